Background: an optimization exercise with open tools, aiming at small area, a short achievable clock period and few clock cycles. Do not read the settings as production practice.
At most, simulation tests tie the RTL to the original design; equivalence was not proved.
Runs are listed by start time; runs that overlapped did not see each other's results, and the first one shown may already differ from the original design.
The series may have gaps, and a smaller design here may also do less where the tests do not look.
The RTL of runs 5 and 6 was laid out without a check of its function.

--- flow/config.mk ---
export PLATFORM = sky130hd
export DESIGN_NAME = crc_unit
export DESIGN_NICKNAME = crc_unit
export VERILOG_FILES = /design/flow/design.v
export SDC_FILE = /design/flow/constraint.sdc
export NUM_CORES = 4
export LEC_CHECK = 0
export CAP_MARGIN = 20
export CORE_MARGIN = 2
export CORE_UTILIZATION = 25
export SLEW_MARGIN = 20
--- flow/run.sh ---
#!/bin/bash
# synth_recipe.tcl (not shown) runs the flow's synth.tcl, then flattens the netlist and writes it again
# the make line also repeats each setting of config.mk as NAME=value (left out here)
make -C /OpenROAD-flow-scripts/flow DESIGN_CONFIG=/design/flow/config.mk WORK_HOME=/design/flow/orfs CLKGATE_MAP_FILE= SYNTH_SCRIPT=/design/flow/synth_recipe.tcl finish
--- flow/constraint.sdc ---
create_clock -name core_clock -period 17.0 [get_ports {clk}]
set_input_delay 3.4000 -clock core_clock [delete_from_list [all_inputs] [get_ports {clk}]]
set_output_delay 3.4000 -clock core_clock [all_outputs]
set_load 0.01 [all_outputs]
--- flow/design.v ---
module crc_unit (
    input  wire        clk,
    input  wire        rst,           
    input  wire        req_valid,
    output wire        req_ready,
    input  wire        req_write,
    input  wire [2:0]  req_addr,      
    input  wire [31:0] req_wdata,
    output reg         rsp_valid,
    output reg  [31:0] rsp_rdata,
    output reg         exc            
);
    localparam [2:0] A_POLY   = 3'd0,
                     A_CFG    = 3'd1,
                     A_INIT   = 3'd2,
                     A_VALUE  = 3'd3,
                     A_RESULT = 3'd4,
                     A_IN8    = 3'd5,
                     A_IN16   = 3'd6,
                     A_IN32   = 3'd7;
    reg [31:0] poly;
    reg [31:0] init;
    reg [31:0] r;
    reg [4:0]  wm1;                   
    reg        refin, refout, invert;
    reg [31:0] pend;
    reg [2:0]  pend_cnt;
    reg [2:0]  rd_addr;
    function [31:0] width_mask(input [4:0] m1);
        width_mask = 32'hFFFF_FFFF >> (5'd31 - m1);
    endfunction
    function [31:0] reflect(input [31:0] v, input [4:0] m1);
        integer i;
        reg [31:0] rev;
        begin
            for (i = 0; i < 32; i = i + 1)
                rev[i] = v[31 - i];
            reflect = rev >> (5'd31 - m1);
        end
    endfunction
    function [31:0] crc_byte(input [31:0] cur, input [7:0] data, input [31:0] g,
                             input [4:0] m1, input lsb_first);
        integer i;
        reg [31:0] v, mask;
        reg top, x;
        begin
            v = cur;
            mask = width_mask(m1);
            for (i = 0; i < 8; i = i + 1) begin
                x   = lsb_first ? data[i] : data[7 - i];
                top = v[m1];
                v   = (v << 1) & mask;
                if (top ^ x)
                    v = v ^ (g & mask);
            end
            crc_byte = v;
        end
    endfunction
    wire [31:0] mask     = width_mask(wm1);
    wire [31:0] r_fed    = (pend_cnt != 3'd0) ? crc_byte(r, pend[7:0], poly, wm1, refin) : r;
    wire [31:0] res_refl = refout ? reflect(r, wm1) : r;
    wire [31:0] result   = invert ? (res_refl ^ mask) : res_refl;
    assign req_ready = (pend_cnt <= 3'd1);
    wire accept = req_valid && req_ready;
    always @(posedge clk) begin
        if (rst) begin
            poly      <= 32'd0;
            init      <= 32'd0;
            r         <= 32'd0;
            wm1       <= 5'd0;
            refin     <= 1'b0;
            refout    <= 1'b0;
            invert    <= 1'b0;
            pend      <= 32'd0;
            pend_cnt  <= 3'd0;
            rd_addr   <= 3'd0;
            rsp_valid <= 1'b0;
            exc       <= 1'b0;
        end else begin
            rsp_valid <= accept && !req_write;
            exc       <= 1'b0;
            if (accept && !req_write)
                rd_addr <= req_addr;
            r <= r_fed;
            if (pend_cnt != 3'd0) begin
                pend     <= pend >> 8;
                pend_cnt <= pend_cnt - 3'd1;
            end
            if (accept && req_write) begin
                case (req_addr)
                    A_POLY:  poly <= req_wdata;
                    A_CFG: begin
                        if (req_wdata[4:0] < 5'd2) begin
                            exc <= 1'b1;       
                        end else begin
                            wm1    <= req_wdata[4:0];
                            refin  <= req_wdata[8];
                            refout <= req_wdata[9];
                            invert <= req_wdata[10];
                            r      <= r_fed & width_mask(req_wdata[4:0]);
                        end
                    end
                    A_INIT: begin
                        init <= req_wdata;
                        r    <= req_wdata & mask;
                    end
                    A_VALUE: r <= req_wdata & mask;
                    A_IN8: begin
                        pend     <= req_wdata;
                        pend_cnt <= 3'd1;
                    end
                    A_IN16: begin
                        pend     <= req_wdata;
                        pend_cnt <= 3'd2;
                    end
                    A_IN32: begin
                        pend     <= req_wdata;
                        pend_cnt <= 3'd4;
                    end
                    default: ;                 
                endcase
            end
        end
    end
    always @(*) begin
        case (rd_addr)
            A_POLY:   rsp_rdata = poly & mask;
            A_CFG:    rsp_rdata = {21'd0, invert, refout, refin, 3'd0, wm1};
            A_INIT:   rsp_rdata = init & mask;
            A_VALUE:  rsp_rdata = r;
            A_RESULT: rsp_rdata = result;
            default:  rsp_rdata = 32'd0;       
        endcase
    end
endmodule
==> flow_summary.ini, run 1 <==
[floorplanning]
rows = 106
ios = 74
dieArea_sq_um = 86740
die_y_um = 294.5
die_x_um = 294.5
core-area_sq_um = 83560
initial_core_util_pct = 25.25

[cts]
cts_buffers = 17
insertion_delay_ns = 0.46
cts_sinks = 144
holdBufCountCts = 0
clkTransAtPathRegs_ns = 0.07
cts_root_buf = clkbuf_16
h-tree-depth = 4
clk_path_buf_depth = 2
cts_tree = done

[route]
drt_first_iter_violations = 5886
ant_nets = 0
drcViolationCount = 0
vias = 29885
post_drt_via_cell_ratio = 6.711
wl_um = 164600
dr.pass1.iters = 9
avgRoutedWirePerCell_um = 36.96

[global_routing]
overflow = 0
grt_max_degree = 88
grtUsageTotal_pct = 36.51
grt_pass1_vias = 26657
grt_pass1_wl_um = 220600
antenna_found_initial = 25

[timing]
relSlewSlack_pct = 10.11
rsz0062_at_grt = no
setup_viol = 0
timing.fmax_mhz = 60.92
finalSetupTns_ns = 0
hold_viol = 0
worst_slew_pin_slew_ns = 1.343
finalCriticalPeriod_ns = 16.42
post-route-period-util_pct = 96.56
slew_violations = 0
finClkSkew_ns = 0.02363

[worst_setup_path]
ff2ff_path_depth = 51
max_stage_delay_ns = 1.07
critPathCaptureType = flop
cp.arrival_ns = 16.71
cpMostUsedCell = buf_4
cp-start-kind = flop
critPathRequiredTime_ns = 17.29
crit_fanout = 27
crit_type = reg -> reg
crit_slowest_cell = nor2_1

[final_layout]
area_delta_synth_final_pct = 17.85
nFillCells = 9392
layout.nets = 3387
drive_gt1_share_pct = 13.28

[min_path]
min_path_cells = 2
min_path_type = reg -> reg

[logic_synthesis]
yosys_warnings = 1
async_flop_share_pct = 0
synth_area_sq_um = 21100
yosysSeqAreaShare_pct = 13.66
synthFlopType = dfxtp_1
synth_seq_cells = 144
synth_area_per_cell_sq_um = 6.453
synth_edf_count = 0
syn_inst = 3270
synth_fp_nets = 3312
yosysUniqueCellTypes = 109

[place]
gp_congestion = 1.145
dp_hpwl_um = 123000
portBuffers = 73

[outcome]
status = timing/DRC/antenna clean

[job]
drv_cap = 0
[metrics by stage]
| step | cell area [sq um] | hold WS (ns) | util [%] | cells | setup slack, ns |
|---|---|---|---|---|---|
| after detailed placement | 24170 | 0.4474 | 28.93 | 4405 | 0.6699 |
| after CTS | 24800 | 0.4567 | 29.68 | 4437 | 0.6234 |
| final | 24870 | 0.4556 | 29.76 | 4453 | 0.5843 |
| after global routing | 24830 | 0.4699 | 29.72 | 4439 | 0.1898 |
| after floorplan | 21100 | 0.4333 | - | 3270 | 4.241 |
| after global placement | 24170 | 0.4419 | 28.93 | 4405 | 0.5648 |
[placed cells by master (no fill, tap or decap), types with 19 or more instances in the layout]
cell type	instances
nand3_1	135
o21ai_0	135
mux2i_1	103
dfxtp_1	139
clkdlybuf4s50_1	72
nor3_1	100
xor2_1	74
and3_1	72
o221ai_1	33
nor2_1	329
mux2_2	24
buf_4	277
o21ai_1	45
a22oi_1	41
a31oi_1	51
a21o_1	22
inv_1	34
o211ai_1	29
nand4_1	38
nand2_1	623
nor4_1	30
xnor2_1	137
a211oi_1	28
a221oi_1	21
o22ai_1	26
a21oi_1	226
a32oi_1	19
a311oi_1	44
[metal layers]
layer	wire length [um]	global-route usage, %
met5	137	0
met4	15130	26.31
met3	26370	15.34
met2	62820	50.09
met1	60110	45.26
[logic make-up (layout without fill, tap and decap cells)]
family	after synthesis	after routing	share of synthesized area [%]
flops	144	144	13.66
other cells	0	15	0
buf+inv	333	421	6.422
simple gates	1494	1494	32.57
compound gates	935	935	30.49
xor+xnor	212	212	8.835
mux	149	149	7.851
fa+ha+maj	3	3	0.1779
[Yosys cell counts (15+ instances only)]
master / n / area, sq um
a21o_1: 22 / 165.2
or2_2: 17 / 106.4
o2111ai_1: 16 / 140.1
o22ai_1: 26 / 162.7
buf_1: 34 / 127.6
o211ai_1: 29 / 217.7
a22oi_1: 41 / 307.8
nand2b_1: 15 / 93.84
o221ai_1: 33 / 289.0
or3_1: 18 / 112.6
a221oi_1: 21 / 183.9
o21ai_1: 44 / 220.2
nand4_1: 38 / 237.7
a21oi_1: 227 / 1136
a211oi_1: 28 / 210.2
a31oi_1: 52 / 325.3
dfxtp_1: 144 / 2883
a311oi_1: 44 / 385.4
mux2i_1: 107 / 1071
buf_2: 27 / 135.1
inv_1: 34 / 127.6
o21ai_0: 139 / 695.7
nor4_1: 31 / 193.9
mux2_2: 24 / 270.3
nand2_1: 624 / 2342
xnor2_1: 137 / 1200
nand3_1: 135 / 675.7
and2_1: 15 / 93.84
nor3_1: 102 / 510.5
and3_1: 72 / 450.4
nor2_1: 335 / 1257
a32oi_1: 19 / 166.4
xor2_1: 74 / 648.1
clkbuf_1: 223 / 837.1
[path summary, 6_finish.rpt]
path / slack, ns / to / from
max reg2reg: 0.58 / r[8] / wm1[3]
max: 0.58 / r[8] / wm1[3]
min: 0.46 / poly[17] / poly[17]
min reg2reg: 0.46 / poly[17] / poly[17]
[state kept, by name (all words and copies together), names as in the netlist]
name and count:
poly 32, refin 1, init 32, refout 1
rd_addr 3, pend_cnt 3, r 32, rsp_valid 1
pend 32, exc 1, invert 1, wm1 5
[area by class of cell]
| cell class | instances | area, sq um | area share (%) |
|---|---|---|---|
| antenna | 15 | 37.54 | 0.1509 |
| timing repair buffer | 352 | 2860 | 11.50 |
| clock inverter | 13 | 173.9 | 0.6994 |
| sequential | 144 | 2894 | 11.64 |
| tap | 1080 | 1351 | 5.434 |
| multi-input combinational | 2793 | 16960 | 68.20 |
| inverter | 37 | 138.9 | 0.5585 |
| clock buffer | 19 | 452.9 | 1.821 |
[critical path, delay by kind of cell (launching register included)]
| family | cells | cell delay, ns |
|---|---|---|
| flops | 1 | 0.81 |
| mux | 2 | 0.59 |
| buf+inv | 8 | 1.61 |
| xor+xnor | 2 | 0.54 |
| simple gates | 15 | 5.27 |
| compound gates | 24 | 7.35 |
[what timing repair did]
| item | CTS | global route |
|---|---|---|
| setup buffers | 0 | 1 |
| setup endpoints to repair | 0 | 32 |
| endpoints found under the hold margin | 0 | 0 |
| resized for setup | 0 | 2 |
Testbench counts, summed over its fixed seeds: cycles 113,702.
Power of run 1 is not shown: the default activity estimate is doubtful for this run.
==> inputs of run 2 (changes only) <==
==> flow/design.v (replaced) <==
module crc_unit (
    input  wire        clk,
    input  wire        rst,           
    input  wire        req_valid,
    output wire        req_ready,
    input  wire        req_write,
    input  wire [2:0]  req_addr,      
    input  wire [31:0] req_wdata,
    output reg         rsp_valid,
    output reg  [31:0] rsp_rdata,
    output reg         exc            
);
    localparam [2:0] A_POLY   = 3'd0,
                     A_CFG    = 3'd1,
                     A_INIT   = 3'd2,
                     A_VALUE  = 3'd3,
                     A_RESULT = 3'd4,
                     A_IN8    = 3'd5,
                     A_IN16   = 3'd6,
                     A_IN32   = 3'd7;
    reg [31:0] poly;                  
    reg [31:0] init;                  
    reg [31:0] rref;                  
    reg [4:0]  wm1;                   
    reg        refin, refout, invert;
    reg [31:0] gref;                  
    reg        g_ok;                  
    reg [15:1] mu;                    
    reg        mu_ok;                 
    reg        q_v;
    reg [2:0]  q_a;
    reg [31:0] q_d;
    reg        q_c;                   
    reg        rdy;
    assign req_ready = rdy;
    wire accept = req_valid & rdy;
    wire q_poly = q_v & (q_a == A_POLY);
    wire q_cfg  = q_v & (q_a == A_CFG) & (|q_d[4:1]);    
    wire q_init = q_v & (q_a == A_INIT);
    wire q_val  = q_v & (q_a == A_VALUE);
    wire q_dat  = q_v & q_a[2] & (q_a[1] | q_a[0]);
    wire q_8    = (q_a == A_IN8);
    wire go     = g_ok & mu_ok;
    wire d_exec = q_dat & go;
    wire [4:0]  wm1_n    = q_cfg ? q_d[4:0] : wm1;
    wire        refin_n  = q_cfg ? q_d[8]   : refin;
    wire        refout_n = q_cfg ? q_d[9]   : refout;
    wire        invert_n = q_cfg ? q_d[10]  : invert;
    wire [31:0] mask     = 32'hFFFF_FFFF >> (~wm1);
    wire [31:0] mask_n   = 32'hFFFF_FFFF >> (~wm1_n);
    wire [31:0] poly_n   = q_poly ? q_d : poly;
    wire [31:0] init_n   = q_init ? q_d : init;
    reg [15:0] x;
    integer i, j, k;
    always @(*) begin
        for (i = 0; i < 8; i = i + 1) begin
            x[i]     = refin ? q_d[i]     : q_d[7 - i];
            x[8 + i] = refin ? q_d[8 + i] : q_d[15 - i];
        end
    end
    wire [15:0] dv = q_8 ? {rref[7:0] ^ x[15:8], 8'd0} : (rref[15:0] ^ x);
    wire [31:0] rs = q_8 ? (rref >> 8) : (rref >> 16);
    reg [15:0] t;
    always @(*) begin
        for (k = 0; k < 16; k = k + 1) begin
            t[k] = dv[k];
            for (j = 0; j < k; j = j + 1)
                t[k] = t[k] ^ (mu[k - j] & dv[j]);
        end
    end
    reg [31:0] crc_out;
    always @(*) begin
        for (i = 0; i < 32; i = i + 1) begin
            crc_out[i] = rs[i];
            for (k = 0; k < 16; k = k + 1)
                if (i + 15 - k <= 31)
                    crc_out[i] = crc_out[i] ^ (t[k] & gref[i + 15 - k]);
        end
    end
    reg [15:0] m;
    always @(*) begin
        m[0] = 1'b1;
        for (k = 1; k < 16; k = k + 1) begin
            m[k] = gref[k - 1];
            for (j = 1; 2 * j <= k; j = j + 1)
                m[k] = m[k] ^ (m[j] & ((2 * j == k) ? 1'b1 : gref[k - 2 * j - 1]));
        end
    end
    function [31:0] rev32(input [31:0] v);
        integer n;
        for (n = 0; n < 32; n = n + 1)
            rev32[n] = v[31 - n];
    endfunction
    wire [31:0] fsh_in  = d_exec ? crc_out : rref;
    wire [31:0] fsh_out = rev32(fsh_in) >> (~wm1);
    wire        wr_r    = q_init | q_val;
    wire        g_fill  = ~g_ok & ~(wr_r | q_cfg | q_poly);
    wire [31:0] wsh_in  = (wr_r | q_poly) ? q_d : q_cfg ? fsh_out : poly;
    wire [31:0] wsh_out = rev32(wsh_in) >> (~wm1_n);
    wire [31:0] rref_n  = d_exec ? crc_out : (wr_r | q_cfg) ? wsh_out : rref;
    wire [31:0] rnat_n  = (wr_r ? q_d : fsh_out) & mask_n;
    wire [31:0] res_n   = (refout_n ? rref_n : rnat_n) ^ (invert_n ? mask_n : 32'd0);
    wire        q_v_n  = rdy ? (req_valid & req_write) : q_v;
    wire [2:0]  q_a_n  = rdy ? req_addr : q_a;
    wire        q_c_n  = rdy ? 1'b0 : (q_c | d_exec);
    wire        g_wr   = q_poly | g_fill;
    wire        g_ok_n = q_cfg ? 1'b0 : (g_wr ? 1'b1 : g_ok);
    wire        mu_ok_n = ~g_wr;
    wire        n_dat  = q_v_n & q_a_n[2] & (q_a_n[1] | q_a_n[0]);
    wire        rdy_n  = ~n_dat | (g_ok_n & mu_ok_n & ((q_a_n != A_IN32) | q_c_n));
    always @(posedge clk) begin
        if (rst) begin
            poly   <= 32'd0;
            init   <= 32'd0;
            rref   <= 32'd0;
            wm1    <= 5'd0;
            refin  <= 1'b0;
            refout <= 1'b0;
            invert <= 1'b0;
            gref   <= 32'd0;
            g_ok   <= 1'b1;
            mu     <= 15'd0;
            mu_ok  <= 1'b1;
            q_v    <= 1'b0;
            q_c    <= 1'b0;
            rdy    <= 1'b1;
            rsp_valid <= 1'b0;
            exc    <= 1'b0;
        end else begin
            poly   <= poly_n;
            init   <= init_n;
            rref   <= rref_n;
            wm1    <= wm1_n;
            refin  <= refin_n;
            refout <= refout_n;
            invert <= invert_n;
            if (g_wr)
                gref <= wsh_out;
            g_ok   <= g_ok_n;
            mu     <= m[15:1];
            mu_ok  <= mu_ok_n;
            q_v    <= q_v_n;
            q_c    <= q_c_n;
            rdy    <= rdy_n;
            rsp_valid <= accept & ~req_write;
            exc    <= accept & req_write & (req_addr == A_CFG) & ~(|req_wdata[4:1]);
        end
    end
    always @(posedge clk) begin
        q_a <= q_a_n;
        if (rdy) begin
            q_d[31:16] <= req_wdata[31:16];
            q_d[15:8]  <= (req_addr == A_IN8) ? req_wdata[7:0] : req_wdata[15:8];
            q_d[7:0]   <= req_wdata[7:0];
        end else if (d_exec) begin
            q_d[15:0]  <= q_d[31:16];    
        end
    end
    always @(posedge clk) begin
        case (req_addr)
            A_POLY:   rsp_rdata <= poly_n & mask_n;
            A_CFG:    rsp_rdata <= {21'd0, invert_n, refout_n, refin_n, 3'd0, wm1_n};
            A_INIT:   rsp_rdata <= init_n & mask_n;
            A_VALUE:  rsp_rdata <= rnat_n;
            A_RESULT: rsp_rdata <= res_n;
            default:  rsp_rdata <= 32'd0;      
        endcase
    end
endmodule
==> run 2 against run 1 <==
Against the previous run: utilization down 1.7 points; via count down 6.3%; critical path depth down 28; fmax up 62%; worst setup slack better by 6.3 ns; register-to-register slack better by 6.3 ns; wire length down 16%; synthesized cell count up 6.6%; clock-buffer cell count up 19; design area up 18%; die area up 24%.
==> flow_summary.ini, run 2 <==
[cts]
clk_path_buf_depth = 3
cts_buffers = 27
clkTransAtPathRegs_ns = 0.07
postCtsSetupBuffers = 0
insertion_delay_ns = 0.63
cts_sinks = 225
cts_root_buf = clkbuf_16
cts_tree = done
h-tree-depth = 1
cts_resized = 0
holdBufCountCts = 0

[timing]
rsz0062_at_grt = no
post-route-period-util_pct = 59.47
timing.fmax_mhz = 98.92
setup_viol = 0
finalCriticalPeriod_ns = 10.11
worst_slew_pin_slew_ns = 1.162
setup_slack_ns = 6.890
slew_violations = 0
finClkSkew_ns = 0.05542
hold_viol = 0
finalSetupTns_ns = 0
relSlewSlack_pct = 22.54

[final_layout]
layout_commonest_cell = nand2_1
fin_cells = 4798
area_delta_synth_final_pct = 11.62
drive_gt1_share_pct = 8.717
layout.nets = 3432
layout_common_cells = nand2_1 (704), nor2_1 (369), a21oi_1 (216), xnor2_1 (212), dfxtp_1 (191)
antenna_cells = 0
nFillCells = 11503

[route]
dr.pass1.iters = 6
ant_nets = 0
post_drt_via_cell_ratio = 5.836
wl_um = 139000
drt_first_iter_violations = 4253
drcViolationCount = 0
avgRoutedWirePerCell_um = 28.97
vias = 28001

[global_routing]
grt_max_degree = 71
top_usage_layer = met2
grtUsageMet3_pct = 4.746
met2_usage_pct = 37.07
antenna_found_initial = 1
grt_pass1_vias = 25433
gr-usage-met1_pct = 35.01
grt_pass1_wl_um = 196000
overflow = 0
grtUsageTotal_pct = 24.89

[logic_synthesis]
synth.area.mux_share_pct = 9.060
yosys_warnings = 1
synthAdderAreaFrac_pct = 0.2853
synthFlopType = dfxtp_1
yosysSeqAreaShare_pct = 18.34
synth_area_per_cell_sq_um = 7.549
yosysMostFrequentCell = nand2_1
synthXorXnorAreaFrac_pct = 21.75
yosysTopAreaCellShare_pct = 14.69
synth_fp_nets = 3530
synth_comb_area_leader = compound AO/OA/AOI/OAI gates
yosys.area_share.simple_pct = 22.19
synth_area_sq_um = 26310
synth_seq_cells = 225
synth_compound_area_share_pct = 22.92
synth.area.top_cells = dfxtp_1 (15%), xnor3_1 (10%), nand2_1 (10%), xnor2_1 (7.2%), nor2_1 (5.4%)
yosysTopAreaCell = dfxtp_1
yosysUniqueCellTypes = 105
synth_common_cells = nand2_1 (706), nor2_1 (375), clkbuf_1 (227), a21oi_1 (218), xnor2_1 (216)
synth_edf_count = 32
async_flop_share_pct = 0
syn_inst = 3485

[floorplanning]
dieArea_sq_um = 107800
ios = 74
die_y_um = 328.4
core-area_sq_um = 104800
initial_core_util_pct = 25.10
rows = 119
die_x_um = 328.4

[worst_setup_path]
crit_slowest_cell = o21ai_0
critPathRequiredTime_ns = 17.46
crit_fanout = 64
cp-start-kind = flop
crit_type = reg -> reg
cpLargestDelayFamily = compound AO/OA/AOI/OAI gates
max_stage_delay_ns = 0.79
crit_chain = nand3b_1 -> buf_4 -> mux2i_1 -> xor2_1 -> o211a_1 -> a211oi_1 -> o211ai_1 -> nand4_2 -> nand2_1 -> xnor2_1 -> xnor3_1 -> mux2i_1 -> o21ai_1 -> o21ai_0 -> o22ai_1 -> a21oi_1 -> a21oi_1 -> mux2i_1 -> a21oi_1 -> mux2_2 -> a221oi_1 -> a21oi_1 -> o22ai_1
cp.arrival_ns = 10.57
cpMostUsedCell = a21oi_1
path_buf_inv = 1
critPathCaptureType = flop

[job]
drv_cap = 0

[place]
dp_hpwl_um = 102900
gp_congestion = 1.023
pre_cts_ws_ns = 7.343
placed_cells = 4749
portBuffers = 73

[outcome]
status = timing/DRC/antenna clean

[min_path]
min_path_type = reg -> reg
run 2: path summary, 6_finish.rpt:
kind / from / to / slack (ns) / cells past startpoint
min reg2reg: gref[26] / gref[26] / 0.46 / 2
max reg2reg: q_a[1] / rsp_rdata[17] / 6.89 / 23
max: q_a[1] / rsp_rdata[17] / 6.89 / 23
min: gref[26] / gref[26] / 0.46 / 2
run 2: metal layers:
metal,part of all wire [%],vias to the layer above
met1,43,13724
met3,10,318
met4,5.1,2
li1,-,12169
met5,0.0094,-
met2,42,1788
run 2: through the flow:
step	area, sq um	hold slack, ns	util (%)
global route	29370	0.4774	28.02
detailed placement	28500	0.4490	27.19
floorplan	26310	0.4365	-
global placement	28500	0.4429	27.19
CTS	29360	0.4572	28.01
finish	29370	0.4577	28.02
run 2: kinds of logic (layout without fill, tap and decap cells):
family          after synthesis  count (layout)
mux                         197             197
fa+ha+maj                     6               6
flops                       225             225
simple gates               1389            1389
buf+inv                     352             274
compound gates              879             879
xor+xnor                    437             437
run 2: tightest hold or removal path, cell delays in order (launching register included):
cell     delay, ns
dfxtp_1       0.31
nand2_1       0.05
a21oi_1       0.05
run 2: layout make-up:
| cell class | count | area [sq um] | area share (%) |
|---|---|---|---|
| Tap cell | 1391 | 1740 | 5.927 |
| Clock buffer | 38 | 770.7 | 2.625 |
| Multi-Input combinational cell | 2908 | 20240 | 68.94 |
| Timing Repair Buffer | 178 | 1516 | 5.164 |
| Sequential cell | 225 | 4827 | 16.44 |
| Clock inverter | 11 | 90.09 | 0.3068 |
| Inverter | 47 | 176.4 | 0.6008 |
Testbench counts for the RTL of run 2, summed over its fixed seeds: cycles 69,597.
Power of run 2 is not shown: the default activity estimate is doubtful for this run.
==> inputs of run 3 (changes only) <==
--- a/flow/config.mk
+++ b/flow/config.mk
@@ -7,5 +7,6 @@
 export LEC_CHECK = 0
-export CAP_MARGIN = 20
+export ABC_AREA = 1
+export CAP_MARGIN = 60
 export CORE_MARGIN = 2
-export CORE_UTILIZATION = 25
-export SLEW_MARGIN = 20
+export CORE_UTILIZATION = 50
+export SLEW_MARGIN = 60
==> run 3 against run 2 <==
Against the previous run: hold slack gained 0.017 ns; critical path depth up 21; first-iteration DRC count is 1.1% higher; critical path type unchanged.
==> flow_summary.ini, run 3 <==
[logic_synthesis]
yosysSeqAreaShare_pct = 17.20
yosysTopAreaCellShare_pct = 24.55
synth_area_sq_um = 28060
syn_inst = 5275
synth_area_per_cell_sq_um = 5.319
synth_fp_nets = 5320
synth_common_cells = nand2_1 (1835), nand3_1 (897), inv_1 (586), nor2_1 (475), dfxtp_1 (193)
yosysTopAreaCell = nand2_1
synth_edf_count = 32
async_flop_share_pct = 0
yosysMostFrequentCell = nand2_1
synth_seq_cells = 225
synthFlopType = dfxtp_1
yosysUniqueCellTypes = 57
yosys_warnings = 1
synth.area.top_cells = nand2_1 (25%), nand3_1 (16%), dfxtp_1 (14%), inv_1 (7.8%), nor2_1 (6.4%)

[place]
portBuffers = 73
dp_hpwl_um = 98450
gp_congestion = 1.069
placed_cells = 5870

[route]
drt_first_iter_violations = 4298
post_drt_via_cell_ratio = 5.880
avgRoutedWirePerCell_um = 22.31
drcViolationCount = 0
ant_nets = 0
wl_um = 132200
dr.pass1.iters = 9
vias = 34841

[min_path]
min_path_type = reg -> reg

[final_layout]
area_delta_synth_final_pct = 6.203
layout_common_cells = nand2_1 (1828), nand3_1 (896), inv_1 (578), nor2_1 (468), dfxtp_1 (180)
drive_gt1_share_pct = 6.244
layout_commonest_cell = nand2_1
fin_util_pct = 53.88
fin_cells = 5925
nFillCells = 6077
layout.nets = 5199

[global_routing]
overflow = 0
antenna_found_initial = 5
grt_pass1_vias = 30276
grtUsageTotal_pct = 44.59
grt_max_degree = 71
grt_pass1_wl_um = 193300

[worst_setup_path]
critPathRequiredTime_ns = 17.49
critPathCaptureType = flop
cpLargestDelayFamily = simple AND/OR/NAND/NOR gates
crit_slowest_cell = dfxtp_1
crit_type = reg -> reg
cpMostUsedCell = nand2_1
cp-start-kind = flop
max_stage_delay_ns = 0.61
crit_fanout = 32
path_buf_inv = 4
cp.arrival_ns = 8.26

[floorplanning]
ios = 74
core-area_sq_um = 55310
die_x_um = 240.9
rows = 86
dieArea_sq_um = 58030
die_y_um = 240.9
initial_core_util_pct = 50.73

[timing]
slew_violations = 0
post-route-period-util_pct = 45.68
worst_slew_pin_slew_ns = 0.6919
finalCriticalPeriod_ns = 7.765
setup_viol = 0
relSlewSlack_pct = 53.87
hold_viol = 0
finClkSkew_ns = 0.04490
holdWs_ns = 0.4749
timing.fmax_mhz = 128.8
finalSetupTns_ns = 0
rsz0062_at_grt = no

[cts]
cts_tree = done
clk_path_buf_depth = 3
cts_sinks = 225
postCtsSetupBuffers = 0
cts_resized = 0
insertion_delay_ns = 0.61
cts_root_buf = clkbuf_16
clkTransAtPathRegs_ns = 0.06
cts_buffers = 25
h-tree-depth = 1
holdBufCountCts = 0

[outcome]
status = timing/DRC/antenna clean

[job]
drv_cap = 0
-- run 3: cell count changes in the layout (fill, tap and decap cells not counted), sizes merged, moves of 39 or more --
cell | before | now
a211oi | 69 | 15
a21oi | 220 | 173
buf | 106 | 67
inv | 49 | 617
mux2i | 153 | 0
nand2 | 709 | 1870
nand3 | 80 | 945
nand4 | 8 | 73
nor2 | 376 | 498
nor3 | 67 | 11
o21ai | 166 | 260
xnor2 | 226 | 46
xnor3 | 120 | 0
-- run 3: layout make-up --
cell class	count	area, sq um	share of cell area (%)
inverters	632	2384	7.999
flip-flops and latches	225	4841	16.25
clock buffers	35	693.2	2.326
repair buffers	141	1314	4.409
diodes	4	10.01	0.03359
clock inverters	11	120.1	0.4031
multi-input cells	4129	19500	65.44
well taps	748	935.9	3.141
-- run 3: logic make-up (layout without fill, tap and decap cells) --
logic type,count (synthesis),count (layout),synth area share [%]
DFF,225,225,17.20
buffers and inverters,921,819,14.10
adders and majority gates,6,6,0.2676
AOI/OAI and AO/OA,541,541,10.68
and+or+nand+nor,3449,3449,53.55
xor gates and xnor gates,133,133,4.205
other,0,4,0
-- run 3: final timing paths --
check                              start       endpoint  slack, ns  cells past startpoint
worst max-delay path               refin  rsp_rdata[11]       9.24                     44
worst min-delay path            init[15]       init[15]       0.47                      2
worst max register to register     refin  rsp_rdata[11]       9.24                     44
worst min register to register  init[15]       init[15]       0.47                      2
-- run 3: worst reg2reg max path: cells and delay by family, from the launching register on --
kind	cells	cell delay, ns
AOI/OAI and AO/OA	2	0.50
buffers and inverters	4	1.02
DFF	1	0.61
and+or+nand+nor	38	5.53
-- run 3: routing by layer --
layer / part of all wire [%] / wire [um] / up-vias / track usage, %
met5: 0.022 / 29 / - / 0
met4: 9.4 / 12460 / 6 / 34.70
met3: 11 / 14190 / 531 / 7.961
met2: 42 / 55480 / 2093 / 68.09
met1: 38 / 50050 / 15614 / 55.61
li1: - / - / 16597 / -
-- run 3: per-stage QoR --
step           instance area, sq um  setup WS (ns)
6_report                      29800          9.235
3_5_place_dp                  28860          9.567
4_1_cts                       29670          9.569
5_1_grt                       29790          8.774
2_1_floorplan                 28060          12.04
3_3_place_gp                  28690          9.527
Power of run 3 is not shown: the default activity estimate is doubtful for this run.
==> inputs of run 4 (changes only) <==
--- a/flow/config.mk
+++ b/flow/config.mk
@@ -7,6 +7,5 @@
 export LEC_CHECK = 0
-export ABC_AREA = 1
-export CAP_MARGIN = 60
+export CAP_MARGIN = 80
 export CORE_MARGIN = 2
-export CORE_UTILIZATION = 50
-export SLEW_MARGIN = 60
+export CORE_UTILIZATION = 25
+export SLEW_MARGIN = 80
==> run 4 against run 3 <==
Against the previous run: utilization decreased by 19 points; die area increased by 86%; fmax decreased by 19%; first-iteration DRC count decreased by 5.2%.
==> flow_summary.ini, run 4 <==
[floorplanning]
die_y_um = 328.4
core-area_sq_um = 104800
ios = 74
rows = 119
die_x_um = 328.4
initial_core_util_pct = 25.10
dieArea_sq_um = 107800

[timing]
hold_viol = 0
worst_slew_pin_slew_ns = 0.3218
finClkSkew_ns = 0.06070
rsz0062_at_grt = no
finalCriticalPeriod_ns = 9.562
slew_violations = 0
finalSetupTns_ns = 0
setup_viol = 0
timing.fmax_mhz = 104.6
relSlewSlack_pct = 77.93
post-route-period-util_pct = 56.25

[logic_synthesis]
yosysSeqAreaShare_pct = 18.34
synth_area_per_cell_sq_um = 7.549
synth_area_sq_um = 26310
synthFlopType = dfxtp_1
yosys_warnings = 1
yosysTopAreaCell = dfxtp_1
async_flop_share_pct = 0
yosysTopAreaCellShare_pct = 14.69
synth_fp_nets = 3530
synth_seq_cells = 225
synth.area.top_cells = dfxtp_1 (15%), xnor3_1 (10%), nand2_1 (10%), xnor2_1 (7.2%), nor2_1 (5.4%)
yosysUniqueCellTypes = 105
syn_inst = 3485
synth_common_cells = nand2_1 (706), nor2_1 (375), clkbuf_1 (227), a21oi_1 (218), xnor2_1 (216)
yosysMostFrequentCell = nand2_1
synth_edf_count = 32

[worst_setup_path]
worstReg2RegEnd = rsp_rdata[9]
critPathCaptureType = flop
ff2ff_path_depth = 37
cp-start-kind = flop
cp.arrival_ns = 10.05
critPathRequiredTime_ns = 17.49
crit_type = reg -> reg
r2r-start = refin
reg2reg_slack_ns = 7.44
crit_slowest_cell = mux4_2
crit_fanout = 12
max_stage_delay_ns = 0.61

[final_layout]
seq_area_sq_um = 4995
drive_gt1_share_pct = 30.10
layout_common_cells = nand2_1 (676), nor2_1 (297), xnor2_1 (183), a21oi_1 (167), dfxtp_1 (127)
antenna_cells = 0
layout.nets = 3717
nFillCells = 10727
layout_commonest_cell = nand2_1
multi_input_area_sq_um = 24490
area_delta_synth_final_pct = 40.88

[route]
wl_um = 143200
ant_nets = 0
vias = 29506
drt_first_iter_violations = 4076
avgRoutedWirePerCell_um = 28.17
drcViolationCount = 0
post_drt_via_cell_ratio = 5.803
dr.pass1.iters = 6

[cts]
holdBufCountCts = 0
cts_resized = 0
postCtsSetupBuffers = 0
cts_sinks = 225
cts_buffers = 28
cts_root_buf = clkbuf_16
h-tree-depth = 1
clk_path_buf_depth = 3
cts_tree = done
insertion_delay_ns = 0.64
clkTransAtPathRegs_ns = 0.07

[min_path]
min_path_type = reg -> reg
hold_end = gref[26]
hp-start = gref[26]
min_path_cells = 2

[place]
portBuffers = 73
dp_hpwl_um = 110400
gp_congestion = 1.023

[global_routing]
antenna_found_initial = 4
grt_max_degree = 36
grtUsageTotal_pct = 25.60
grt_pass1_vias = 27119
grt_pass1_wl_um = 203200
overflow = 0

[job]
drv_cap = 0

[outcome]
status = timing/DRC/antenna clean
==> run 4: changes by cell type after synthesis, sizes merged, moves of 122 or more <==
cell / delta
inv: -571
nand2: -1161
mux2i: +153
xnor2: +180
nor2: -122
nand3: -865
==> run 4: layout make-up <==
cell class	instances	area share (%)
Tap cell	1391	4.696
Clock inverter	12	0.3140
Timing Repair Buffer	462	12.64
Sequential cell	225	13.48
Multi-Input combinational cell	2908	66.07
Clock buffer	40	2.299
Inverter	47	0.5098
==> run 4: worst max path at each step <==
stage | from | endpoint | slack [ns] | cells after the start
5_1_grt | refin | rsp_rdata[9] | 7.14 | 37
6_report | refin | rsp_rdata[9] | 7.44 | 37
4_1_cts | refin | rsp_rdata[9] | 7.73 | 33
3_3_place_gp | q_a[1] | rsp_rdata[0] | 7.29 | 23
2_1_floorplan | refin | rsp_rdata[9] | 10.57 | 25
3_5_place_dp | refin | rsp_rdata[9] | 7.74 | 35
==> run 4: kinds of logic (layout without fill, tap and decap cells) <==
kind of cell / Yosys count / after routing / share of synthesized area, %
AND/OR/NAND/NOR: 1389 / 1389 / 22.19
AO/OA/AOI/OAI: 879 / 879 / 22.92
flip-flops: 225 / 225 / 18.34
XOR/XNOR: 437 / 437 / 21.75
buffers and inverters: 352 / 561 / 5.455
adder cells (fa/ha/maj): 6 / 6 / 0.2853
multiplexers: 197 / 197 / 9.060
==> run 4: routing by layer <==
| layer | global-route usage [%] | vias up | part of all wire [%] |
|---|---|---|---|
| li1 | - | 12777 | - |
| met1 | 35.50 | 14503 | 41 |
| met2 | 38.08 | 1858 | 42 |
| met3 | 5.192 | 364 | 11 |
| met4 | 11.50 | 4 | 5.5 |
| met5 | 0 | - | 0.017 |
==> run 4: critical path: cells and delay by family, from the launching register on <==
kind                      cells  cell delay [ns]
buffers and inverters        14             3.41
xor gates and xnor gates      6             1.86
AOI/OAI and AO/OA             9             1.61
muxes                         3             1.21
and+or+nand+nor               5             1.00
DFF                           1             0.34
==> run 4: through the flow <==
| stage | setup slack (ns) | instances | hold slack, ns | area (sq um) | util (%) |
|---|---|---|---|---|---|
| 6_report | 7.438 | 5085 | 0.4526 | 37060 | 35.36 |
| 3_3_place_gp | 7.287 | 4749 | 0.4429 | 28500 | 27.19 |
| 2_1_floorplan | 10.57 | 3485 | 0.4365 | 26310 | - |
| 5_1_grt | 7.140 | 5085 | 0.4724 | 37060 | 35.36 |
| 4_1_cts | 7.728 | 5061 | 0.4537 | 36060 | 34.40 |
| 3_5_place_dp | 7.741 | 5009 | 0.4475 | 35090 | 33.48 |
Power of run 4 is not shown: the default activity estimate is doubtful for this run.
==> inputs of run 5 (changes only) <==
==> flow/design.v (replaced) <==
module crc_unit (
    input  wire        clk,
    input  wire        rst,           
    input  wire        req_valid,
    output wire        req_ready,
    input  wire        req_write,
    input  wire [2:0]  req_addr,      
    input  wire [31:0] req_wdata,
    output reg         rsp_valid,
    output reg  [31:0] rsp_rdata,
    output reg         exc            
);
    localparam [2:0] A_POLY   = 3'd0,
                     A_CFG    = 3'd1,
                     A_INIT   = 3'd2,
                     A_VALUE  = 3'd3,
                     A_RESULT = 3'd4,
                     A_IN8    = 3'd5,
                     A_IN16   = 3'd6,
                     A_IN32   = 3'd7;
    reg [31:0] poly;                  
    reg [31:0] init;                  
    reg [31:0] rref;                  
    reg [4:0]  wm1;                   
    reg        refin, refout, invert;
    reg [31:0] gref;                  
    reg        g_ok;                  
    reg [15:1] mu;                    
    reg        mu_ok;                 
    reg        s_dat;                 
    reg        s_8;                   
    reg        s_32;                  
    reg        s_r;                   
    reg        s_cfg;                 
    reg [31:0] q_d;                   
    reg        rdy;
    assign req_ready = rdy;
    wire accept = req_valid & rdy;
    wire wr     = accept & req_write;
    wire [4:0]  wm1_n    = s_cfg ? q_d[4:0] : wm1;
    wire        refin_n  = s_cfg ? q_d[8]   : refin;
    wire        refout_n = s_cfg ? q_d[9]   : refout;
    wire        invert_n = s_cfg ? q_d[10]  : invert;
    wire [31:0] mask_n   = 32'hFFFF_FFFF >> (~wm1_n);
    wire        go       = g_ok & mu_ok;
    wire        d_exec   = s_dat & go;
    wire [7:0]  r_hi = s_8 ? rref[7:0] : rref[15:8];
    wire [15:0] dv   = {(r_hi ^ q_d[15:8]) & {8{d_exec}},
                        (rref[7:0] ^ q_d[7:0]) & {8{d_exec & ~s_8}}};
    wire [31:0] rs   = ~d_exec ? rref : s_8 ? (rref >> 8) : (rref >> 16);
    reg [15:0] t;
    integer i, j, k;
    always @(*) begin
        for (k = 0; k < 16; k = k + 1) begin
            t[k] = dv[k];
            for (j = 0; j < k; j = j + 1)
                t[k] = t[k] ^ (mu[k - j] & dv[j]);
        end
    end
    reg [31:0] crc_out;
    always @(*) begin
        for (i = 0; i < 32; i = i + 1) begin
            crc_out[i] = rs[i];
            for (k = 0; k < 16; k = k + 1)
                if (i + 15 - k <= 31)
                    crc_out[i] = crc_out[i] ^ (t[k] & gref[i + 15 - k]);
        end
    end
    reg [15:0] m;
    always @(*) begin
        m[0] = 1'b1;
        for (k = 1; k < 16; k = k + 1) begin
            m[k] = gref[k - 1];
            for (j = 1; 2 * j <= k; j = j + 1)
                m[k] = m[k] ^ (m[j] & ((2 * j == k) ? 1'b1 : gref[k - 2 * j - 1]));
        end
    end
    function [31:0] rev32(input [31:0] v);
        integer n;
        for (n = 0; n < 32; n = n + 1)
            rev32[n] = v[31 - n];
    endfunction
    wire [31:0] fsh_out = rev32(crc_out) >> (~wm1);
    wire        g_fill  = ~g_ok & ~(s_r | s_cfg);
    wire [31:0] wsh_in  = s_r ? q_d : s_cfg ? fsh_out : poly;
    wire [31:0] wsh_out = rev32(wsh_in) >> (~wm1_n);
    wire [31:0] rref_n  = (s_r | s_cfg) ? wsh_out : crc_out;
    wire [31:0] rnat_n  = s_r ? (q_d & mask_n) : s_cfg ? (fsh_out & mask_n) : fsh_out;
    wire [31:0] invm    = invert_n ? mask_n : 32'd0;
    wire [31:0] res_n   = refout_n ? (rref_n ^ invm) : (rnat_n ^ invm);
    wire        a_dat   = req_addr[2] & (req_addr[1] | req_addr[0]);
    wire        s_dat_n = rdy ? (wr & a_dat) : s_dat;
    wire        s_32_n  = rdy ? (wr & (req_addr == A_IN32)) : (s_32 & ~d_exec);
    wire        poly_wr = wr & (req_addr == A_POLY);
    wire        g_ok_n  = ~(poly_wr | s_cfg) & (g_ok | g_fill);
    wire        mu_ok_n = ~g_fill;
    wire        rdy_n   = ~s_dat_n | (g_ok_n & mu_ok_n & ~s_32_n);
    function [7:0] order(input [7:0] b, input lsb_first);
        integer n;
        for (n = 0; n < 8; n = n + 1)
            order[n] = lsb_first ? b[n] : b[7 - n];
    endfunction
    always @(posedge clk) begin
        if (rst) begin
            poly   <= 32'd0;
            init   <= 32'd0;
            rref   <= 32'd0;
            wm1    <= 5'd0;
            refin  <= 1'b0;
            refout <= 1'b0;
            invert <= 1'b0;
            gref   <= 32'd0;
            g_ok   <= 1'b1;
            mu     <= 15'd0;
            mu_ok  <= 1'b1;
            s_dat  <= 1'b0;
            s_8    <= 1'b0;
            s_32   <= 1'b0;
            s_r    <= 1'b0;
            s_cfg  <= 1'b0;
            rdy    <= 1'b1;
            rsp_valid <= 1'b0;
            exc    <= 1'b0;
        end else begin
            if (poly_wr)
                poly <= req_wdata;
            if (wr & (req_addr == A_INIT))
                init <= req_wdata;
            rref   <= rref_n;
            wm1    <= wm1_n;
            refin  <= refin_n;
            refout <= refout_n;
            invert <= invert_n;
            if (g_fill)
                gref <= wsh_out;
            g_ok   <= g_ok_n;
            mu     <= m[15:1];
            mu_ok  <= mu_ok_n;
            s_dat  <= s_dat_n;
            s_32   <= s_32_n;
            if (rdy) begin
                s_8   <= wr & (req_addr == A_IN8);
                s_r   <= wr & ((req_addr == A_INIT) | (req_addr == A_VALUE));
                s_cfg <= wr & (req_addr == A_CFG) & (|req_wdata[4:1]);
            end
            rdy    <= rdy_n;
            rsp_valid <= accept & ~req_write;
            exc    <= wr & (req_addr == A_CFG) & ~(|req_wdata[4:1]);
        end
    end
    always @(posedge clk) begin
        if (rdy) begin
            if (a_dat) begin
                q_d[31:24] <= order(req_wdata[31:24], refin_n);
                q_d[23:16] <= order(req_wdata[23:16], refin_n);
                q_d[15:8]  <= order(req_addr == A_IN8 ? req_wdata[7:0] : req_wdata[15:8], refin_n);
                q_d[7:0]   <= order(req_wdata[7:0], refin_n);
            end else begin
                q_d <= req_wdata;
            end
        end else if (d_exec) begin
            q_d[15:0] <= q_d[31:16];     
        end
    end
    always @(posedge clk) begin
        case (req_addr)
            A_POLY:   rsp_rdata <= poly & mask_n;
            A_CFG:    rsp_rdata <= {21'd0, invert_n, refout_n, refin_n, 3'd0, wm1_n};
            A_INIT:   rsp_rdata <= init & mask_n;
            A_VALUE:  rsp_rdata <= rnat_n;
            A_RESULT: rsp_rdata <= res_n;
            default:  rsp_rdata <= 32'd0;      
        endcase
    end
endmodule
==> flow/flow/run.sh (new file) <==
#!/bin/bash
# Standard layout, with timing repair aimed at a setup slack margin (the SDC is unchanged).
set -euo pipefail
bash standard.sh SETUP_SLACK_MARGIN=11 finish > standard.log 2>&1
==> flow/standard.sh (new file) <==
#!/bin/bash
# synth_recipe.tcl (not shown) runs the flow's synth.tcl, then flattens the netlist and writes it again
# the make line also repeats each setting of config.mk as NAME=value (left out here)
make -C /OpenROAD-flow-scripts/flow DESIGN_CONFIG=/design/flow/config.mk WORK_HOME=/design/flow/orfs CLKGATE_MAP_FILE= SYNTH_SCRIPT=/design/flow/synth_recipe.tcl "${@:-finish}"
--- a/flow/config.mk
+++ b/flow/config.mk
@@ -7,5 +7,5 @@
 export LEC_CHECK = 0
-export CAP_MARGIN = 80
+export CAP_MARGIN = 20
 export CORE_MARGIN = 2
 export CORE_UTILIZATION = 25
-export SLEW_MARGIN = 80
+export SLEW_MARGIN = 20
removed: flow/run.sh
==> run 5 against run 4 <==
Against the previous run: still clean; utilization is 1.2 points lower; clock-buffer cell count is 5 lower; first-iteration DRC count is 15% higher; worst setup slack better by 2.4 ns; design area is 7.8% lower; global-route usage is 0.33 points lower; fmax is 34% higher; die area is 4.2% lower; critical endpoint is now rsp_rdata[17]; largest cell class unchanged.
==> flow_summary.ini, run 5 <==
[final_layout]
fin_util_pct = 34.19
layout.nets = 3616
layout_common_cells = nand2_1 (656), nor2_1 (348), buf_4 (315), xnor2_1 (240), a21oi_1 (188)
drive_gt1_share_pct = 28.13
finalInstanceArea_sq_um = 34190
layout_commonest_cell = nand2_1
area_delta_synth_final_pct = 35.70

[global_routing]
grt_max_degree = 62
overflow = 0
grt_pass1_wl_um = 193600
antenna_found_initial = 5
grtUsageTotal_pct = 25.27
grt_pass1_vias = 26471

[timing]
finalSetupTns_ns = 0
finalCriticalPeriod_ns = 7.136
timing.fmax_mhz = 140.1
worst_slew_pin_slew_ns = 1.212
post-route-period-util_pct = 41.98
rsz0062_at_grt = yes
hold_viol = 0
setup_viol = 0
relSlewSlack_pct = 18.34
slew_violations = 0
finClkSkew_ns = 0.02312

[logic_synthesis]
synthFlopType = dfxtp_1
yosysTopAreaCellShare_pct = 15.33
yosys.area_share.simple_pct = 22.55
async_flop_share_pct = 0
synth_comb_area_leader = XOR/XNOR gates
yosysUniqueCellTypes = 109
yosysSeqAreaShare_pct = 19.15
yosysMostFrequentCell = nand2_1
yosys_warnings = 1
synth_edf_count = 32
synth.area.mux_share_pct = 9.783
syn_inst = 3334
synthXorXnorAreaFrac_pct = 23.03
synth_fp_nets = 3379
synthAdderAreaFrac_pct = 0.2980
synth_compound_area_share_pct = 19.10
synth_area_sq_um = 25200
synth.area.top_cells = dfxtp_1 (15%), xnor2_1 (11%), nand2_1 (10%), xnor3_1 (7.2%), nor2_1 (5.6%)
synth_area_per_cell_sq_um = 7.557
yosysTopAreaCell = dfxtp_1
synth_seq_cells = 225
synth_common_cells = nand2_1 (676), nor2_1 (377), xnor2_1 (311), a21oi_1 (224), dfxtp_1 (193)

[outcome]
status = timing/DRC/antenna clean

[worst_setup_path]
crit_type = reg -> reg
crit_fanout = 7
critPathCaptureType = flop
cp-start-kind = flop
crit_start = q_d[0]
r2r-start = q_d[0]
cpLargestDelayFamily = XOR/XNOR gates
cp.arrival_ns = 7.56
max_stage_delay_ns = 0.61
crit_slowest_cell = mux4_2
path_buf_inv = 4
critPathRequiredTime_ns = 17.43

[floorplanning]
rows = 116
die_x_um = 321.5
core-area_sq_um = 100000
die_y_um = 321.5
ios = 74
initial_core_util_pct = 25.20
dieArea_sq_um = 103300

[route]
vias = 28924
dr.pass1.iters = 6
ant_nets = 0
drt_first_iter_violations = 4677
avgRoutedWirePerCell_um = 28.09
wl_um = 137400
post_drt_via_cell_ratio = 5.915
drcViolationCount = 0

[place]
dp_hpwl_um = 93770
gp_congestion = 1.073
place_area_sq_um = 27080
portBuffers = 73

[min_path]
min_path_type = reg -> reg
hp-start = gref[14]

[cts]
clkTransAtPathRegs_ns = 0.06
cts_root_buf = clkbuf_16
h-tree-depth = 1
clk_path_buf_depth = 3
cts_sinks = 225
insertion_delay_ns = 0.58
holdBufCountCts = 0
cts_buffers = 26
cts_tree = done

[job]
drv_cap = 0
==> run 5: changes by cell type in the layout (fill, tap and decap cells not counted), sizes merged, moves of 21 or more <==
cell,before,now
xnor2,226,318
buf,337,407
o21ai,166,115
mux2i,153,107
nand3,80,121
xnor3,120,84
nand2,709,676
a31oi,24,50
nor3,67,42
mux2,27,48
==> run 5: routing by layer <==
metal	track usage, %	wire length [um]	part of all wire (%)
met4	15.59	11370	8.3
met1	33.63	52160	38
met5	0	13	0.0095
met2	36.80	56220	41
met3	5.848	17600	13
==> run 5: metrics by stage <==
step	worst slack [ns]	std cells	hold WS (ns)
2_1_floorplan	10.91	3334	0.4329
3_3_place_gp	8.115	4515	0.4415
3_5_place_dp	8.180	4515	0.4488
4_1_cts	10.15	4800	0.4554
5_1_grt	9.819	4889	0.4751
6_report	9.864	4890	0.4535
==> run 5: repair_timing <==
| item | CTS | global route |
|---|---|---|
| gates resized for setup | 436 | 215 |
| setup endpoints to repair | 96 | 95 |
| pin swaps | 148 | 124 |
| setup buffers | 220 | 88 |
| hold endpoints to repair | 0 | 0 |
| cloned | 17 | 0 |
==> run 5: area by class of cell <==
cell class                      instances  area [sq um]
Sequential cell                       225          4852
Fill cell                           10159         65810
Multi-Input combinational cell       2793         22040
Antenna cell                            1         2.502
Tap cell                             1298          1624
Inverter                               40         151.4
Timing Repair Buffer                  485          4601
Clock buffer                           35         757.0
Clock inverter                         13         160.2
==> run 5: cells by family after synthesis <==
kind of cell | after synthesis
compound gates | 726
xor+xnor | 508
fa+ha+maj | 6
buf+inv | 323
flops | 225
mux | 192
simple gates | 1354
==> run 5: path summary, 6_finish.rpt <==
path                            cells after the start             to  slack [ns]
worst min register to register                      2       gref[14]        0.45
worst min-delay path                                2       gref[14]        0.45
worst max-delay path                               26  rsp_rdata[17]        9.86
worst max register to register                     26  rsp_rdata[17]        9.86
==> run 5: worst min-delay path, cell delays in order, from the launching register on <==
cell	delay, ns
dfxtp_1	0.31
nand2_1	0.05
a21oi_1	0.05
Power of run 5 is not shown: the default activity estimate is doubtful for this run.
==> inputs of run 6 (changes only) <==
--- a/flow/design.v
+++ b/flow/design.v
@@ -22,2 +22,3 @@
     reg [31:0] init;                  
+    reg [31:0] rnat;                  
     reg [31:0] rref;                  
@@ -43,3 +44,5 @@
     wire        invert_n = s_cfg ? q_d[10]  : invert;
+    wire [31:0] mask     = 32'hFFFF_FFFF >> (~wm1);
     wire [31:0] mask_n   = 32'hFFFF_FFFF >> (~wm1_n);
+    wire [31:0] gnat     = poly & mask;
     wire        go       = g_ok & mu_ok;
@@ -49,3 +52,4 @@
                         (rref[7:0] ^ q_d[7:0]) & {8{d_exec & ~s_8}}};
-    wire [31:0] rs   = ~d_exec ? rref : s_8 ? (rref >> 8) : (rref >> 16);
+    wire [31:0] rs_r = ~d_exec ? rref : s_8 ? (rref >> 8) : (rref >> 16);
+    wire [31:0] rs_n = ~d_exec ? rnat : s_8 ? (rnat << 8) : (rnat << 16);
     reg [15:0] t;
@@ -59,9 +63,13 @@
     end
-    reg [31:0] crc_out;
+    reg [31:0] crc_r, crc_n;
     always @(*) begin
         for (i = 0; i < 32; i = i + 1) begin
-            crc_out[i] = rs[i];
-            for (k = 0; k < 16; k = k + 1)
+            crc_r[i] = rs_r[i];
+            crc_n[i] = rs_n[i];
+            for (k = 0; k < 16; k = k + 1) begin
                 if (i + 15 - k <= 31)
-                    crc_out[i] = crc_out[i] ^ (t[k] & gref[i + 15 - k]);
+                    crc_r[i] = crc_r[i] ^ (t[k] & gref[i + 15 - k]);
+                if (i + k >= 15)
+                    crc_n[i] = crc_n[i] ^ (t[k] & gnat[i + k - 15]);
+            end
         end
@@ -82,10 +90,9 @@
     endfunction
-    wire [31:0] fsh_out = rev32(crc_out) >> (~wm1);
     wire        g_fill  = ~g_ok & ~(s_r | s_cfg);
-    wire [31:0] wsh_in  = s_r ? q_d : s_cfg ? fsh_out : poly;
+    wire [31:0] wsh_in  = s_r ? q_d : s_cfg ? rnat : poly;
     wire [31:0] wsh_out = rev32(wsh_in) >> (~wm1_n);
-    wire [31:0] rref_n  = (s_r | s_cfg) ? wsh_out : crc_out;
-    wire [31:0] rnat_n  = s_r ? (q_d & mask_n) : s_cfg ? (fsh_out & mask_n) : fsh_out;
+    wire [31:0] rref_n  = (s_r | s_cfg) ? wsh_out : crc_r;
+    wire [31:0] rnat_n  = (s_r ? q_d : crc_n) & mask_n;
     wire [31:0] invm    = invert_n ? mask_n : 32'd0;
-    wire [31:0] res_n   = refout_n ? (rref_n ^ invm) : (rnat_n ^ invm);
+    wire [31:0] res_n   = (refout_n ? rref_n : rnat_n) ^ invm;
     wire        a_dat   = req_addr[2] & (req_addr[1] | req_addr[0]);
@@ -106,2 +113,3 @@
             init   <= 32'd0;
+            rnat   <= 32'd0;
             rref   <= 32'd0;
@@ -111,6 +119,4 @@
             invert <= 1'b0;
-            gref   <= 32'd0;
-            g_ok   <= 1'b1;
-            mu     <= 15'd0;
-            mu_ok  <= 1'b1;
+            g_ok   <= 1'b0;              
+            mu_ok  <= 1'b0;
             s_dat  <= 1'b0;
@@ -128,2 +134,3 @@
                 init <= req_wdata;
+            rnat   <= rnat_n;
             rref   <= rref_n;
@@ -133,6 +140,3 @@
             invert <= invert_n;
-            if (g_fill)
-                gref <= wsh_out;
             g_ok   <= g_ok_n;
-            mu     <= m[15:1];
             mu_ok  <= mu_ok_n;
@@ -149,2 +153,7 @@
         end
+    end
+    always @(posedge clk) begin
+        if (g_fill)
+            gref <= wsh_out;
+        mu <= m[15:1];
     end
==> flow/run.sh (new file) <==
#!/bin/bash
# synth_recipe.tcl (not shown) runs the flow's synth.tcl, then flattens the netlist and writes it again
# the make line also repeats each setting of config.mk as NAME=value (left out here)
make -C /OpenROAD-flow-scripts/flow DESIGN_CONFIG=/design/flow/config.mk WORK_HOME=/design/flow/orfs CLKGATE_MAP_FILE= SYNTH_SCRIPT=/design/flow/synth_recipe.tcl finish
--- a/flow/config.mk
+++ b/flow/config.mk
@@ -7,5 +7,6 @@
 export LEC_CHECK = 0
-export CAP_MARGIN = 20
+export ABC_AREA = 1
+export CAP_MARGIN = 60
 export CORE_MARGIN = 2
-export CORE_UTILIZATION = 25
-export SLEW_MARGIN = 20
+export CORE_UTILIZATION = 50
+export SLEW_MARGIN = 60
removed: flow/flow/run.sh
removed: flow/standard.sh
==> run 6 against run 5 <==
Against the previous run: cell count up 39%; still clean on timing, DRC and antenna; non-clock buffer count down 327; highest routed layer is now met4; area after synthesis up 31%; hold slack better by 0.095 ns; largest cell class unchanged.
==> flow_summary.ini, run 6 <==
[timing]
finClkSkew_ns = 0.05738
slew_violations = 0
rsz0062_at_grt = no
setup_viol = 0
relSlewSlack_pct = 57.13
post-route-period-util_pct = 35.20
finalSetupTns_ns = 0
hold_viol = 0
timing.fmax_mhz = 167.1
worst_slew_pin_slew_ns = 0.6364
finalCriticalPeriod_ns = 5.983

[floorplanning]
die_y_um = 260.7
core-area_sq_um = 65510
ios = 74
rows = 94
die_x_um = 260.7
initial_core_util_pct = 50.30
dieArea_sq_um = 67970

[cts]
cts_resized = 0
h-tree-depth = 1
cts_sinks = 257
cts_tree = done
clkTransAtPathRegs_ns = 0.06
holdBufCountCts = 0
postCtsSetupBuffers = 0
cts_root_buf = clkbuf_16
cts_buffers = 30
clk_path_buf_depth = 3
insertion_delay_ns = 0.64

[route]
drt_first_iter_violations = 4935
wl_um = 153400
ant_nets = 0
vias = 39178
dr.pass1.iters = 6
avgRoutedWirePerCell_um = 22.54
post_drt_via_cell_ratio = 5.756
drcViolationCount = 0

[global_routing]
grtUsageTotal_pct = 43.94
grt_pass1_wl_um = 222800
grt_pass1_vias = 34103
antenna_found_initial = 0
grt_max_degree = 86
overflow = 0

[final_layout]
area_delta_synth_final_pct = 7.044
drive_gt1_share_pct = 4.645
layout.nets = 5963
layout_common_cells = nand2_1 (2040), nor2_1 (721), inv_1 (655), nand3_1 (586), o21ai_0 (395)
nFillCells = 7016
antenna_cells = 0
layout_commonest_cell = nand2_1

[worst_setup_path]
worstReg2RegEnd = rsp_rdata[28]
crit_type = in -> reg
r2r-start = g_ok
cp-start-kind = input pin
cp.arrival_ns = 6.51
reg2reg_slack_ns = 11.18
ff2ff_path_depth = 30
crit_fanout = 49
critPathCaptureType = flop
crit_start = req_addr[2]
critPathRequiredTime_ns = 17.53

[logic_synthesis]
yosysSeqAreaShare_pct = 17.56
synth_seq_cells = 257
yosys_warnings = 1
synth.area.top_cells = nand2_1 (23%), dfxtp_1 (12%), nand3_1 (8.9%), nor2_1 (8.3%), inv_1 (7.6%)
syn_inst = 6016
synth_area_per_cell_sq_um = 5.477
yosysTopAreaCell = nand2_1
synth_edf_count = 64
async_flop_share_pct = 0
synth_area_sq_um = 32950
synthFlopType = dfxtp_1
synth_fp_nets = 6061
yosysTopAreaCellShare_pct = 23.34
synth_common_cells = nand2_1 (2049), nor2_1 (733), inv_1 (665), nand3_1 (586), o21ai_0 (407)
yosysUniqueCellTypes = 59
yosysMostFrequentCell = nand2_1

[min_path]
min_path_type = reg -> reg
hold_end = poly[29]
min_path_cells = 2
hp-start = poly[29]

[place]
dp_hpwl_um = 112800
gp_congestion = 1.112
portBuffers = 73

[outcome]
status = timing/DRC/antenna clean

[job]
drv_cap = 0
==> run 6: layer usage <==
layer	up-vias	wire, um	track usage, %
met3	492	17350	7.896
met2	2345	63400	66.00
met1	17758	59970	57.23
met5	-	0	0
met4	0	12710	29.65
li1	18583	-	-
==> run 6: worst max-delay path, cell delays in order <==
cell             delay (ns)
clkdlybuf4s50_1        0.52
nor2_4                 0.38
clkinv_1               0.41
nor2_2                 0.42
inv_1                  0.23
nor2_2                 0.12
buf_4                  0.40
inv_1                  0.36
nor2_1                 0.19
nor2_1                 0.06
==> run 6: how the worst max path moves through the flow <==
stage	slack [ns]	endpoint
after floorplan	11.75	init[23]
after global placement	9.71	init[19]
after detailed placement	10.24	init[19]
after CTS	10.89	init[19]
after global routing	10.80	init[15]
final	11.02	init[19]
==> run 6: area by class of cell <==
cell class	instances	area, sq um	area share, %
multi-input combinational	4765	23270	65.96
tap	864	1081	3.065
clock buffer	37	797.0	2.260
sequential	257	5798	16.44
clock inverter	19	203.9	0.5782
timing repair buffer	158	1463	4.147
inverter	706	2663	7.548
==> run 6: cells by family (layout without fill, tap and decap cells) <==
logic type	Yosys count	after routing	synth area share (%)
AOI/OAI and AO/OA	627	627	10.13
and+or+nand+nor	3609	3609	45.72
buffers and inverters	994	920	12.38
muxes	16	16	0.4860
DFF	257	257	17.56
adders and majority gates	6	6	0.2278
xor gates and xnor gates	507	507	13.50
==> run 6: metrics by stage <==
step           utilization, %  setup slack (ns)  hold slack (ns)  cell area, sq um  cells
5_1_grt                 53.84             10.80           0.5565             35270   6806
2_1_floorplan               -             11.75           0.4557             32950   6016
3_3_place_gp            51.83             9.709           0.5139             33960   6742
3_5_place_dp            52.17             10.24           0.5154             34180   6746
6_report                53.84             11.02           0.5480             35270   6806
4_1_cts                 53.70             10.89           0.5367             35180   6802
Power of run 6 is not shown: the default activity estimate is doubtful for this run.
==> inputs of run 7 (changes only) <==
--- a/flow/design.v
+++ b/flow/design.v
@@ -32,2 +32,3 @@
     reg        s_8;                   
+    reg        s_16;                  
     reg        s_32;                  
@@ -50,6 +51,5 @@
     wire [7:0]  r_hi = s_8 ? rref[7:0] : rref[15:8];
-    wire [15:0] dv   = {(r_hi ^ q_d[15:8]) & {8{d_exec}},
-                        (rref[7:0] ^ q_d[7:0]) & {8{d_exec & ~s_8}}};
-    wire [31:0] rs_r = ~d_exec ? rref : s_8 ? (rref >> 8) : (rref >> 16);
-    wire [31:0] rs_n = ~d_exec ? rnat : s_8 ? (rnat << 8) : (rnat << 16);
+    wire [15:0] dv   = {r_hi ^ q_d[15:8], (rref[7:0] ^ q_d[7:0]) & {8{~s_8}}};
+    wire [31:0] rs_r = s_16 ? (rref >> 16) : (rref >> 8);
+    wire [31:0] rs_n = s_16 ? (rnat << 16) : (rnat << 8);
     reg [15:0] t;
@@ -93,6 +93,5 @@
     wire [31:0] wsh_out = rev32(wsh_in) >> (~wm1_n);
-    wire [31:0] rref_n  = (s_r | s_cfg) ? wsh_out : crc_r;
-    wire [31:0] rnat_n  = (s_r ? q_d : crc_n) & mask_n;
+    wire [31:0] rref_n  = (s_r | s_cfg) ? wsh_out : d_exec ? crc_r : rref;
+    wire [31:0] rnat_n  = (s_r ? q_d : d_exec ? crc_n : rnat) & mask_n;
     wire [31:0] invm    = invert_n ? mask_n : 32'd0;
-    wire [31:0] res_n   = (refout_n ? rref_n : rnat_n) ^ invm;
     wire        a_dat   = req_addr[2] & (req_addr[1] | req_addr[0]);
@@ -123,2 +122,3 @@
             s_8    <= 1'b0;
+            s_16   <= 1'b0;
             s_32   <= 1'b0;
@@ -146,2 +146,3 @@
                 s_8   <= wr & (req_addr == A_IN8);
+                s_16  <= wr & req_addr[2] & req_addr[1];
                 s_r   <= wr & ((req_addr == A_INIT) | (req_addr == A_VALUE));
@@ -173,12 +174,26 @@
     end
-    always @(posedge clk) begin
+    wire        sel_v   = (req_addr == A_VALUE);
+    wire        sel_r   = (req_addr == A_RESULT);
+    wire        use_n   = sel_v | (sel_r & ~refout_n);     
+    wire        use_f   = sel_r & refout_n;                
+    wire        fresh   = d_exec & ~s_r & ~s_cfg;
+    wire [31:0] a_n     = {32{use_n & fresh}} & mask_n;
+    wire [31:0] a_r     = {32{use_f & fresh}};
+    reg  [31:0] rd_b;
+    always @(*) begin
         case (req_addr)
-            A_POLY:   rsp_rdata <= poly & mask_n;
-            A_CFG:    rsp_rdata <= {21'd0, invert_n, refout_n, refin_n, 3'd0, wm1_n};
-            A_INIT:   rsp_rdata <= init & mask_n;
-            A_VALUE:  rsp_rdata <= rnat_n;
-            A_RESULT: rsp_rdata <= res_n;
-            default:  rsp_rdata <= 32'd0;      
+            A_POLY:  rd_b = poly & mask_n;
+            A_CFG:   rd_b = {21'd0, invert_n, refout_n, refin_n, 3'd0, wm1_n};
+            A_INIT:  rd_b = init & mask_n;
+            default: rd_b = 32'd0;
         endcase
+        if (use_n & ~fresh)
+            rd_b = rd_b | rnat_n;
+        if (use_f & ~fresh)
+            rd_b = rd_b | rref_n;
+        if (sel_r)
+            rd_b = rd_b ^ invm;
     end
+    always @(posedge clk)
+        rsp_rdata <= (crc_n & a_n) ^ (crc_r & a_r) ^ rd_b;
 endmodule
--- a/flow/config.mk
+++ b/flow/config.mk
@@ -7,6 +7,5 @@
 export LEC_CHECK = 0
-export ABC_AREA = 1
-export CAP_MARGIN = 60
+export CAP_MARGIN = 20
 export CORE_MARGIN = 2
 export CORE_UTILIZATION = 50
-export SLEW_MARGIN = 60
+export SLEW_MARGIN = 20
==> run 7 against run 6 <==
Against the previous run: critical path depth shrank 1; critical endpoint is now rsp_rdata[1]; via count is 28% lower; wire length down 19%; cell count decreased by 32%; first-iteration DRC count shrank 28%.
==> flow_summary.ini, run 7 <==
[timing]
finClkSkew_ns = 0.02283
rsz0062_at_grt = no
setup_viol = 0
hold_viol = 0
post-route-period-util_pct = 35.69
timing.fmax_mhz = 164.8
finalSetupTns_ns = 0
relSlewSlack_pct = 24.28
slew_violations = 0
setup_slack_ns = 10.93
worst_slew_pin_slew_ns = 1.136
finalCriticalPeriod_ns = 6.067

[floorplanning]
dieArea_sq_um = 60360
die_x_um = 245.7
die_y_um = 245.7
ios = 74
core-area_sq_um = 57700
initial_core_util_pct = 50.62
rows = 88

[global_routing]
grt_pass1_wl_um = 180400
overflow = 0
antenna_found_initial = 3
grtUsageTotal_pct = 40.28
grt_max_degree = 64
grt_pass1_vias = 25287

[place]
dp_hpwl_um = 89030
pre_cts_ws_ns = 10.45
place_area_sq_um = 30170
portBuffers = 73
gp_congestion = 1.051

[final_layout]
layout_commonest_cell = nand2_1
area_delta_synth_final_pct = 7.477
drive_gt1_share_pct = 6.226
layout.nets = 3874
nFillCells = 5669
layout_common_cells = nand2_1 (976), xnor2_1 (706), nor2_1 (425), dfxtp_1 (189), a21oi_1 (186)
fin_util_pct = 54.40
multi_input_area_sq_um = 22040
finalInstanceArea_sq_um = 31390
seq_area_sq_um = 5814

[logic_synthesis]
synth_fp_nets = 4006
synth_edf_count = 64
yosysUniqueCellTypes = 90
async_flop_share_pct = 0
yosysMostFrequentCell = nand2_1
yosysTopAreaCellShare_pct = 21.20
yosysTopAreaCell = xnor2_1
syn_inst = 3961
synthFlopType = dfxtp_1
synth_area_sq_um = 29200
synth_area_per_cell_sq_um = 7.373
yosysSeqAreaShare_pct = 19.88
synth.area.top_cells = xnor2_1 (21%), dfxtp_1 (13%), nand2_1 (13%), edfxtp_1 (6.6%), mux2i_1 (5.9%)
synth_common_cells = nand2_1 (976), xnor2_1 (707), nor2_1 (431), dfxtp_1 (194), clkbuf_1 (193)
yosys_warnings = 1
synth_seq_cells = 258

[worst_setup_path]
cpLargestDelayFamily = simple AND/OR/NAND/NOR gates
cp-start-kind = input pin
crit_type = in -> reg
critPathCaptureType = flop
crit_chain = buf_2 -> buf_4 -> nand2_1 -> o21ai_0 -> nand2_1 -> or3_1 -> a21oi_1 -> xor2_1 -> xnor2_1
crit_slowest_cell = o21ai_0
path_buf_inv = 2
critPathRequiredTime_ns = 17.50
cp.arrival_ns = 6.57
cpMostUsedCell = nand2_1
max_stage_delay_ns = 0.70
crit_fanout = 41

[route]
dr.pass1.iters = 8
vias = 28235
avgRoutedWirePerCell_um = 26.79
post_drt_via_cell_ratio = 6.109
ant_nets = 0
wl_um = 123800
drt_first_iter_violations = 3559
drcViolationCount = 0

[min_path]
min_path_type = reg -> reg

[cts]
cts_buffers = 35
clkTransAtPathRegs_ns = 0.06
h-tree-depth = 2
cts_sinks = 258
cts_tree = done
holdBufCountCts = 0
cts_resized = 0
clk_path_buf_depth = 3
cts_root_buf = clkbuf_16
insertion_delay_ns = 0.57
postCtsSetupBuffers = 0

[job]
drv_cap = 0

[outcome]
status = timing/DRC/antenna clean
run 7: final timing paths:
path / slack, ns / cells after the start / startpoint / end
setup / recovery: 10.93 / 9 / req_addr[1] / rsp_rdata[1]
hold / removal: 0.46 / 2 / init[20] / init[20]
setup reg to reg: 11.14 / 12 / s_cfg / rsp_rdata[0]
hold reg to reg: 0.46 / 2 / init[20] / init[20]
run 7: layer usage:
layer	share of wire (%)	wire length, um	vias up	GRT usage [%]
met1	41	51110	13426	56.07
met5	0.015	18	-	0
met2	42	52170	1717	58.90
met3	11	13820	335	8.993
li1	-	-	12753	-
met4	5.4	6704	4	18.72
run 7: layout make-up:
| type | count | share of cell area (%) |
|---|---|---|
| Antenna cell | 2 | 0.01595 |
| Clock buffer | 42 | 3.006 |
| Clock inverter | 21 | 0.7734 |
| Inverter | 32 | 0.3827 |
| Multi-Input combinational cell | 3359 | 70.24 |
| Sequential cell | 258 | 18.52 |
| Tap cell | 765 | 3.050 |
| Timing Repair Buffer | 143 | 4.010 |
run 7: cell families (layout without fill, tap and decap cells):
kind of cell	after synthesis	count (layout)	synth area share, %
AOI/OAI and AO/OA	585	585	12.68
xor gates and xnor gates	918	918	31.39
adders and majority gates	6	6	0.2571
buffers and inverters	344	238	5.193
DFF	258	258	19.88
muxes	218	218	7.836
other	0	2	0
and+or+nand+nor	1632	1632	22.76
run 7: tightest hold or removal path, stage by stage (launching register included):
cell and delay [ns]:
dfxtp_1 0.31, nand2_1 0.05, a21oi_1 0.05
run 7: metrics by stage:
| step | instances | hold slack (ns) |
|---|---|---|
| CTS | 4618 | 0.4532 |
| global route | 4620 | 0.4696 |
| finish | 4622 | 0.4552 |
| floorplan | 3961 | 0.4329 |
| detailed placement | 4555 | 0.4452 |
| global placement | 4555 | 0.4436 |
Testbench counts for the RTL of run 7, summed over its fixed seeds: cycles 69,597.
Power of run 7 is not shown: the default activity estimate is doubtful for this run.
==> inputs of run 8 (changes only) <==
--- a/flow/design.v
+++ b/flow/design.v
@@ -174,26 +174,22 @@
     end
+    wire        fresh   = d_exec & ~s_r & ~s_cfg;       
+    wire [31:0] v_res   = (refout_n ? rref_n : rnat_n) ^ invm;
+    wire [31:0] c_n     = crc_n & mask;                 
+    wire [31:0] c_ni    = (crc_n ^ invm) & mask;        
+    wire [31:0] c_ri    = crc_r ^ invm;                 
+    wire        sel_p   = (req_addr == A_POLY);
+    wire        sel_c   = (req_addr == A_CFG);
+    wire        sel_i   = (req_addr == A_INIT);
     wire        sel_v   = (req_addr == A_VALUE);
     wire        sel_r   = (req_addr == A_RESULT);
-    wire        use_n   = sel_v | (sel_r & ~refout_n);     
-    wire        use_f   = sel_r & refout_n;                
-    wire        fresh   = d_exec & ~s_r & ~s_cfg;
-    wire [31:0] a_n     = {32{use_n & fresh}} & mask_n;
-    wire [31:0] a_r     = {32{use_f & fresh}};
-    reg  [31:0] rd_b;
-    always @(*) begin
-        case (req_addr)
-            A_POLY:  rd_b = poly & mask_n;
-            A_CFG:   rd_b = {21'd0, invert_n, refout_n, refin_n, 3'd0, wm1_n};
-            A_INIT:  rd_b = init & mask_n;
-            default: rd_b = 32'd0;
-        endcase
-        if (use_n & ~fresh)
-            rd_b = rd_b | rnat_n;
-        if (use_f & ~fresh)
-            rd_b = rd_b | rref_n;
-        if (sel_r)
-            rd_b = rd_b ^ invm;
-    end
+    wire [31:0] rd_d    = ({32{sel_v &  fresh}}             & c_n)
+                        | ({32{sel_r &  fresh & ~refout_n}} & c_ni)
+                        | ({32{sel_r &  fresh &  refout_n}} & c_ri)
+                        | ({32{sel_v & ~fresh}}             & rnat_n)
+                        | ({32{sel_r & ~fresh}}             & v_res)
+                        | ({32{sel_p}}                      & poly & mask_n)
+                        | ({32{sel_i}}                      & init & mask_n)
+                        | ({32{sel_c}} & {21'd0, invert_n, refout_n, refin_n, 3'd0, wm1_n});
     always @(posedge clk)
-        rsp_rdata <= (crc_n & a_n) ^ (crc_r & a_r) ^ rd_b;
+        rsp_rdata <= rd_d;
 endmodule
==> flow/flow/run.sh (new file) <==
#!/bin/bash
# The standard layout (standard.sh: ORFS with the standard synthesis), with
#  - port buffers of sky130_fd_sc_hd__buf_4 instead of the default buffer, and
#  - timing repair aimed at a setup slack margin; the SDC (clock period and
#    I/O delays) is unchanged.
# make's output goes to standard.log; ORFS keeps each step's log under orfs/logs.
set -euo pipefail
bash standard.sh \
    "BUFFER_PORTS_ARGS=-buffer_cell sky130_fd_sc_hd__buf_4" \
    SETUP_SLACK_MARGIN=12 \
    finish > standard.log 2>&1
==> flow/standard.sh (new file) <==
#!/bin/bash
# synth_recipe.tcl (not shown) runs the flow's synth.tcl, then flattens the netlist and writes it again
# the make line also repeats each setting of config.mk as NAME=value (left out here)
make -C /OpenROAD-flow-scripts/flow DESIGN_CONFIG=/design/flow/config.mk WORK_HOME=/design/flow/orfs CLKGATE_MAP_FILE= SYNTH_SCRIPT=/design/flow/synth_recipe.tcl "${@:-finish}"
removed: flow/run.sh
==> run 8 against run 7 <==
Against the previous run: sequential cell count stayed put; hold slack better by 0.0012 ns; cell count is 4.2% higher; worst setup slack better by 1.1 ns; wire length is 17% higher; non-clock buffer count is 50 higher; first-iteration DRC count is 14% higher; utilization is 0.93 points higher; clock-buffer cell count is 3 lower; highest routed layer unchanged; design area is 5.8% higher; global-route usage is 4.8 points higher; via count is 8.2% higher.
==> flow_summary.ini, run 8 <==
[outcome]
status = timing/DRC/antenna clean

[worst_setup_path]
critPathRequiredTime_ns = 17.48
cp.arrival_ns = 5.44
path_buf_inv = 3
critPathCaptureType = flop
crit_slowest_cell = or4_1
crit_chain = buf_12 -> xor2_4 -> buf_4 -> a211oi_1 -> or4_1 -> nand2_1 -> buf_6 -> nor2_1 -> xnor2_1 -> xnor3_1 -> xnor2_2 -> xnor2_2 -> xnor2_1 -> a211o_1 -> a221o_1 -> xor2_1 -> a211o_1
crit_fanout = 16
crit_type = reg -> reg
max_stage_delay_ns = 0.62
cp-start-kind = flop
cpLargestDelayFamily = XOR/XNOR gates

[timing]
finalCriticalPeriod_ns = 4.957
timing.fmax_mhz = 201.7
hold_viol = 0
relSlewSlack_pct = 16.17
rsz0062_at_grt = yes
finalSetupTns_ns = 0
worst_slew_pin_slew_ns = 1.242
slew_violations = 0
finClkSkew_ns = 0.08495
setup_viol = 0
post-route-period-util_pct = 29.16

[global_routing]
antenna_found_initial = 3
grtUsageTotal_pct = 45.10
overflow = 0
grt_pass1_wl_um = 205900
grt_pass1_vias = 27832
grt_max_degree = 75

[logic_synthesis]
synth_seq_cells = 258
synth_area_per_cell_sq_um = 7.358
yosysTopAreaCell = xnor2_1
yosysSeqAreaShare_pct = 19.23
synthFlopType = dfxtp_1
yosysTopAreaCellShare_pct = 20.77
synth_edf_count = 64
async_flop_share_pct = 0
yosys_warnings = 1
synth.area.top_cells = xnor2_1 (21%), dfxtp_1 (13%), nand2_1 (9.6%), nor2_1 (7.8%), edfxtp_1 (6.4%)
synth_area_sq_um = 30200
synth_common_cells = nand2_1 (770), xnor2_1 (716), nor2_1 (630), clkbuf_1 (224), dfxtp_1 (194)
synth_fp_nets = 4149
syn_inst = 4104
yosysMostFrequentCell = nand2_1
yosysUniqueCellTypes = 89

[final_layout]
drive_gt1_share_pct = 10.41
finalInstanceArea_sq_um = 33210
layout_commonest_cell = nand2_1
area_delta_synth_final_pct = 9.991
layout_common_cells = nand2_1 (767), xnor2_1 (687), nor2_1 (619), a21oi_1 (187), dfxtp_1 (186)
layout.nets = 4055
nFillCells = 5879
fin_cells = 4817

[min_path]
min_path_type = reg -> reg

[floorplanning]
dieArea_sq_um = 62370
initial_core_util_pct = 50.31
die_x_um = 249.7
ios = 74
core-area_sq_um = 60020
die_y_um = 249.7
rows = 90

[cts]
clk_path_buf_depth = 3
cts_root_buf = clkbuf_16
cts_tree = done
cts_sinks = 258
cts_buffers = 30
clkTransAtPathRegs_ns = 0.07
insertion_delay_ns = 0.66
h-tree-depth = 1

[job]
drv_cap = 0

[route]
post_drt_via_cell_ratio = 6.340
ant_nets = 0
wl_um = 145200
drt_first_iter_violations = 4045
avgRoutedWirePerCell_um = 30.14
vias = 30542
drcViolationCount = 0
dr.pass1.iters = 8

[place]
placed_cells = 4734
place_area_sq_um = 31260
dp_hpwl_um = 103400
portBuffers = 73
gp_congestion = 1.076
==> run 8: path summary, 6_finish.rpt <==
path | start | slack, ns | cells past startpoint | endpoint
hold reg to reg | init[23] | 0.46 | 2 | init[23]
setup / recovery | q_d[1] | 12.04 | 17 | rsp_rdata[21]
setup reg to reg | q_d[1] | 12.04 | 17 | rsp_rdata[21]
hold / removal | init[23] | 0.46 | 2 | init[23]
==> run 8: final cells by class <==
type	count	area [sq um]	share of cell area, %
Clock inverter	16	153.9	0.4634
Inverter	31	120.1	0.3617
Timing Repair Buffer	193	1649	4.965
Multi-Input combinational cell	3496	23650	71.20
Tap cell	782	978.4	2.946
Antenna cell	2	5.005	0.01507
Clock buffer	39	835.8	2.517
Sequential cell	258	5823	17.53
==> run 8: logic make-up after synthesis <==
kind of cell / synth area share, %
AOI/OAI and AO/OA: 14.14
xor gates and xnor gates: 31.72
DFF: 19.23
adders and majority gates: 0.2486
buffers and inverters: 4.914
and+or+nand+nor: 23.51
muxes: 6.240
==> run 8: metal layers <==
layer	GRT usage (%)	vias to the layer above	wire, um
met3	10.25	488	17040
met4	31.51	6	12700
li1	-	13455	-
met2	65.63	2138	59630
met1	59.05	14455	55760
met5	0	-	36
==> run 8: timing repair <==
action,4_1_cts,5_1_grt
gates cloned,3,2
pin swaps,4,6
setup buffers,11,10
resized for setup,40,76
hold buffers,0,0
setup endpoints to repair,68,37
==> run 8: worst reg2reg max path, cell delays in order (launching register included) <==
cell	delay, ns
edfxtp_1	0.44
buf_12	0.18
xor2_4	0.31
buf_4	0.22
a211oi_1	0.09
or4_1	0.62
nand2_1	0.17
buf_6	0.23
nor2_1	0.11
xnor2_1	0.22
xnor3_1	0.38
xnor2_2	0.17
xnor2_2	0.34
xnor2_1	0.15
a211o_1	0.31
a221o_1	0.38
xor2_1	0.16
a211o_1	0.30
==> run 8: per-stage QoR <==
stage	util [%]	hold WS [ns]	setup WS, ns
after floorplan	-	0.4357	12.01
after global placement	52.08	0.4422	11.10
after detailed placement	52.08	0.4481	11.03
after CTS	54.40	0.4571	12.00
after global routing	55.33	0.4758	11.93
final	55.33	0.4564	12.04
Testbench counts for the RTL of run 8, summed over its fixed seeds: cycles 69,597.
Power of run 8 is not shown: the default activity estimate is doubtful for this run.
==> inputs of run 9 (changes only) <==
--- a/flow/design.v
+++ b/flow/design.v
@@ -50,6 +50,17 @@
     wire        d_exec   = s_dat & go;
+    function [31:0] rev32(input [31:0] v);
+        integer n;
+        for (n = 0; n < 32; n = n + 1)
+            rev32[n] = v[31 - n];
+    endfunction
+    wire        g_fill  = ~g_ok & ~(s_r | s_cfg);
+    wire [31:0] wsh_in  = s_r ? q_d : s_cfg ? rnat : poly;
+    wire [31:0] wsh_out = rev32(wsh_in) >> (~wm1_n);
     wire [7:0]  r_hi = s_8 ? rref[7:0] : rref[15:8];
-    wire [15:0] dv   = {r_hi ^ q_d[15:8], (rref[7:0] ^ q_d[7:0]) & {8{~s_8}}};
-    wire [31:0] rs_r = s_16 ? (rref >> 16) : (rref >> 8);
-    wire [31:0] rs_n = s_16 ? (rnat << 16) : (rnat << 8);
+    wire [15:0] dv   = {(r_hi ^ q_d[15:8]) & {8{d_exec}},
+                        (rref[7:0] ^ q_d[7:0]) & {8{d_exec & ~s_8}}};
+    wire [31:0] rs_r = d_exec ? (s_16 ? (rref >> 16) : (rref >> 8))
+                     : (s_r | s_cfg) ? wsh_out : rref;
+    wire [31:0] rs_n = d_exec ? (s_16 ? (rnat << 16) : (rnat << 8))
+                     : s_r ? q_d : rnat;
     reg [15:0] t;
@@ -85,13 +96,5 @@
     end
-    function [31:0] rev32(input [31:0] v);
-        integer n;
-        for (n = 0; n < 32; n = n + 1)
-            rev32[n] = v[31 - n];
-    endfunction
-    wire        g_fill  = ~g_ok & ~(s_r | s_cfg);
-    wire [31:0] wsh_in  = s_r ? q_d : s_cfg ? rnat : poly;
-    wire [31:0] wsh_out = rev32(wsh_in) >> (~wm1_n);
-    wire [31:0] rref_n  = (s_r | s_cfg) ? wsh_out : d_exec ? crc_r : rref;
-    wire [31:0] rnat_n  = (s_r ? q_d : d_exec ? crc_n : rnat) & mask_n;
+    wire [31:0] rref_n  = crc_r;
     wire [31:0] invm    = invert_n ? mask_n : 32'd0;
+    wire [31:0] rnat_n  = crc_n & mask_n;
     wire        a_dat   = req_addr[2] & (req_addr[1] | req_addr[0]);
@@ -174,7 +177,2 @@
     end
-    wire        fresh   = d_exec & ~s_r & ~s_cfg;       
-    wire [31:0] v_res   = (refout_n ? rref_n : rnat_n) ^ invm;
-    wire [31:0] c_n     = crc_n & mask;                 
-    wire [31:0] c_ni    = (crc_n ^ invm) & mask;        
-    wire [31:0] c_ri    = crc_r ^ invm;                 
     wire        sel_p   = (req_addr == A_POLY);
@@ -184,9 +182,7 @@
     wire        sel_r   = (req_addr == A_RESULT);
-    wire [31:0] rd_d    = ({32{sel_v &  fresh}}             & c_n)
-                        | ({32{sel_r &  fresh & ~refout_n}} & c_ni)
-                        | ({32{sel_r &  fresh &  refout_n}} & c_ri)
-                        | ({32{sel_v & ~fresh}}             & rnat_n)
-                        | ({32{sel_r & ~fresh}}             & v_res)
-                        | ({32{sel_p}}                      & poly & mask_n)
-                        | ({32{sel_i}}                      & init & mask_n)
+    wire [31:0] k_n     = {32{sel_v | (sel_r & ~refout_n)}} & mask_n;
+    wire [31:0] k_r     = {32{sel_r & refout_n}};
+    wire [31:0] rd_d    = (((crc_n & k_n) | (crc_r & k_r)) ^ ({32{sel_r}} & invm))
+                        | ({32{sel_p}} & poly & mask_n)
+                        | ({32{sel_i}} & init & mask_n)
                         | ({32{sel_c}} & {21'd0, invert_n, refout_n, refin_n, 3'd0, wm1_n});
==> run 9 against run 8 <==
Against the previous run: via count down 3.5%; wire length down 8.2%; clock skew down 0.058 ns; cell count is 7.8% lower; largest cell class unchanged; critical endpoint is now rsp_rdata[8].
==> flow_summary.ini, run 9 <==
[outcome]
status = timing/DRC/antenna clean

[worst_setup_path]
crit_type = reg -> reg
crit_slowest_cell = dfxtp_1
cpLargestDelayFamily = compound AO/OA/AOI/OAI gates
cp-start-kind = flop
crit_fanout = 16
crit_chain = inv_1 -> a2111o_1 -> a2111o_1 -> a211o_2 -> and2_4 -> nand2_1 -> xor2_1 -> xnor3_1 -> xnor3_1 -> xnor2_1 -> or2_2 -> o32ai_1 -> o22ai_1
cp.arrival_ns = 5.42
critPathRequiredTime_ns = 17.40
path_buf_inv = 1
max_stage_delay_ns = 0.76
critPathCaptureType = flop

[timing]
worst_slew_pin_slew_ns = 1.079
slew_violations = 0
rsz0062_at_grt = yes
finalSetupTns_ns = 0
hold_viol = 0
setup_viol = 0
finClkSkew_ns = 0.02701
finalCriticalPeriod_ns = 5.019
relSlewSlack_pct = 27.98
post-route-period-util_pct = 29.52
timing.fmax_mhz = 199.2

[floorplanning]
rows = 87
dieArea_sq_um = 59420
die_y_um = 243.8
core-area_sq_um = 56600
initial_core_util_pct = 50.78
ios = 74
die_x_um = 243.8

[cts]
clk_path_buf_depth = 3
cts_buffers = 34
clkTransAtPathRegs_ns = 0.05
cts_tree = done
insertion_delay_ns = 0.58
h-tree-depth = 2
holdBufCountCts = 0
cts_root_buf = clkbuf_16
cts_sinks = 258

[logic_synthesis]
synth_fp_nets = 3806
synthFlopType = dfxtp_1
yosysSeqAreaShare_pct = 20.20
synth_area_per_cell_sq_um = 7.643
synth_common_cells = nand2_1 (838), xnor2_1 (540), nor2_1 (363), clkbuf_1 (207), dfxtp_1 (194)
yosysTopAreaCellShare_pct = 16.45
synth_area_sq_um = 28740
yosysUniqueCellTypes = 87
synth.area.top_cells = xnor2_1 (16%), dfxtp_1 (14%), nand2_1 (11%), xnor3_1 (9.4%), edfxtp_1 (6.7%)
async_flop_share_pct = 0
yosysTopAreaCell = xnor2_1
yosysMostFrequentCell = nand2_1
yosys_warnings = 1
synth_edf_count = 64
synth_seq_cells = 258
syn_inst = 3761

[place]
placed_cells = 4351
gp_congestion = 1.194
portBuffers = 73
place_area_sq_um = 29600
dp_hpwl_um = 94030

[global_routing]
antenna_found_initial = 11
grtUsageTotal_pct = 43.17
overflow = 0
grt_pass1_wl_um = 189100
grt_max_degree = 76
grt_pass1_vias = 26441

[route]
drt_first_iter_violations = 4793
drcViolationCount = 0
vias = 29481
wl_um = 133300
dr.pass1.iters = 10
avgRoutedWirePerCell_um = 30.02
ant_nets = 0
post_drt_via_cell_ratio = 6.637

[final_layout]
drive_gt1_share_pct = 10.66
layout_commonest_cell = nand2_1
fin_util_pct = 55.73
area_delta_synth_final_pct = 9.755
fin_cells = 4442
finalInstanceArea_sq_um = 31550
layout_common_cells = nand2_1 (834), xnor2_1 (516), nor2_1 (357), dfxtp_1 (182), a21oi_1 (167)
layout.nets = 3696

[min_path]
min_path_type = reg -> reg

[job]
drv_cap = 0
## run 9: cell count changes in the layout (fill, tap and decap cells not counted), sizes merged, moves of 30 or more
cell / change
nor2: -271
nand2b: -30
o22ai: +33
xnor3: +40
nand3: +68
nand2: +70
xnor2: -189
## run 9: worst paths after layout
| check | from | to | slack, ns | depth (start not counted) |
|---|---|---|---|---|
| worst max-delay path | mu[2] | rsp_rdata[8] | 11.98 | 13 |
| worst min-delay path | init[1] | init[1] | 0.46 | 2 |
| worst max register to register | mu[2] | rsp_rdata[8] | 11.98 | 13 |
| worst min register to register | init[1] | init[1] | 0.46 | 2 |
## run 9: final cells by class
cell class                      count  area, sq um
Multi-Input combinational cell   3157        22010
Timing Repair Buffer              172         1429
Fill cell                        5432        25060
Antenna cell                        9        22.52
Clock inverter                     14        201.4
Clock buffer                       48         1007
Inverter                           28        105.1
Tap cell                          756        945.9
Sequential cell                   258         5831
## run 9: routing by layer
metal	global-route usage, %	vias to the layer above	share of wire, %
li1	-	12494	-
met3	14.00	449	14
met4	22.90	6	6.5
met1	57.24	14162	38
met2	62.12	2370	42
met5	0	-	0.088
## run 9: repair_timing
item | CTS | global route
gates cloned | 1 | 2
hold endpoints to repair | 0 | 0
gates resized for setup | 42 | 66
pin swaps | 3 | 6
endpoints found under the setup margin | 63 | 33
setup buffers | 8 | 9
## run 9: kinds of logic after synthesis
group	synth area share (%)
multiplexers	6.917
buffers and inverters	5.219
adder cells (fa/ha/maj)	0.2612
AND/OR/NAND/NOR	22.62
flip-flops	20.20
AO/OA/AOI/OAI	13.71
XOR/XNOR	31.08
## run 9: worst min-delay path: stages, from the launching register on
cell and delay, ns:
dfxtp_1 0.31, nand2_1 0.05, a21oi_1 0.05
## run 9: per-stage QoR
step / worst slack, ns / hold slack (ns)
floorplan: 12.00 / 0.4364
global placement: 11.06 / 0.4462
detailed placement: 11.22 / 0.4502
CTS: 11.93 / 0.4578
global route: 11.98 / 0.4746
finish: 11.98 / 0.4585
Testbench counts for the RTL of run 9, summed over its fixed seeds: cycles 69,597.
Power of run 9 is not shown: the default activity estimate is doubtful for this run.
==> inputs of run 10 (changes only) <==
--- a/flow/design.v
+++ b/flow/design.v
@@ -41,9 +41,8 @@
     wire wr     = accept & req_write;
-    wire [4:0]  wm1_n    = s_cfg ? q_d[4:0] : wm1;
-    wire        refin_n  = s_cfg ? q_d[8]   : refin;
-    wire        refout_n = s_cfg ? q_d[9]   : refout;
-    wire        invert_n = s_cfg ? q_d[10]  : invert;
-    wire [31:0] mask     = 32'hFFFF_FFFF >> (~wm1);
+    wire [4:0]  wm1_n    = wm1;
+    wire        refin_n  = refin;
+    wire        refout_n = refout;
+    wire        invert_n = invert;
     wire [31:0] mask_n   = 32'hFFFF_FFFF >> (~wm1_n);
-    wire [31:0] gnat     = poly & mask;
+    wire [31:0] gnat     = poly & mask_n;        
     wire        go       = g_ok & mu_ok;
@@ -58,4 +57,4 @@
     wire [31:0] wsh_out = rev32(wsh_in) >> (~wm1_n);
-    wire [7:0]  r_hi = s_8 ? rref[7:0] : rref[15:8];
-    wire [15:0] dv   = {(r_hi ^ q_d[15:8]) & {8{d_exec}},
+    wire [7:0]  d_hi = s_8 ? (rref[7:0] ^ q_d[7:0]) : (rref[15:8] ^ q_d[15:8]);
+    wire [15:0] dv   = {d_hi & {8{d_exec}},
                         (rref[7:0] ^ q_d[7:0]) & {8{d_exec & ~s_8}}};
@@ -103,3 +102,4 @@
     wire        poly_wr = wr & (req_addr == A_POLY);
-    wire        g_ok_n  = ~(poly_wr | s_cfg) & (g_ok | g_fill);
+    wire        cfg_wr  = wr & (req_addr == A_CFG) & (|req_wdata[4:1]);
+    wire        g_ok_n  = ~(poly_wr | cfg_wr) & (g_ok | g_fill);
     wire        mu_ok_n = ~g_fill;
@@ -139,6 +139,8 @@
             rref   <= rref_n;
-            wm1    <= wm1_n;
-            refin  <= refin_n;
-            refout <= refout_n;
-            invert <= invert_n;
+            if (cfg_wr) begin
+                wm1    <= req_wdata[4:0];
+                refin  <= req_wdata[8];
+                refout <= req_wdata[9];
+                invert <= req_wdata[10];
+            end
             g_ok   <= g_ok_n;
@@ -151,3 +153,3 @@
                 s_r   <= wr & ((req_addr == A_INIT) | (req_addr == A_VALUE));
-                s_cfg <= wr & (req_addr == A_CFG) & (|req_wdata[4:1]);
+                s_cfg <= cfg_wr;
             end
@@ -168,3 +170,3 @@
                 q_d[23:16] <= order(req_wdata[23:16], refin_n);
-                q_d[15:8]  <= order(req_addr == A_IN8 ? req_wdata[7:0] : req_wdata[15:8], refin_n);
+                q_d[15:8]  <= order(req_wdata[15:8], refin_n);
                 q_d[7:0]   <= order(req_wdata[7:0], refin_n);
@@ -177,13 +179,15 @@
     end
-    wire        sel_p   = (req_addr == A_POLY);
-    wire        sel_c   = (req_addr == A_CFG);
-    wire        sel_i   = (req_addr == A_INIT);
-    wire        sel_v   = (req_addr == A_VALUE);
-    wire        sel_r   = (req_addr == A_RESULT);
-    wire [31:0] k_n     = {32{sel_v | (sel_r & ~refout_n)}} & mask_n;
-    wire [31:0] k_r     = {32{sel_r & refout_n}};
-    wire [31:0] rd_d    = (((crc_n & k_n) | (crc_r & k_r)) ^ ({32{sel_r}} & invm))
-                        | ({32{sel_p}} & poly & mask_n)
-                        | ({32{sel_i}} & init & mask_n)
-                        | ({32{sel_c}} & {21'd0, invert_n, refout_n, refin_n, 3'd0, wm1_n});
+    wire [31:0] v_val   = crc_n & mask_n;                           
+    wire [31:0] v_res   = (refout_n ? crc_r : v_val) ^ invm;        
+    reg  [31:0] v_lo;
+    always @(*) begin
+        case (req_addr[1:0])
+            2'd0:    v_lo = poly & mask_n;
+            2'd1:    v_lo = {21'd0, invert_n, refout_n, refin_n, 3'd0, wm1_n};
+            2'd2:    v_lo = init & mask_n;
+            default: v_lo = v_val;
+        endcase
+    end
+    wire [31:0] rd_d    = ~req_addr[2] ? v_lo
+                        : (req_addr[1:0] == 2'd0) ? v_res : 32'd0;   
     always @(posedge clk)
--- a/flow/flow/run.sh
+++ b/flow/flow/run.sh
@@ -9,3 +9,3 @@
     "BUFFER_PORTS_ARGS=-buffer_cell sky130_fd_sc_hd__buf_4" \
-    SETUP_SLACK_MARGIN=12 \
+    SETUP_SLACK_MARGIN=12.4 \
     finish > standard.log 2>&1
==> run 10 against run 9 <==
Against the previous run: first-iteration DRC count is 31% lower; clock skew hardly changed; clock-buffer cell count is 3 lower; utilization is 0.69 points higher; area after synthesis is 0.31% lower; global-route usage is 0.52 points lower; critical path depth is 1 higher; largest cell class unchanged; highest routed layer is now met4.
==> flow_summary.ini, run 10 <==
[logic_synthesis]
synthFlopType = dfxtp_1
yosysSeqAreaShare_pct = 20.26
synth_edf_count = 64
synth_fp_nets = 3741
syn_inst = 3696
synth_common_cells = nand2_1 (763), xnor2_1 (595), nor2_1 (493), dfxtp_1 (194)
synth_area_sq_um = 28650
synth_compound_area_share_pct = 9.537
synth_seq_cells = 258
yosysTopAreaCell = xnor2_1
async_flop_share_pct = 0
synthXorXnorAreaFrac_pct = 33.34
synthAdderAreaFrac_pct = 0.2620
yosys.area_share.simple_pct = 22.03
yosysMostFrequentCell = nand2_1
synth.area.mux_share_pct = 9.672
yosysUniqueCellTypes = 86
synth_area_per_cell_sq_um = 7.753
synth.area.top_cells = xnor2_1 (18%), dfxtp_1 (14%), nand2_1 (10%), xnor3_1 (7.5%), edfxtp_1 (6.7%)
yosysTopAreaCellShare_pct = 18.19
yosys_warnings = 1
synth_comb_area_leader = XOR/XNOR gates

[worst_setup_path]
crit_fanout = 23
critPathRequiredTime_ns = 17.52
crit_type = reg -> reg
cp.arrival_ns = 5.12
cp-start-kind = flop
critPathCaptureType = flop

[route]
avgRoutedWirePerCell_um = 29.34
dr.pass1.iters = 5
post_drt_via_cell_ratio = 6.249
drt_first_iter_violations = 3288
vias = 27458
drcViolationCount = 0
ant_nets = 0
wl_um = 128900

[outcome]
status = timing/DRC/antenna clean

[timing]
finClkSkew_ns = 0.02662
relSlewSlack_pct = 22.46
timing.fmax_mhz = 217.0
hold_viol = 0
rsz0062_at_grt = yes
finalSetupTns_ns = 0
post-route-period-util_pct = 27.11
worst_slew_pin_slew_ns = 1.159
slew_violations = 0
setup_viol = 0
finalCriticalPeriod_ns = 4.609
holdWs_ns = 0.4577

[floorplanning]
core-area_sq_um = 56500
die_x_um = 243.4
initial_core_util_pct = 50.72
die_y_um = 243.4
rows = 87
dieArea_sq_um = 59240
ios = 74

[place]
gp_congestion = 1.011
portBuffers = 73
dp_hpwl_um = 93070
placed_cells = 4299

[global_routing]
grt_pass1_wl_um = 186100
grt_max_degree = 79
grtUsageTotal_pct = 42.65
grt_pass1_vias = 26239
overflow = 0
antenna_found_initial = 5

[final_layout]
layout_common_cells = nand2_1 (751), xnor2_1 (562), nor2_1 (480), xor2_1 (173), a21oi_1 (169)
layout.nets = 3654
fin_cells = 4394
area_delta_synth_final_pct = 11.24
drive_gt1_share_pct = 14.01
nFillCells = 5183
layout_commonest_cell = nand2_1

[job]
drv_cap = 0

[min_path]
min_path_type = reg -> reg

[cts]
h-tree-depth = 1
clk_path_buf_depth = 3
clkTransAtPathRegs_ns = 0.07
cts_tree = done
cts_buffers = 31
cts_root_buf = clkbuf_16
insertion_delay_ns = 0.63
cts_sinks = 258
==> run 10: worst paths after layout <==
kind                            startpoint      endpoint  slack (ns)  cells after the start
worst max-delay path                   s_r  rsp_rdata[5]       12.39                     14
worst min-delay path              init[26]      init[26]        0.46                      2
worst min register to register    init[26]      init[26]        0.46                      2
worst max register to register         s_r  rsp_rdata[5]       12.39                     14
==> run 10: kinds of logic after synthesis <==
family	count (synthesis)
buffers and inverters	321
adders and majority gates	6
xor gates and xnor gates	909
AOI/OAI and AO/OA	442
DFF	258
muxes	226
and+or+nand+nor	1534
==> run 10: stage by stage <==
step	cell area [sq um]	utilization [%]	setup WS (ns)
global placement	29550	52.30	11.19
floorplan	28800	-	12.35
global route	31870	56.40	12.27
detailed placement	29550	52.30	11.14
finish	31880	56.42	12.39
CTS	31230	55.28	12.30
==> run 10: repair_timing <==
item                                    CTS  global route
endpoints found under the setup margin  207            89
hold buffers                              0             0
setup buffers                            10            17
gates resized for setup                  99            99
cloned                                    4             1
hold endpoints to repair                  0             0
pin swaps                                 6            21
==> run 10: layout make-up <==
class / instances / area [sq um] / area share [%]
Clock inverter: 13 / 195.2 / 0.6123
Inverter: 29 / 130.1 / 0.4082
Timing Repair Buffer: 169 / 1539 / 4.828
Clock buffer: 45 / 888.4 / 2.787
Multi-Input combinational cell: 3119 / 22310 / 69.99
Sequential cell: 258 / 5853 / 18.36
Tap cell: 756 / 945.9 / 2.967
Antenna cell: 4 / 10.01 / 0.03140
Timing Repair inverter: 1 / 5.005 / 0.01570
==> run 10: critical path, cell delays in order (launching register included) <==
cell and delay, ns:
dfxtp_2 0.33, inv_2 0.41, buf_4 0.45, mux2i_1 0.29
mux4_2 0.54, and3_1 0.20, a31oi_1 0.29, o21ai_0 0.20
a21oi_1 0.28, nand2_1 0.10, a31oi_1 0.25, xnor2_1 0.12
xnor2_1 0.54, xnor2_1 0.18, a221o_1 0.32
==> run 10: layer usage <==
| layer | track usage, % | vias up | wire [um] | part of all wire [%] |
|---|---|---|---|---|
| met5 | 0 | - | 0 | 0 |
| met1 | 54.33 | 13197 | 48510 | 38 |
| met3 | 7.469 | 416 | 12800 | 9.9 |
| li1 | - | 12022 | - | - |
| met4 | 27.10 | 0 | 10110 | 7.8 |
| met2 | 66.87 | 1823 | 57490 | 45 |
Testbench counts for the RTL of run 10, summed over its fixed seeds: cycles 69,597.
Power of run 10 is not shown: the default activity estimate is doubtful for this run.
==> inputs of run 11 (changes only) <==
--- a/flow/design.v
+++ b/flow/design.v
@@ -49,10 +49,6 @@
     wire        d_exec   = s_dat & go;
-    function [31:0] rev32(input [31:0] v);
-        integer n;
-        for (n = 0; n < 32; n = n + 1)
-            rev32[n] = v[31 - n];
-    endfunction
     wire        g_fill  = ~g_ok & ~(s_r | s_cfg);
     wire [31:0] wsh_in  = s_r ? q_d : s_cfg ? rnat : poly;
-    wire [31:0] wsh_out = rev32(wsh_in) >> (~wm1_n);
+    wire [31:0] wsh_out;
+    crc_reflect u_wsh (.v(wsh_in), .wm1(wm1_n), .o(wsh_out));
     wire [7:0]  d_hi = s_8 ? (rref[7:0] ^ q_d[7:0]) : (rref[15:8] ^ q_d[15:8]);
@@ -64,33 +60,9 @@
                      : s_r ? q_d : rnat;
-    reg [15:0] t;
-    integer i, j, k;
-    always @(*) begin
-        for (k = 0; k < 16; k = k + 1) begin
-            t[k] = dv[k];
-            for (j = 0; j < k; j = j + 1)
-                t[k] = t[k] ^ (mu[k - j] & dv[j]);
-        end
-    end
-    reg [31:0] crc_r, crc_n;
-    always @(*) begin
-        for (i = 0; i < 32; i = i + 1) begin
-            crc_r[i] = rs_r[i];
-            crc_n[i] = rs_n[i];
-            for (k = 0; k < 16; k = k + 1) begin
-                if (i + 15 - k <= 31)
-                    crc_r[i] = crc_r[i] ^ (t[k] & gref[i + 15 - k]);
-                if (i + k >= 15)
-                    crc_n[i] = crc_n[i] ^ (t[k] & gnat[i + k - 15]);
-            end
-        end
-    end
-    reg [15:0] m;
-    always @(*) begin
-        m[0] = 1'b1;
-        for (k = 1; k < 16; k = k + 1) begin
-            m[k] = gref[k - 1];
-            for (j = 1; 2 * j <= k; j = j + 1)
-                m[k] = m[k] ^ (m[j] & ((2 * j == k) ? 1'b1 : gref[k - 2 * j - 1]));
-        end
-    end
+    wire [15:0] t;
+    wire [31:0] crc_r, crc_n;
+    wire [15:0] m;
+    crc_fb  u_fb  (.dv(dv), .mu(mu), .t(t));
+    crc_mul u_mul (.t(t), .gref(gref), .gnat(gnat), .rs_r(rs_r), .rs_n(rs_n),
+                   .crc_r(crc_r), .crc_n(crc_n));
+    crc_mu  u_mu  (.gref(gref), .m(m));
     wire [31:0] rref_n  = crc_r;
@@ -195 +167,64 @@
 endmodule
+module crc_mul (
+    input  wire [15:0] t,
+    input  wire [31:0] gref,
+    input  wire [31:0] gnat,
+    input  wire [31:0] rs_r,
+    input  wire [31:0] rs_n,
+    output reg  [31:0] crc_r,
+    output reg  [31:0] crc_n
+);
+    integer i, k;
+    always @(*) begin
+        for (i = 0; i < 32; i = i + 1) begin
+            crc_r[i] = rs_r[i];
+            crc_n[i] = rs_n[i];
+            for (k = 0; k < 16; k = k + 1) begin
+                if (i + 15 - k <= 31)
+                    crc_r[i] = crc_r[i] ^ (t[k] & gref[i + 15 - k]);
+                if (i + k >= 15)
+                    crc_n[i] = crc_n[i] ^ (t[k] & gnat[i + k - 15]);
+            end
+        end
+    end
+endmodule
+module crc_fb (
+    input  wire [15:0] dv,
+    input  wire [15:1] mu,
+    output reg  [15:0] t
+);
+    integer j, k;
+    always @(*) begin
+        for (k = 0; k < 16; k = k + 1) begin
+            t[k] = dv[k];
+            for (j = 0; j < k; j = j + 1)
+                t[k] = t[k] ^ (mu[k - j] & dv[j]);
+        end
+    end
+endmodule
+module crc_mu (
+    input  wire [31:0] gref,
+    output reg  [15:0] m
+);
+    integer j, k;
+    always @(*) begin
+        m[0] = 1'b1;
+        for (k = 1; k < 16; k = k + 1) begin
+            m[k] = gref[k - 1];
+            for (j = 1; 2 * j <= k; j = j + 1)
+                m[k] = m[k] ^ (m[j] & ((2 * j == k) ? 1'b1 : gref[k - 2 * j - 1]));
+        end
+    end
+endmodule
+module crc_reflect (
+    input  wire [31:0] v,
+    input  wire [4:0]  wm1,
+    output wire [31:0] o
+);
+    function [31:0] rev32(input [31:0] x);
+        integer n;
+        for (n = 0; n < 32; n = n + 1)
+            rev32[n] = x[31 - n];
+    endfunction
+    assign o = rev32(v) >> (~wm1);
+endmodule
--- a/flow/config.mk
+++ b/flow/config.mk
@@ -9,3 +9,4 @@
 export CORE_MARGIN = 2
-export CORE_UTILIZATION = 50
+export CORE_UTILIZATION = 65
 export SLEW_MARGIN = 20
+export SYNTH_HIERARCHICAL = 1
==> run 11 against run 10 <==
Against the previous run: hold slack improved by 0.015 ns; clock-buffer cell count shrank 10; sequential cell count did not move; largest cell class unchanged.
==> flow_summary.ini, run 11 <==
[logic_synthesis]
yosys_warnings = 11
synth_area_per_cell_sq_um = 7.530
syn_inst = 3785
synth_area_sq_um = 28500
synth_fp_nets = 3830

[floorplanning]
die_x_um = 213.4
initial_core_util_pct = 66.02
dieArea_sq_um = 45540
ios = 74
core-area_sq_um = 43170
rows = 76
die_y_um = 213.4

[worst_setup_path]
reg2reg_slack_ns = 12.10
crit_slowest_cell = a211oi_2
max_stage_delay_ns = 1.06
crit_fanout = 19
crit_type = reg -> reg
cp.arrival_ns = 5.34
critPathCaptureType = flop
critPathRequiredTime_ns = 17.44
ff2ff_path_depth = 16
worstReg2RegEnd = rsp_rdata[20]
r2r-start = poly[0]
cp-start-kind = flop
crit_chain = buf_4 -> mux2i_1 -> o21ai_0 -> mux2_2 -> mux2_2 -> mux2i_1 -> a211oi_2 -> nand2_1 -> a31oi_1 -> xor2_1 -> xnor2_1 -> xnor2_1 -> nand3b_1 -> o21ai_0 -> a31oi_1 -> o22ai_1

[timing]
post-route-period-util_pct = 28.85
slew_violations = 0
finalCriticalPeriod_ns = 4.904
finClkSkew_ns = 0.03218
finalSetupTns_ns = 0
holdWs_ns = 0.4732
rsz0062_at_grt = yes
relSlewSlack_pct = 16.80
setup_viol = 0
worst_slew_pin_slew_ns = 1.246
hold_viol = 0
timing.fmax_mhz = 203.9

[global_routing]
grt_max_degree = 97
grt_pass1_vias = 25805
grtUsageTotal_pct = 49.01
overflow = 0
grt_pass1_wl_um = 166300
antenna_found_initial = 5

[route]
post_drt_via_cell_ratio = 6.766
ant_nets = 0
dr.pass1.iters = 9
wl_um = 122000
avgRoutedWirePerCell_um = 28.63
drt_first_iter_violations = 5399
vias = 28845
drcViolationCount = 0

[final_layout]
finalInstanceArea_sq_um = 31020
multi_input_area_sq_um = 21430
seq_area_sq_um = 5839
area_delta_synth_final_pct = 8.851
layout_commonest_cell = nand2_1
layout_common_cells = nand2_1 (1205), xnor2_1 (655), xor2_1 (226), dfxtp_1 (177), buf_4 (139)
drive_gt1_share_pct = 12.22
layout.nets = 3697
nFillCells = 3400

[outcome]
status = timing/DRC/antenna clean

[cts]
clkTransAtPathRegs_ns = 0.06
holdBufCountCts = 0
h-tree-depth = 1
cts_root_buf = clkbuf_16
cts_sinks = 258
cts_tree = done
clk_path_buf_depth = 3
cts_buffers = 29
insertion_delay_ns = 0.60

[min_path]
min_path_cells = 2
hp-start = init[24]
hold_end = init[24]
min_path_type = reg -> reg

[place]
gp_congestion = 1.055
place_area_sq_um = 28550
portBuffers = 73
dp_hpwl_um = 75040

[job]
drv_cap = 0
-- run 11: cell type report --
class	count	share of cell area, %
Multi-Input combinational cell	3158	69.08
Antenna cell	3	0.02420
Clock buffer	35	2.509
Clock inverter	19	0.6534
Timing Repair Buffer	187	6.324
Inverter	18	0.2259
Tap cell	585	2.359
Sequential cell	258	18.82
-- run 11: per-stage QoR --
step                cells  setup WS [ns]  utilization (%)
floorplan            3785          12.36                -
global placement     4146          10.87            66.12
detailed placement   4146          10.70            66.13
CTS                  4221          12.41            69.82
global route         4260          12.07            71.84
finish               4263          12.10            71.86
-- run 11: routing by layer --
layer	wire length (um)	vias up	global-route usage (%)
met5	15	-	0
met4	13590	2	35.54
met3	18090	783	11.67
met2	50290	2523	75.63
met1	40050	13526	60.06
li1	-	12011	-
-- run 11: worst max path at each step --
stage | from | end | slack, ns | depth (start not counted)
after floorplan | req_wdata[1] | rdy | 12.36 | 5
after global placement | g_ok | rsp_rdata[27] | 10.87 | 18
after detailed placement | g_ok | rsp_rdata[25] | 10.70 | 18
after CTS | rdy | req_ready | 12.41 | 2
after global routing | poly[0] | rsp_rdata[20] | 12.07 | 16
final | poly[0] | rsp_rdata[20] | 12.10 | 16
-- run 11: worst max-delay path: cells and delay by family (launching register included) --
kind	cells	cell delay, ns
buf+inv	1	0.30
flops	1	0.31
mux	4	0.70
compound gates	6	2.18
xor+xnor	3	0.91
simple gates	2	0.31
-- run 11: timing repair --
item	in CTS	in global routing
gates cloned	4	12
pin swaps	8	24
setup buffers	17	27
resized for setup	84	99
setup endpoints to repair	170	45
Testbench counts for the RTL of run 11, summed over its fixed seeds: cycles 69,597.
Power of run 11 is not shown: the default activity estimate is doubtful for this run.
==> inputs of run 12 (changes only) <==
--- a/flow/config.mk
+++ b/flow/config.mk
@@ -9,3 +9,3 @@
 export CORE_MARGIN = 2
-export CORE_UTILIZATION = 65
+export CORE_UTILIZATION = 50
 export SLEW_MARGIN = 20
==> run 12 against run 11 <==
Against the previous run: wire length up 4.3%; cell count up 4.0%; largest cell class unchanged; clock-buffer cell count up 5; die area up 29%; clock skew down 0.0098 ns; critical path depth down 15; still clean on timing, DRC and antenna; fmax up 6.1%; design area up 1.2%.
==> flow_summary.ini, run 12 <==
[global_routing]
grt_max_degree = 83
met2_usage_pct = 62.66
grtUsageTotal_pct = 40.48
grt_pass1_vias = 25488
grtUsageMet3_pct = 6.280
gr-usage-met1_pct = 51.70
antenna_found_initial = 3
grt_pass1_wl_um = 178700
top_usage_layer = met2
overflow = 0

[floorplanning]
rows = 87
die_y_um = 242.7
ios = 74
die_x_um = 242.7
dieArea_sq_um = 58930
core-area_sq_um = 56390
initial_core_util_pct = 50.54

[final_layout]
antenna_cells = 0
layout.nets = 3701
fin_cells = 4435
layout_common_cells = nand2_1 (1205), xnor2_1 (660), xor2_1 (227), dfxtp_1 (177), buf_4 (138)
layout_commonest_cell = nand2_1
drive_gt1_share_pct = 12.04
area_delta_synth_final_pct = 10.15

[route]
avgRoutedWirePerCell_um = 28.70
wl_um = 127300
post_drt_via_cell_ratio = 6.273
dr.pass1.iters = 6
ant_nets = 0
vias = 27822
drt_first_iter_violations = 3799
drcViolationCount = 0

[worst_setup_path]
path_buf_inv = 1
critPathCaptureType = output port
crit_slowest_cell = dfxtp_1
cp-start-kind = flop
max_stage_delay_ns = 0.45
cp.arrival_ns = 1.22
crit_chain = buf_4
crit_type = reg -> out
crit_fanout = 1
critPathRequiredTime_ns = 13.60
cpLargestDelayFamily = flip-flops

[cts]
h-tree-depth = 1
clk_path_buf_depth = 3
cts_buffers = 29
cts_tree = done
cts_sinks = 258
cts_root_buf = clkbuf_16
insertion_delay_ns = 0.61
clkTransAtPathRegs_ns = 0.08

[timing]
post-route-period-util_pct = 27.18
setup_viol = 0
relSlewSlack_pct = 24.97
holdWs_ns = 0.4621
rsz0062_at_grt = yes
worst_slew_pin_slew_ns = 1.121
finClkSkew_ns = 0.02238
finalCriticalPeriod_ns = 4.620
finalSetupTns_ns = 0
setup_slack_ns = 12.38
slew_violations = 0
timing.fmax_mhz = 216.4
hold_viol = 0

[place]
dp_hpwl_um = 81820
portBuffers = 73
placed_cells = 4328
pre_cts_ws_ns = 10.74
gp_congestion = 0.9938

[outcome]
status = timing/DRC/antenna clean

[min_path]
min_path_type = reg -> reg

[logic_synthesis]
synth_area_sq_um = 28500
synth_fp_nets = 3830
synth_area_per_cell_sq_um = 7.530
yosys_warnings = 11
syn_inst = 3785

[job]
drv_cap = 0
==> run 12: changes by cell type in the layout (fill, tap and decap cells not counted), moves of 4 or more <==
cell | before | now
xnor2_1 | 655 | 660
xnor2_2 | 41 | 36
buf_16 | 1 | 5
buf_6 | 13 | 9
o21ai_0 | 56 | 60
o21ai_1 | 18 | 14
==> run 12: timing repair <==
item	4_1_cts	5_1_grt
cloned	7	11
setup buffers	9	26
endpoints found under the setup margin	206	119
pin swaps	8	36
hold buffers	0	0
gates resized for setup	106	80
==> run 12: path summary, 6_finish.rpt <==
check	from	to	slack, ns	cells after the start
max	rsp_rdata[13]	rsp_rdata[13]	12.38	1
min	init[5]	init[5]	0.46	2
max reg2reg	s_r	rsp_rdata[16]	12.39	15
min reg2reg	init[5]	init[5]	0.46	2
==> run 12: metal layers <==
metal  part of all wire [%]  wire length (um)
met1                     37             46500
met4                    9.5             12150
met2                     43             54890
met3                     11             13680
met5                  0.032                41
==> run 12: layout make-up <==
cell class | count | area, sq um
Tap cell | 756 | 945.9
Clock buffer | 40 | 837.1
Timing Repair Buffer | 191 | 2161
Sequential cell | 258 | 5837
Inverter | 18 | 70.07
Multi-Input combinational cell | 3158 | 21370
Clock inverter | 14 | 166.4
Fill cell | 5320 | 25000
==> run 12: stage by stage <==
step                      cell area, sq um  utilization (%)
after floorplan                      28530                -
after global placement               28850            51.16
after detailed placement             28850            51.17
after CTS                            30570            54.22
after global routing                 31390            55.67
final                                31390            55.67
Power of run 12 is not shown: the default activity estimate is doubtful for this run.
==> inputs of run 13 (changes only) <==
--- a/flow/design.v
+++ b/flow/design.v
@@ -151,4 +151,3 @@
     end
-    wire [31:0] v_val   = crc_n & mask_n;                           
-    wire [31:0] v_res   = (refout_n ? crc_r : v_val) ^ invm;        
+    wire [31:0] v_res   = (refout_n ? crc_r : rnat_n) ^ invm;       
     reg  [31:0] v_lo;
@@ -156,9 +155,12 @@
         case (req_addr[1:0])
-            2'd0:    v_lo = poly & mask_n;
-            2'd1:    v_lo = {21'd0, invert_n, refout_n, refin_n, 3'd0, wm1_n};
-            2'd2:    v_lo = init & mask_n;
-            default: v_lo = v_val;
+            2'd0:    v_lo = poly;
+            2'd2:    v_lo = init;
+            2'd3:    v_lo = crc_n;                                   
+            default: v_lo = 32'd0;
         endcase
     end
-    wire [31:0] rd_d    = ~req_addr[2] ? v_lo
+    wire [31:0] rd_d    = ~req_addr[2]
+                          ? ((v_lo & mask_n)
+                             | ({32{req_addr[1:0] == 2'd1}}
+                                & {21'd0, invert_n, refout_n, refin_n, 3'd0, wm1_n}))
                         : (req_addr[1:0] == 2'd0) ? v_res : 32'd0;   
==> run 13 against run 12 <==
Against the previous run: critical endpoint is now rnat[20]; design area rose by 0.35%; cell count rose by 0.63%; synthesized cell count rose by 0.11%; wire length rose by 2.7%; still clean; sequential share of layout area barely moved.
==> flow_summary.ini, run 13 <==
[outcome]
status = timing/DRC/antenna clean

[final_layout]
layout_common_cells = nand2_1 (1203), xnor2_1 (651), xor2_1 (228), dfxtp_1 (170), buf_4 (156)
layout_commonest_cell = nand2_1
layout.nets = 3723
drive_gt1_share_pct = 12.75
area_delta_synth_final_pct = 10.53

[logic_synthesis]
synth_fp_nets = 3834
yosys_warnings = 11
synth_area_sq_um = 28500
syn_inst = 3789
synth_area_per_cell_sq_um = 7.522

[job]
drv_cap = 0

[route]
vias = 28040
dr.pass1.iters = 7
ant_nets = 0
drt_first_iter_violations = 3727
avgRoutedWirePerCell_um = 29.30
drcViolationCount = 0
wl_um = 130700
post_drt_via_cell_ratio = 6.283

[floorplanning]
ios = 74
dieArea_sq_um = 58930
core-area_sq_um = 56390
initial_core_util_pct = 50.55
rows = 87
die_x_um = 242.8
die_y_um = 242.8

[cts]
h-tree-depth = 1
insertion_delay_ns = 0.64
cts_sinks = 258
cts_root_buf = clkbuf_16
clk_path_buf_depth = 3
holdBufCountCts = 0
cts_tree = done
cts_buffers = 31
clkTransAtPathRegs_ns = 0.06

[global_routing]
antenna_found_initial = 4
overflow = 0
grtUsageTotal_pct = 41.75
grt_max_degree = 100
grt_pass1_vias = 26374
grt_pass1_wl_um = 183700

[worst_setup_path]
cp.arrival_ns = 5.18
path_buf_inv = 2
crit_type = in -> reg
cp-start-kind = input pin
ff2ff_path_depth = 17
crit_slowest_cell = nor2b_1
cp.depth = 4
critPathCaptureType = flop
crit_fanout = 58
max_stage_delay_ns = 0.81
reg2reg_slack_ns = 12.38
cpLargestDelayFamily = simple AND/OR/NAND/NOR gates
critPathRequiredTime_ns = 17.55
crit_chain = buf_4 -> buf_6 -> nor2b_1 -> and3_1

[min_path]
min_path_cells = 2
min_path_type = reg -> reg

[timing]
finClkSkew_ns = 0.03519
worst_slew_pin_slew_ns = 1.059
finalCriticalPeriod_ns = 4.628
post-route-period-util_pct = 27.22
finalSetupTns_ns = 0
rsz0062_at_grt = yes
relSlewSlack_pct = 29.30
timing.fmax_mhz = 216.1
slew_violations = 0
hold_viol = 0
setup_viol = 0

[place]
gp_congestion = 1.024
portBuffers = 73
dp_hpwl_um = 82250
[run 13: path summary, 6_finish.rpt]
kind            from            end
max              rst       rnat[20]
min          init[1]        init[1]
max reg2reg    s_cfg  rsp_rdata[21]
min reg2reg  init[1]        init[1]
[run 13: tightest hold or removal path, stage by stage (launching register included)]
cell and delay (ns):
dfxtp_1 0.30, nand2_1 0.06, a21oi_1 0.05
[run 13: what timing repair did]
item | CTS | global route
gates cloned | 12 | 7
resized for setup | 115 | 71
pin swaps | 14 | 38
setup buffers | 27 | 35
setup endpoints to repair | 213 | 66
[run 13: area by class of cell]
cell class,count,area (sq um)
well taps,756,945.9
diodes,4,10.01
inverters,17,68.82
flip-flops and latches,258,5851
fillers,5354,24880
repair buffers,205,2168
clock buffers,40,849.6
multi-input cells,3165,21430
clock inverters,18,175.2
[run 13: routing by layer]
metal	part of all wire (%)	routed length (um)	global-route usage, %	vias to the layer above
li1	-	-	-	12093
met1	37	47960	52.84	13465
met2	44	57020	64.50	1946
met3	11	14280	7.762	528
met4	8.7	11430	28.55	8
met5	0.042	55	0	-
[run 13: per-stage QoR]
step | instance area, sq um | hold WS, ns | utilization (%) | setup slack, ns | instances
after detailed placement | 28790 | 0.4599 | 51.06 | 10.72 | 4320
final | 31500 | 0.4656 | 55.87 | 12.37 | 4463
after floorplan | 28600 | 0.4333 | - | 12.24 | 3789
after global routing | 31490 | 0.4942 | 55.85 | 12.33 | 4459
after CTS | 30800 | 0.4662 | 54.62 | 12.39 | 4417
after global placement | 28780 | 0.4533 | 51.04 | 10.65 | 4320
Testbench counts for the RTL of run 13, summed over its fixed seeds: cycles 69,597.
Power of run 13 is not shown: the default activity estimate is doubtful for this run.

-- separate check: timing with driven ports --
No port has a modelled driver above. Below, the same layouts with a new extraction and two added sets of constraints.
Step 1: set_driving_cell puts a clkbuf_16 on clk and a buf_2 on each other input, an assumption about the parent block.
Step 2 moves the port delays by t, midway between the first and last clock arrival at a register: inputs arrive t later, outputs are due t later. That takes back most of the time a late clock gives input paths.
Three values: ideal ports, drivers, drivers and shift; two values: the first two.
run | t (ns) | setup slack, ns | hold slack, ns | clock arrival spread, ns | worst data-port slew with drivers (ns)
run 1 | 0.503 | 0.584 / 0.584 / 0.584 | 0.456 / 0.456 / 0.456 | 0.024 / 0.024 | 0.06
run 2 | 0.675 | 6.890 / 6.890 / 6.890 | 0.458 / 0.458 / 0.458 | 0.055 / 0.056 | 0.04
run 3 | 0.643 | 9.235 / 9.235 / 9.235 | 0.475 / 0.475 / 0.475 | 0.045 / 0.044 | 0.05
run 4 | 0.688 | 7.438 / 7.438 / 7.438 | 0.453 / 0.453 / 0.453 | 0.061 / 0.062 | 0.05
run 5 | 0.632 | 9.864 / 9.864 / 9.864 | 0.454 / 0.454 / 0.454 | 0.023 / 0.024 | 0.05
run 6 | 0.678 | 11.017 / 11.064 / 10.386 | 0.548 / 0.548 / 0.548 | 0.058 / 0.057 | 0.04
run 7 | 0.625 | 10.933 / 10.948 / 10.324 | 0.455 / 0.455 / 0.455 | 0.023 / 0.023 | 0.06
run 8 | 0.679 | 12.043 / 11.980 / 11.412 | 0.456 / 0.456 / 0.456 | 0.085 / 0.085 | 0.04
run 9 | 0.627 | 11.981 / 11.981 / 11.411 | 0.458 / 0.458 / 0.458 | 0.027 / 0.027 | 0.05
run 10 | 0.678 | 12.391 / 12.331 / 11.786 | 0.458 / 0.458 / 0.458 | 0.027 / 0.027 | 0.05
run 11 | 0.633 | 12.096 / 12.096 / 11.696 | 0.473 / 0.473 / 0.473 | 0.033 / 0.033 | 0.07
run 12 | 0.655 | 12.380 / 12.319 / 11.693 | 0.462 / 0.462 / 0.462 | 0.022 / 0.023 | 0.19
run 13 | 0.683 | 12.372 / 12.328 / 11.690 | 0.466 / 0.466 / 0.466 | 0.035 / 0.035 | 0.16
After both steps every run listed still meets setup and hold. The setup slack of run 12, which loses most, moves by -0.061 ns with the drivers and by -0.687 ns with both steps.
